This is an optimization exercise on Yosys and OpenROAD, whose aim is small area and a short achievable clock period, not a production implementation. RTL that was checked went through simulation tests only; none was proved equivalent to the original. The runs stand in the order in which they began. Some may have run side by side, so a run need not build on the results above it, and the first need not be the original design. The series may have gaps, and a smaller design here may also do less where the tests do not look. The RTL of run 1 was laid out without a check of its function. No activity file was given, so power comes from the tool's default toggle rates.

File: run.sh
#!/bin/bash
# synth_recipe.tcl (not shown) runs the flow's synth.tcl, then flattens the netlist and writes it again
# the make line also repeats each setting of config.mk as NAME=value (left out here)
make -C /OpenROAD-flow-scripts/flow DESIGN_CONFIG=/design/flow/config.mk WORK_HOME=/design/flow/orfs CLKGATE_MAP_FILE= SYNTH_SCRIPT=/design/flow/synth_recipe.tcl finish
File: config.mk
export PLATFORM = sky130hd
export DESIGN_NAME = cic_stage
export DESIGN_NICKNAME = cic_stage
export VERILOG_FILES = /design/flow/design.v
export SDC_FILE = /design/flow/constraint.sdc
export NUM_CORES = 4
export LEC_CHECK = 0
export CAP_MARGIN = 20
export CORE_MARGIN = 2
export CORE_UTILIZATION = 40
export SLEW_MARGIN = 20
export SYNTH_MEMORY_MAX_BITS = 65536
File: constraint.sdc
create_clock -name core_clock -period 15.0 [get_ports {clk}]
set_input_delay 3.0000 -clock core_clock [delete_from_list [all_inputs] [get_ports {clk}]]
set_output_delay 3.0000 -clock core_clock [all_outputs]
set_load 0.01 [all_outputs]
File: design.v
module cic_gain_table (
    input  wire [2:0]  k,
    input  wire [6:0]  d,
    output reg  [4:0]  b,
    output reg  [23:0] g
);
  reg [28:0] gain;
  always @(*) begin
    case ({k, d})
      {3'd1, 7'd2}: gain = {5'd1, 24'd8388608};
      {3'd1, 7'd3}: gain = {5'd2, 24'd11184811};
      {3'd1, 7'd4}: gain = {5'd2, 24'd8388608};
      {3'd1, 7'd5}: gain = {5'd3, 24'd13421773};
      {3'd1, 7'd6}: gain = {5'd3, 24'd11184811};
      {3'd1, 7'd7}: gain = {5'd3, 24'd9586981};
      {3'd1, 7'd8}: gain = {5'd3, 24'd8388608};
      {3'd1, 7'd9}: gain = {5'd4, 24'd14913081};
      {3'd1, 7'd10}: gain = {5'd4, 24'd13421773};
      {3'd1, 7'd11}: gain = {5'd4, 24'd12201612};
      {3'd1, 7'd12}: gain = {5'd4, 24'd11184811};
      {3'd1, 7'd13}: gain = {5'd4, 24'd10324441};
      {3'd1, 7'd14}: gain = {5'd4, 24'd9586981};
      {3'd1, 7'd15}: gain = {5'd4, 24'd8947849};
      {3'd1, 7'd16}: gain = {5'd4, 24'd8388608};
      {3'd1, 7'd17}: gain = {5'd5, 24'd15790321};
      {3'd1, 7'd18}: gain = {5'd5, 24'd14913081};
      {3'd1, 7'd19}: gain = {5'd5, 24'd14128182};
      {3'd1, 7'd20}: gain = {5'd5, 24'd13421773};
      {3'd1, 7'd21}: gain = {5'd5, 24'd12782641};
      {3'd1, 7'd22}: gain = {5'd5, 24'd12201612};
      {3'd1, 7'd23}: gain = {5'd5, 24'd11671107};
      {3'd1, 7'd24}: gain = {5'd5, 24'd11184811};
      {3'd1, 7'd25}: gain = {5'd5, 24'd10737418};
      {3'd1, 7'd26}: gain = {5'd5, 24'd10324441};
      {3'd1, 7'd27}: gain = {5'd5, 24'd9942054};
      {3'd1, 7'd28}: gain = {5'd5, 24'd9586981};
      {3'd1, 7'd29}: gain = {5'd5, 24'd9256395};
      {3'd1, 7'd30}: gain = {5'd5, 24'd8947849};
      {3'd1, 7'd31}: gain = {5'd5, 24'd8659208};
      {3'd1, 7'd32}: gain = {5'd5, 24'd8388608};
      {3'd1, 7'd33}: gain = {5'd6, 24'd16268816};
      {3'd1, 7'd34}: gain = {5'd6, 24'd15790321};
      {3'd1, 7'd35}: gain = {5'd6, 24'd15339169};
      {3'd1, 7'd36}: gain = {5'd6, 24'd14913081};
      {3'd1, 7'd37}: gain = {5'd6, 24'd14510025};
      {3'd1, 7'd38}: gain = {5'd6, 24'd14128182};
      {3'd1, 7'd39}: gain = {5'd6, 24'd13765921};
      {3'd1, 7'd40}: gain = {5'd6, 24'd13421773};
      {3'd1, 7'd41}: gain = {5'd6, 24'd13094412};
      {3'd1, 7'd42}: gain = {5'd6, 24'd12782641};
      {3'd1, 7'd43}: gain = {5'd6, 24'd12485370};
      {3'd1, 7'd44}: gain = {5'd6, 24'd12201612};
      {3'd1, 7'd45}: gain = {5'd6, 24'd11930465};
      {3'd1, 7'd46}: gain = {5'd6, 24'd11671107};
      {3'd1, 7'd47}: gain = {5'd6, 24'd11422785};
      {3'd1, 7'd48}: gain = {5'd6, 24'd11184811};
      {3'd1, 7'd49}: gain = {5'd6, 24'd10956549};
      {3'd1, 7'd50}: gain = {5'd6, 24'd10737418};
      {3'd1, 7'd51}: gain = {5'd6, 24'd10526881};
      {3'd1, 7'd52}: gain = {5'd6, 24'd10324441};
      {3'd1, 7'd53}: gain = {5'd6, 24'd10129640};
      {3'd1, 7'd54}: gain = {5'd6, 24'd9942054};
      {3'd1, 7'd55}: gain = {5'd6, 24'd9761289};
      {3'd1, 7'd56}: gain = {5'd6, 24'd9586981};
      {3'd1, 7'd57}: gain = {5'd6, 24'd9418788};
      {3'd1, 7'd58}: gain = {5'd6, 24'd9256395};
      {3'd1, 7'd59}: gain = {5'd6, 24'd9099507};
      {3'd1, 7'd60}: gain = {5'd6, 24'd8947849};
      {3'd1, 7'd61}: gain = {5'd6, 24'd8801162};
      {3'd1, 7'd62}: gain = {5'd6, 24'd8659208};
      {3'd1, 7'd63}: gain = {5'd6, 24'd8521761};
      {3'd1, 7'd64}: gain = {5'd6, 24'd8388608};
      {3'd2, 7'd2}: gain = {5'd2, 24'd8388608};
      {3'd2, 7'd3}: gain = {5'd4, 24'd14913081};
      {3'd2, 7'd4}: gain = {5'd4, 24'd8388608};
      {3'd2, 7'd5}: gain = {5'd5, 24'd10737418};
      {3'd2, 7'd6}: gain = {5'd6, 24'd14913081};
      {3'd2, 7'd7}: gain = {5'd6, 24'd10956549};
      {3'd2, 7'd8}: gain = {5'd6, 24'd8388608};
      {3'd2, 7'd9}: gain = {5'd7, 24'd13256072};
      {3'd2, 7'd10}: gain = {5'd7, 24'd10737418};
      {3'd2, 7'd11}: gain = {5'd7, 24'd8873899};
      {3'd2, 7'd12}: gain = {5'd8, 24'd14913081};
      {3'd2, 7'd13}: gain = {5'd8, 24'd12707004};
      {3'd2, 7'd14}: gain = {5'd8, 24'd10956549};
      {3'd2, 7'd15}: gain = {5'd8, 24'd9544372};
      {3'd2, 7'd16}: gain = {5'd8, 24'd8388608};
      {3'd2, 7'd17}: gain = {5'd9, 24'd14861479};
      {3'd2, 7'd18}: gain = {5'd9, 24'd13256072};
      {3'd2, 7'd19}: gain = {5'd9, 24'd11897416};
      {3'd2, 7'd20}: gain = {5'd9, 24'd10737418};
      {3'd2, 7'd21}: gain = {5'd9, 24'd9739155};
      {3'd2, 7'd22}: gain = {5'd9, 24'd8873899};
      {3'd2, 7'd23}: gain = {5'd10, 24'd16238062};
      {3'd2, 7'd24}: gain = {5'd10, 24'd14913081};
      {3'd2, 7'd25}: gain = {5'd10, 24'd13743895};
      {3'd2, 7'd26}: gain = {5'd10, 24'd12707004};
      {3'd2, 7'd27}: gain = {5'd10, 24'd11783175};
      {3'd2, 7'd28}: gain = {5'd10, 24'd10956549};
      {3'd2, 7'd29}: gain = {5'd10, 24'd10213953};
      {3'd2, 7'd30}: gain = {5'd10, 24'd9544372};
      {3'd2, 7'd31}: gain = {5'd10, 24'd8938538};
      {3'd2, 7'd32}: gain = {5'd10, 24'd8388608};
      {3'd2, 7'd33}: gain = {5'd11, 24'd15775821};
      {3'd2, 7'd34}: gain = {5'd11, 24'd14861479};
      {3'd2, 7'd35}: gain = {5'd11, 24'd14024383};
      {3'd2, 7'd36}: gain = {5'd11, 24'd13256072};
      {3'd2, 7'd37}: gain = {5'd11, 24'd12549211};
      {3'd2, 7'd38}: gain = {5'd11, 24'd11897416};
      {3'd2, 7'd39}: gain = {5'd11, 24'd11295115};
      {3'd2, 7'd40}: gain = {5'd11, 24'd10737418};
      {3'd2, 7'd41}: gain = {5'd11, 24'd10220029};
      {3'd2, 7'd42}: gain = {5'd11, 24'd9739155};
      {3'd2, 7'd43}: gain = {5'd11, 24'd9291438};
      {3'd2, 7'd44}: gain = {5'd11, 24'd8873899};
      {3'd2, 7'd45}: gain = {5'd11, 24'd8483886};
      {3'd2, 7'd46}: gain = {5'd12, 24'd16238062};
      {3'd2, 7'd47}: gain = {5'd12, 24'd15554431};
      {3'd2, 7'd48}: gain = {5'd12, 24'd14913081};
      {3'd2, 7'd49}: gain = {5'd12, 24'd14310595};
      {3'd2, 7'd50}: gain = {5'd12, 24'd13743895};
      {3'd2, 7'd51}: gain = {5'd12, 24'd13210203};
      {3'd2, 7'd52}: gain = {5'd12, 24'd12707004};
      {3'd2, 7'd53}: gain = {5'd12, 24'd12232018};
      {3'd2, 7'd54}: gain = {5'd12, 24'd11783175};
      {3'd2, 7'd55}: gain = {5'd12, 24'd11358591};
      {3'd2, 7'd56}: gain = {5'd12, 24'd10956549};
      {3'd2, 7'd57}: gain = {5'd12, 24'd10575481};
      {3'd2, 7'd58}: gain = {5'd12, 24'd10213953};
      {3'd2, 7'd59}: gain = {5'd12, 24'd9870652};
      {3'd2, 7'd60}: gain = {5'd12, 24'd9544372};
      {3'd2, 7'd61}: gain = {5'd12, 24'd9234007};
      {3'd2, 7'd62}: gain = {5'd12, 24'd8938538};
      {3'd2, 7'd63}: gain = {5'd12, 24'd8657027};
      {3'd2, 7'd64}: gain = {5'd12, 24'd8388608};
      {3'd3, 7'd2}: gain = {5'd3, 24'd8388608};
      {3'd3, 7'd3}: gain = {5'd5, 24'd9942054};
      {3'd3, 7'd4}: gain = {5'd6, 24'd8388608};
      {3'd3, 7'd5}: gain = {5'd7, 24'd8589935};
      {3'd3, 7'd6}: gain = {5'd8, 24'd9942054};
      {3'd3, 7'd7}: gain = {5'd9, 24'd12521771};
      {3'd3, 7'd8}: gain = {5'd9, 24'd8388608};
      {3'd3, 7'd9}: gain = {5'd10, 24'd11783175};
      {3'd3, 7'd10}: gain = {5'd10, 24'd8589935};
      {3'd3, 7'd11}: gain = {5'd11, 24'd12907490};
      {3'd3, 7'd12}: gain = {5'd11, 24'd9942054};
      {3'd3, 7'd13}: gain = {5'd12, 24'd15639389};
      {3'd3, 7'd14}: gain = {5'd12, 24'd12521771};
      {3'd3, 7'd15}: gain = {5'd12, 24'd10180663};
      {3'd3, 7'd16}: gain = {5'd12, 24'd8388608};
      {3'd3, 7'd17}: gain = {5'd13, 24'd13987274};
      {3'd3, 7'd18}: gain = {5'd13, 24'd11783175};
      {3'd3, 7'd19}: gain = {5'd13, 24'd10018877};
      {3'd3, 7'd20}: gain = {5'd13, 24'd8589935};
      {3'd3, 7'd21}: gain = {5'd14, 24'd14840617};
      {3'd3, 7'd22}: gain = {5'd14, 24'd12907490};
      {3'd3, 7'd23}: gain = {5'd14, 24'd11296043};
      {3'd3, 7'd24}: gain = {5'd14, 24'd9942054};
      {3'd3, 7'd25}: gain = {5'd14, 24'd8796093};
      {3'd3, 7'd26}: gain = {5'd15, 24'd15639389};
      {3'd3, 7'd27}: gain = {5'd15, 24'd13965244};
      {3'd3, 7'd28}: gain = {5'd15, 24'd12521771};
      {3'd3, 7'd29}: gain = {5'd15, 24'd11270569};
      {3'd3, 7'd30}: gain = {5'd15, 24'd10180663};
      {3'd3, 7'd31}: gain = {5'd15, 24'd9226877};
      {3'd3, 7'd32}: gain = {5'd15, 24'd8388608};
      {3'd3, 7'd33}: gain = {5'd16, 24'd15297766};
      {3'd3, 7'd34}: gain = {5'd16, 24'd13987274};
      {3'd3, 7'd35}: gain = {5'd16, 24'd12822293};
      {3'd3, 7'd36}: gain = {5'd16, 24'd11783175};
      {3'd3, 7'd37}: gain = {5'd16, 24'd10853371};
      {3'd3, 7'd38}: gain = {5'd16, 24'd10018877};
      {3'd3, 7'd39}: gain = {5'd16, 24'd9267786};
      {3'd3, 7'd40}: gain = {5'd16, 24'd8589935};
      {3'd3, 7'd41}: gain = {5'd17, 24'd15953216};
      {3'd3, 7'd42}: gain = {5'd17, 24'd14840617};
      {3'd3, 7'd43}: gain = {5'd17, 24'd13829117};
      {3'd3, 7'd44}: gain = {5'd17, 24'd12907490};
      {3'd3, 7'd45}: gain = {5'd17, 24'd12065971};
      {3'd3, 7'd46}: gain = {5'd17, 24'd11296043};
      {3'd3, 7'd47}: gain = {5'd17, 24'd10590251};
      {3'd3, 7'd48}: gain = {5'd17, 24'd9942054};
      {3'd3, 7'd49}: gain = {5'd17, 24'd9345695};
      {3'd3, 7'd50}: gain = {5'd17, 24'd8796093};
      {3'd3, 7'd51}: gain = {5'd18, 24'd16577510};
      {3'd3, 7'd52}: gain = {5'd18, 24'd15639389};
      {3'd3, 7'd53}: gain = {5'd18, 24'd14770739};
      {3'd3, 7'd54}: gain = {5'd18, 24'd13965244};
      {3'd3, 7'd55}: gain = {5'd18, 24'd13217270};
      {3'd3, 7'd56}: gain = {5'd18, 24'd12521771};
      {3'd3, 7'd57}: gain = {5'd18, 24'd11874224};
      {3'd3, 7'd58}: gain = {5'd18, 24'd11270569};
      {3'd3, 7'd59}: gain = {5'd18, 24'd10707148};
      {3'd3, 7'd60}: gain = {5'd18, 24'd10180663};
      {3'd3, 7'd61}: gain = {5'd18, 24'd9688138};
      {3'd3, 7'd62}: gain = {5'd18, 24'd9226877};
      {3'd3, 7'd63}: gain = {5'd18, 24'd8794440};
      {3'd3, 7'd64}: gain = {5'd18, 24'd8388608};
      {3'd4, 7'd2}: gain = {5'd4, 24'd8388608};
      {3'd4, 7'd3}: gain = {5'd7, 24'd13256072};
      {3'd4, 7'd4}: gain = {5'd8, 24'd8388608};
      {3'd4, 7'd5}: gain = {5'd10, 24'd13743895};
      {3'd4, 7'd6}: gain = {5'd11, 24'd13256072};
      {3'd4, 7'd7}: gain = {5'd12, 24'd14310595};
      {3'd4, 7'd8}: gain = {5'd12, 24'd8388608};
      {3'd4, 7'd9}: gain = {5'd13, 24'd10473933};
      {3'd4, 7'd10}: gain = {5'd14, 24'd13743895};
      {3'd4, 7'd11}: gain = {5'd14, 24'd9387265};
      {3'd4, 7'd12}: gain = {5'd15, 24'd13256072};
      {3'd4, 7'd13}: gain = {5'd15, 24'd9624240};
      {3'd4, 7'd14}: gain = {5'd16, 24'd14310595};
      {3'd4, 7'd15}: gain = {5'd16, 24'd10859374};
      {3'd4, 7'd16}: gain = {5'd16, 24'd8388608};
      {3'd4, 7'd17}: gain = {5'd17, 24'd13164493};
      {3'd4, 7'd18}: gain = {5'd17, 24'd10473933};
      {3'd4, 7'd19}: gain = {5'd17, 24'd8436949};
      {3'd4, 7'd20}: gain = {5'd18, 24'd13743895};
      {3'd4, 7'd21}: gain = {5'd18, 24'd11307137};
      {3'd4, 7'd22}: gain = {5'd18, 24'd9387265};
      {3'd4, 7'd23}: gain = {5'd19, 24'd15716234};
      {3'd4, 7'd24}: gain = {5'd19, 24'd13256072};
      {3'd4, 7'd25}: gain = {5'd19, 24'd11258999};
      {3'd4, 7'd26}: gain = {5'd19, 24'd9624240};
      {3'd4, 7'd27}: gain = {5'd20, 24'd16551401};
      {3'd4, 7'd28}: gain = {5'd20, 24'd14310595};
      {3'd4, 7'd29}: gain = {5'd20, 24'd12436490};
      {3'd4, 7'd30}: gain = {5'd20, 24'd10859374};
      {3'd4, 7'd31}: gain = {5'd20, 24'd9524519};
      {3'd4, 7'd32}: gain = {5'd20, 24'd8388608};
      {3'd4, 7'd33}: gain = {5'd21, 24'd14834197};
      {3'd4, 7'd34}: gain = {5'd21, 24'd13164493};
      {3'd4, 7'd35}: gain = {5'd21, 24'd11723239};
      {3'd4, 7'd36}: gain = {5'd21, 24'd10473933};
      {3'd4, 7'd37}: gain = {5'd21, 24'd9386699};
      {3'd4, 7'd38}: gain = {5'd21, 24'd8436949};
      {3'd4, 7'd39}: gain = {5'd22, 24'd15208675};
      {3'd4, 7'd40}: gain = {5'd22, 24'd13743895};
      {3'd4, 7'd41}: gain = {5'd22, 24'd12451291};
      {3'd4, 7'd42}: gain = {5'd22, 24'd11307137};
      {3'd4, 7'd43}: gain = {5'd22, 24'd10291436};
      {3'd4, 7'd44}: gain = {5'd22, 24'd9387265};
      {3'd4, 7'd45}: gain = {5'd22, 24'd8580246};
      {3'd4, 7'd46}: gain = {5'd23, 24'd15716234};
      {3'd4, 7'd47}: gain = {5'd23, 24'd14420767};
      {3'd4, 7'd48}: gain = {5'd23, 24'd13256072};
      {3'd4, 7'd49}: gain = {5'd23, 24'd12206622};
      {3'd4, 7'd50}: gain = {5'd23, 24'd11258999};
      {3'd4, 7'd51}: gain = {5'd23, 24'd10401575};
      {3'd4, 7'd52}: gain = {5'd23, 24'd9624240};
      {3'd4, 7'd53}: gain = {5'd23, 24'd8918182};
      {3'd4, 7'd54}: gain = {5'd24, 24'd16551401};
      {3'd4, 7'd55}: gain = {5'd24, 24'd15380096};
      {3'd4, 7'd56}: gain = {5'd24, 24'd14310595};
      {3'd4, 7'd57}: gain = {5'd24, 24'd13332463};
      {3'd4, 7'd58}: gain = {5'd24, 24'd12436490};
      {3'd4, 7'd59}: gain = {5'd24, 24'd11614533};
      {3'd4, 7'd60}: gain = {5'd24, 24'd10859374};
      {3'd4, 7'd61}: gain = {5'd24, 24'd10164604};
      {3'd4, 7'd62}: gain = {5'd24, 24'd9524519};
      {3'd4, 7'd63}: gain = {5'd24, 24'd8934034};
      {3'd4, 7'd64}: gain = {5'd24, 24'd8388608};
      {3'd5, 7'd2}: gain = {5'd5, 24'd8388608};
      {3'd5, 7'd3}: gain = {5'd8, 24'd8837381};
      {3'd5, 7'd4}: gain = {5'd10, 24'd8388608};
      {3'd5, 7'd5}: gain = {5'd12, 24'd10995116};
      {3'd5, 7'd6}: gain = {5'd13, 24'd8837381};
      {3'd5, 7'd7}: gain = {5'd15, 24'd16354966};
      {3'd5, 7'd8}: gain = {5'd15, 24'd8388608};
      {3'd5, 7'd9}: gain = {5'd16, 24'd9310163};
      {3'd5, 7'd10}: gain = {5'd17, 24'd10995116};
      {3'd5, 7'd11}: gain = {5'd18, 24'd13654204};
      {3'd5, 7'd12}: gain = {5'd18, 24'd8837381};
      {3'd5, 7'd13}: gain = {5'd19, 24'd11845218};
      {3'd5, 7'd14}: gain = {5'd20, 24'd16354966};
      {3'd5, 7'd15}: gain = {5'd20, 24'd11583332};
      {3'd5, 7'd16}: gain = {5'd20, 24'd8388608};
      {3'd5, 7'd17}: gain = {5'd21, 24'd12390111};
      {3'd5, 7'd18}: gain = {5'd21, 24'd9310163};
      {3'd5, 7'd19}: gain = {5'd22, 24'd14209598};
      {3'd5, 7'd20}: gain = {5'd22, 24'd10995116};
      {3'd5, 7'd21}: gain = {5'd22, 24'd8614961};
      {3'd5, 7'd22}: gain = {5'd23, 24'd13654204};
      {3'd5, 7'd23}: gain = {5'd23, 24'd10933032};
      {3'd5, 7'd24}: gain = {5'd23, 24'd8837381};
      {3'd5, 7'd25}: gain = {5'd24, 24'd14411519};
      {3'd5, 7'd26}: gain = {5'd24, 24'd11845218};
      {3'd5, 7'd27}: gain = {5'd24, 24'd9808238};
      {3'd5, 7'd28}: gain = {5'd25, 24'd16354966};
      {3'd5, 7'd29}: gain = {5'd25, 24'd13723023};
      {3'd5, 7'd30}: gain = {5'd25, 24'd11583332};
      {3'd5, 7'd31}: gain = {5'd25, 24'd9831761};
      {3'd5, 7'd32}: gain = {5'd25, 24'd8388608};
      {3'd5, 7'd33}: gain = {5'd26, 24'd14384676};
      {3'd5, 7'd34}: gain = {5'd26, 24'd12390111};
      {3'd5, 7'd35}: gain = {5'd26, 24'd10718390};
      {3'd5, 7'd36}: gain = {5'd26, 24'd9310163};
      {3'd5, 7'd37}: gain = {5'd27, 24'd16236453};
      {3'd5, 7'd38}: gain = {5'd27, 24'd14209598};
      {3'd5, 7'd39}: gain = {5'd27, 24'd12478913};
      {3'd5, 7'd40}: gain = {5'd27, 24'd10995116};
      {3'd5, 7'd41}: gain = {5'd27, 24'd9718081};
      {3'd5, 7'd42}: gain = {5'd27, 24'd8614961};
      {3'd5, 7'd43}: gain = {5'd28, 24'd15317486};
      {3'd5, 7'd44}: gain = {5'd28, 24'd13654204};
      {3'd5, 7'd45}: gain = {5'd28, 24'd12203017};
      {3'd5, 7'd46}: gain = {5'd28, 24'd10933032};
      {3'd5, 7'd47}: gain = {5'd28, 24'd9818395};
      {3'd5, 7'd48}: gain = {5'd28, 24'd8837381};
      {3'd5, 7'd49}: gain = {5'd29, 24'd15943342};
      {3'd5, 7'd50}: gain = {5'd29, 24'd14411519};
      {3'd5, 7'd51}: gain = {5'd29, 24'd13052957};
      {3'd5, 7'd52}: gain = {5'd29, 24'd11845218};
      {3'd5, 7'd53}: gain = {5'd29, 24'd10769125};
      {3'd5, 7'd54}: gain = {5'd29, 24'd9808238};
      {3'd5, 7'd55}: gain = {5'd29, 24'd8948419};
      {3'd5, 7'd56}: gain = {5'd30, 24'd16354966};
      {3'd5, 7'd57}: gain = {5'd30, 24'd14969783};
      {3'd5, 7'd58}: gain = {5'd30, 24'd13723023};
      {3'd5, 7'd59}: gain = {5'd30, 24'd12598815};
      {3'd5, 7'd60}: gain = {5'd30, 24'd11583332};
      {3'd5, 7'd61}: gain = {5'd30, 24'd10664502};
      {3'd5, 7'd62}: gain = {5'd30, 24'd9831761};
      {3'd5, 7'd63}: gain = {5'd30, 24'd9075844};
      {3'd5, 7'd64}: gain = {5'd30, 24'd8388608};
      default: gain = 29'd0;
    endcase
    {b, g} = gain;
  end
endmodule
module cic_stage (
    input  wire        clk,
    input  wire        rst,
    input  wire [2:0]  cfg_k,
    input  wire [6:0]  cfg_d,
    input  wire        in_valid,
    input  wire        in_sync,
    input  wire [31:0] in_data,
    input  wire [5:0]  in_flags,
    input  wire [1:0]  in_range,
    output reg         out_valid,
    output reg  [31:0] out_data,
    output reg  [5:0]  out_flags,
    output reg  [1:0]  out_range,
    output reg  [7:0]  out_seq,
    output reg         out_sat
);
  localparam [8:0] AGE_MAX = 9'd511;
  reg        armed;            
  reg [2:0]  k_r;
  reg [6:0]  d_r;
  reg [8:0]  span_r;           
  reg [4:0]  b_r;
  reg [23:0] g_r;
  wire [4:0]  tbl_b;
  wire [23:0] tbl_g;
  cic_gain_table u_gain (.k(cfg_k), .d(cfg_d), .b(tbl_b), .g(tbl_g));
  wire [8:0] cfg_span = cfg_k * (cfg_d - 7'd1);
  wire       take   = in_valid & (armed | in_sync);
  wire [2:0] cur_k  = in_sync ? cfg_k    : k_r;
  wire [6:0] cur_d  = in_sync ? cfg_d    : d_r;
  wire [8:0] cur_n1 = in_sync ? cfg_span : span_r;
  wire [4:0] cur_b  = in_sync ? tbl_b    : b_r;
  wire [23:0] cur_g = in_sync ? tbl_g    : g_r;
  reg [6:0] phase;             
  reg [8:0] idx;               
  reg [7:0] seq;               
  reg       first_pending;     
  wire [6:0] cur_phase = in_sync ? 7'd0 : phase;
  wire [8:0] cur_idx   = in_sync ? 9'd0 : idx;
  wire [7:0] cur_seq   = in_sync ? 8'd0 : seq;
  wire       cur_first = in_sync | first_pending;
  wire       dump      = (cur_phase == cur_d - 7'd1);
  reg  [5:0][8:0] age;
  reg  [5:0][8:0] age_nxt;
  reg  [5:0] span_flags;
  integer f;
  always @(*) begin
    for (f = 0; f < 6; f = f + 1) begin
      if (in_flags[f])
        age_nxt[f] = 9'd0;
      else if (in_sync || age[f] == AGE_MAX)
        age_nxt[f] = AGE_MAX;
      else
        age_nxt[f] = age[f] + 9'd1;
      span_flags[f] = (age_nxt[f] <= cur_n1);
    end
  end
  wire       fill      = (cur_idx < cur_n1);
  wire [5:0] dump_flags = span_flags | {1'b0, fill, 4'b0};
  wire        zero_in = in_flags[2] | in_flags[5];
  wire [63:0] x = zero_in ? 64'd0 : {{32{in_data[31]}}, in_data};
  reg  [5:1][63:0] integ;
  reg  [5:1][63:0] integ_nxt;
  reg  [63:0] integ_top;
  integer i;
  always @(*) begin
    for (i = 1; i <= 5; i = i + 1) begin
      integ_nxt[i] = (in_sync ? 64'd0 : integ[i]) + ((i == 1) ? x : integ_nxt[i-1]);
    end
    case (cur_k)
      3'd1:    integ_top = integ_nxt[1];
      3'd2:    integ_top = integ_nxt[2];
      3'd3:    integ_top = integ_nxt[3];
      3'd4:    integ_top = integ_nxt[4];
      default: integ_top = integ_nxt[5];
    endcase
  end
  always @(posedge clk) begin
    if (take) begin
      for (i = 1; i <= 5; i = i + 1)
        integ[i] <= integ_nxt[i];
      for (f = 0; f < 6; f = f + 1)
        age[f] <= age_nxt[f];
      idx   <= (cur_idx == 9'd511) ? 9'd511 : cur_idx + 9'd1;
      phase <= dump ? 7'd0 : cur_phase + 7'd1;
      seq   <= dump ? cur_seq + 8'd1 : cur_seq;
    end
    if (take && in_sync) begin
      k_r    <= cfg_k;
      d_r    <= cfg_d;
      span_r <= cfg_span;
      b_r    <= tbl_b;
      g_r    <= tbl_g;
    end
  end
  always @(posedge clk) begin
    if (rst) begin
      armed         <= 1'b0;
      first_pending <= 1'b0;
    end else if (take) begin
      armed         <= 1'b1;
      first_pending <= cur_first & ~dump;
    end
  end
  reg        s1_valid;
  reg [63:0] s1_c;
  reg        s1_first;
  reg [2:0]  s1_k;
  reg [4:0]  s1_b;
  reg [23:0] s1_g;
  reg [5:0]  s1_flags;
  reg [1:0]  s1_range;
  reg [7:0]  s1_seq;
  always @(posedge clk) begin
    if (rst)
      s1_valid <= 1'b0;
    else
      s1_valid <= take & dump;
    if (take & dump) begin
      s1_c     <= integ_top;
      s1_first <= cur_first;
      s1_k     <= cur_k;
      s1_b     <= cur_b;
      s1_g     <= cur_g;
      s1_flags <= dump_flags;
      s1_range <= in_range;
      s1_seq   <= cur_seq;
    end
  end
  reg  [5:1][63:0] comb_prev;
  reg  [5:1][63:0] comb_in;
  reg  [5:1][63:0] comb_out;
  reg  [63:0] c_final;
  always @(*) begin
    for (i = 1; i <= 5; i = i + 1) begin
      comb_in[i]  = (i == 1) ? s1_c : comb_out[i-1];
      comb_out[i] = comb_in[i] - (s1_first ? 64'd0 : comb_prev[i]);
    end
    case (s1_k)
      3'd1:    c_final = comb_out[1];
      3'd2:    c_final = comb_out[2];
      3'd3:    c_final = comb_out[3];
      3'd4:    c_final = comb_out[4];
      default: c_final = comb_out[5];
    endcase
  end
  wire [63:0] c_shift  = $signed(c_final) >>> s1_b;
  wire [63:0] c_low    = c_final & ~({64{1'b1}} << s1_b);
  wire [63:0] c_half   = 64'd1 << (s1_b - 5'd1);
  wire        c_up     = (c_low > c_half) || ((c_low == c_half) && c_shift[0]);
  wire [33:0] u_val    = c_shift[33:0] + {33'd0, c_up};
  reg        s2_valid;
  reg [33:0] s2_u;
  reg [23:0] s2_g;
  reg [5:0]  s2_flags;
  reg [1:0]  s2_range;
  reg [7:0]  s2_seq;
  always @(posedge clk) begin
    if (rst)
      s2_valid <= 1'b0;
    else
      s2_valid <= s1_valid;
    if (s1_valid) begin
      for (i = 1; i <= 5; i = i + 1)
        comb_prev[i] <= comb_in[i];
      s2_u     <= u_val;
      s2_g     <= s1_g;
      s2_flags <= s1_flags;
      s2_range <= s1_range;
      s2_seq   <= s1_seq;
    end
  end
  wire signed [57:0] prod   = $signed(s2_u) * $signed({1'b0, s2_g});
  wire signed [34:0] p_shift = prod[57:23];
  wire        p_up    = prod[22] && ((|prod[21:0]) || prod[23]);
  wire signed [34:0] y_full = p_shift + {34'd0, p_up};
  wire        y_hi    = (y_full > 35'sd2147483647);
  wire        y_lo    = (y_full < -35'sd2147483648);
  wire [31:0] y_clamp = y_hi ? 32'h7fff_ffff : y_lo ? 32'h8000_0000 : y_full[31:0];
  always @(posedge clk) begin
    if (rst)
      out_valid <= 1'b0;
    else
      out_valid <= s2_valid;
    if (s2_valid) begin
      out_data  <= y_clamp;
      out_flags <= s2_flags | {5'd0, y_hi | y_lo};
      out_range <= s2_range;
      out_seq   <= s2_seq;
      out_sat   <= y_hi | y_lo;
    end
  end
endmodule
==> qor.yml, run 1 <==
status: "complete, no violations"
dieArea_um2: 325000
tightest_slew_ns: 1.30
row_count: 207
crit_buf_inv: 14
antenna_found_initial: 35
hold_buffers: 0
drt_iter0_drc: 13100
slew_headroom: 0.122
clock_skew_ns: 0.0875
final_cells: 20800
vias: 124000
clkSinkCount: 1007
hold_class: "flip-flop to flip-flop"
post_drt_via_cell_ratio: 5.96
drt_pre_antenna_iters: 8
path_clk_slew_ns: 0.07
io_buffer_count: 103
drive_above_1_share: 0.167
critPathKind: "flip-flop to flip-flop"
syn-mean-instance-area_um2: 8.58
final_area_um2: 153000
ys_seq_area_frac: 0.236
synthFlopType: "edfxtp_1"
endpoint_kind: "flip-flop"
arrival_ns: 15.08
ir_drop_mv: 0.147
final_core_util: 0.480
finalCritPeriodShare: 0.964
die_w_um: 570
die_h_um: 570
required_ns: 15.63
whs_ns: 0.403
hold_violations: 0
synth_cell_types: 143
wire_per_inst_um: 25.6
ctsLongestPathBuffers: 4
cts_root_buf: "clkbuf_16"
cpMaxStageDelayCell: "a2111oi_0"
cts_tree: "built"
gp_congestion: 1.09
placed_cells_incl_taps: 20500
netlist_area_um2: 128000
critPathMaxStageDelay_ns: 0.79
synth_edf_count: 1002
place_hpwl_mm: 408
core_area_um2: 318000
yosys_warnings: 2
final-max-slew-violation-count: 0
htreeDepth: 4
pin_count: 104
syn2layout_area_growth_pct: 19.3
cp_top_family: "compound AO/OA/AOI/OAI gates"
setup_tns_ns: 0
p_per_area_nw_per_um2: 145
final-setup-viol-count: 0
yosys_register_bits: 1007
track_usage: 0.319
grt_max_degree: 159
path_common_cell: "buf_4"
grt_pass1_vias: 120000
leakagePower_nw: 64.9
initial_core_util: 0.402
crit_path_max_fanout: 17
start_kind: "flip-flop"
grt.overflow.total: 0
numCtsBuffers: 139
drc: 0
synth-async-reset-ratio: 0
post_dp_cell_area_um2: 147000
ant_nets: 0
clk_latency_ns: 0.88
syn_inst: 14900
maxCapViolCount: 0
wl_mm: 532
synth_fp_nets: 16700
grt_pass1_wl_mm: 782
clock.fmax_mhz: 69.2
min_period_ns: 14.45
nets: 18300
==> repair_timing <==
item	4_1_cts	5_1_grt
setup endpoints to repair	4	46
cloned	0	2
resized for setup	1	118
endpoints found under the hold margin	0	0
pin swaps	1	63
setup buffers	0	19
==> flip-flops by register name, indices dropped and copies added, names as in the netlist, 8 cells and up <==
signal,count
age,54
s2_seq,8
comb_prev,320
s2_g,24
idx,9
integ,320
out_data,32
span_r,9
s1_seq,8
seq,8
s1_g,24
s1_c,64
s2_u,34
out_seq,8
g_r,24
==> worst register-to-register path: cells and delay by family, from the launching register on <==
family	cells	cell delay (ns)
AOI/OAI and AO/OA	16	4.24
xor gates and xnor gates	5	1.09
adders and majority gates	8	2.64
buffers and inverters	14	2.17
DFF	1	0.41
and+or+nand+nor	19	3.70
==> cell usage after synthesis, types with 48 or more instances <==
cell type  count  area, um2
nand3_1      313       1570
xor2_1       261       2290
nand2_1     1484       5570
nor2b_1      469       2930
mux2i_1      102       1020
o21bai_1     138       1040
clkbuf_1     623       2340
mux2_2        61        687
a22oi_1       71        533
or2_2         51        319
fa_1         841      16800
nor4_1        73        457
buf_1         77        289
a211o_1       51        447
or3_1         97        607
a311oi_1      53        464
edfxtp_1    1002      30100
a21o_1       398       2990
ha_1         935      11700
a31oi_1      159        995
o31ai_1       68        510
inv_1       1025       3850
nand4_1      242       1510
nor2_1       986       3700
o21ai_0      754       3770
and3_1       129        807
o22ai_1      114        713
o2111ai_1     48        420
a21oi_1     1157       5790
o21a_1       155       1160
o311ai_0      55        482
xnor2_1      456       3990
o21ai_1       53        265
buf_2         91        455
a221oi_1      54        473
and2_1       479       3000
o211ai_1     132        991
a211oi_1     151       1130
nor3_1       284       1420
nand2b_1     458       2870
==> power breakdown <==
group          switching, W  internal [W]
Sequential        0.0000726       0.00398
Combinational       0.00798       0.00656
Clock               0.00148       0.00204
Total               0.00953        0.0126
==> through the flow <==
step	setup slack, ns	power (W)
floorplan	0.0293	0.0122
global placement	-0.856	0.0179
detailed placement	-0.885	0.0180
CTS	0.00764	0.0216
global route	-0.0711	0.0235
finish	0.545	0.0221
==> area by class of cell <==
cell class,count,area (um2)
clock buffers,157,3590
repair buffers,2214,17100
multi-input cells,12100,91700
flip-flops and latches,1007,30200
diodes,10,25.0
well taps,4180,5230
clock inverters,93,1070
inverters,1035,3880
fillers,30900,166000
==> cell usage in the layout (no fill, tap or decap), types with 51 or more instances in the layout <==
cell                n
o21ai_1            66
a22oi_1            71
a21oi_1          1130
o21ai_0           738
o31ai_1            65
buf_4            2101
a21o_1            398
and2_1            476
o21a_1            154
edfxtp_1         1002
ha_1              927
nor2_1            964
or3_1              97
nor3_1            274
clkdlybuf4s50_1    91
a221oi_1           53
xnor2_1           442
o211ai_1          132
clkbuf_16         143
a211oi_1          144
o311ai_0           54
and3_1            129
nor2b_1           466
nand4_1           242
a31oi_1           153
nand3_1           313
inv_1            1023
nor4_1             69
o21bai_1          137
mux2_2             61
mux2i_1            99
xor2_1            253
o22ai_1           114
nand2_1          1477
or2_2              51
fa_1              840
nand2b_1          458
==> kinds of logic (layout without fill, tap and decap cells) <==
family	after synthesis	count (layout)	synth area share
buffers and inverters	1842	3499	0.0554
adder cells (fa/ha/maj)	1777	1777	0.223
flip-flops	1007	1007	0.236
other	0	10	0
AO/OA/AOI/OAI	4114	4114	0.211
AND/OR/NAND/NOR	5261	5261	0.206
multiplexers	193	193	0.0184
XOR/XNOR	721	721	0.0498
==> path summary, 6_finish.rpt <==
check	startpoint	to	slack (ns)	depth (start not counted)
worst min-delay path	s1_seq[2]	s2_seq[2]	0.40	0
worst max-delay path	s1_first	s2_u[33]	0.55	62
worst max register to register	s1_first	s2_u[33]	0.55	62
worst min register to register	s1_seq[2]	s2_seq[2]	0.40	0
==> routing by layer <==
| metal | share of wire | track usage | vias up |
|---|---|---|---|
| li1 | - | - | 56600 |
| met1 | 0.43 | 0.440 | 60200 |
| met5 | 0.00022 | 0 | - |
| met4 | 0.048 | 0.128 | 16 |
| met3 | 0.098 | 0.0725 | 1235 |
| met2 | 0.42 | 0.483 | 5796 |
==> inputs of run 2 (changes only) <==
==> design.v (replaced) <==
module cic_gain_table (
    input  wire [2:0]  k,
    input  wire [6:0]  d,
    output wire [4:0]  b,
    output reg  [22:0] g
);
  reg  [2:0] e;
  reg  [5:0] o;
  always @(*) begin
    casez (d[5:0])
      6'b?????1: begin e = 3'd0; o = d[5:0]; end
      6'b????10: begin e = 3'd1; o = {1'b0, d[5:1]}; end
      6'b???100: begin e = 3'd2; o = {2'b0, d[5:2]}; end
      6'b??1000: begin e = 3'd3; o = {3'b0, d[5:3]}; end
      6'b?10000: begin e = 3'd4; o = {4'b0, d[5:4]}; end
      6'b100000: begin e = 3'd5; o = {5'b0, d[5]}; end
      default:   begin e = 3'd6; o = 6'd1; end
    endcase
  end
  reg [4:0] bo;
  always @(*) begin
    case ({k, o[5:1]})
      {3'd1, 5'd0}: begin bo = 5'd0; g = 23'd0; end
      {3'd1, 5'd1}: begin bo = 5'd2; g = 23'd2796203; end
      {3'd1, 5'd2}: begin bo = 5'd3; g = 23'd5033165; end
      {3'd1, 5'd3}: begin bo = 5'd3; g = 23'd1198373; end
      {3'd1, 5'd4}: begin bo = 5'd4; g = 23'd6524473; end
      {3'd1, 5'd5}: begin bo = 5'd4; g = 23'd3813004; end
      {3'd1, 5'd6}: begin bo = 5'd4; g = 23'd1935833; end
      {3'd1, 5'd7}: begin bo = 5'd4; g = 23'd559241; end
      {3'd1, 5'd8}: begin bo = 5'd5; g = 23'd7401713; end
      {3'd1, 5'd9}: begin bo = 5'd5; g = 23'd5739574; end
      {3'd1, 5'd10}: begin bo = 5'd5; g = 23'd4394033; end
      {3'd1, 5'd11}: begin bo = 5'd5; g = 23'd3282499; end
      {3'd1, 5'd12}: begin bo = 5'd5; g = 23'd2348810; end
      {3'd1, 5'd13}: begin bo = 5'd5; g = 23'd1553446; end
      {3'd1, 5'd14}: begin bo = 5'd5; g = 23'd867787; end
      {3'd1, 5'd15}: begin bo = 5'd5; g = 23'd270600; end
      {3'd1, 5'd16}: begin bo = 5'd6; g = 23'd7880208; end
      {3'd1, 5'd17}: begin bo = 5'd6; g = 23'd6950561; end
      {3'd1, 5'd18}: begin bo = 5'd6; g = 23'd6121417; end
      {3'd1, 5'd19}: begin bo = 5'd6; g = 23'd5377313; end
      {3'd1, 5'd20}: begin bo = 5'd6; g = 23'd4705804; end
      {3'd1, 5'd21}: begin bo = 5'd6; g = 23'd4096762; end
      {3'd1, 5'd22}: begin bo = 5'd6; g = 23'd3541857; end
      {3'd1, 5'd23}: begin bo = 5'd6; g = 23'd3034177; end
      {3'd1, 5'd24}: begin bo = 5'd6; g = 23'd2567941; end
      {3'd1, 5'd25}: begin bo = 5'd6; g = 23'd2138273; end
      {3'd1, 5'd26}: begin bo = 5'd6; g = 23'd1741032; end
      {3'd1, 5'd27}: begin bo = 5'd6; g = 23'd1372681; end
      {3'd1, 5'd28}: begin bo = 5'd6; g = 23'd1030180; end
      {3'd1, 5'd29}: begin bo = 5'd6; g = 23'd710899; end
      {3'd1, 5'd30}: begin bo = 5'd6; g = 23'd412554; end
      {3'd1, 5'd31}: begin bo = 5'd6; g = 23'd133153; end
      {3'd2, 5'd0}: begin bo = 5'd0; g = 23'd0; end
      {3'd2, 5'd1}: begin bo = 5'd4; g = 23'd6524473; end
      {3'd2, 5'd2}: begin bo = 5'd5; g = 23'd2348810; end
      {3'd2, 5'd3}: begin bo = 5'd6; g = 23'd2567941; end
      {3'd2, 5'd4}: begin bo = 5'd7; g = 23'd4867464; end
      {3'd2, 5'd5}: begin bo = 5'd7; g = 23'd485291; end
      {3'd2, 5'd6}: begin bo = 5'd8; g = 23'd4318396; end
      {3'd2, 5'd7}: begin bo = 5'd8; g = 23'd1155764; end
      {3'd2, 5'd8}: begin bo = 5'd9; g = 23'd6472871; end
      {3'd2, 5'd9}: begin bo = 5'd9; g = 23'd3508808; end
      {3'd2, 5'd10}: begin bo = 5'd9; g = 23'd1350547; end
      {3'd2, 5'd11}: begin bo = 5'd10; g = 23'd7849454; end
      {3'd2, 5'd12}: begin bo = 5'd10; g = 23'd5355287; end
      {3'd2, 5'd13}: begin bo = 5'd10; g = 23'd3394567; end
      {3'd2, 5'd14}: begin bo = 5'd10; g = 23'd1825345; end
      {3'd2, 5'd15}: begin bo = 5'd10; g = 23'd549930; end
      {3'd2, 5'd16}: begin bo = 5'd11; g = 23'd7387213; end
      {3'd2, 5'd17}: begin bo = 5'd11; g = 23'd5635775; end
      {3'd2, 5'd18}: begin bo = 5'd11; g = 23'd4160603; end
      {3'd2, 5'd19}: begin bo = 5'd11; g = 23'd2906507; end
      {3'd2, 5'd20}: begin bo = 5'd11; g = 23'd1831421; end
      {3'd2, 5'd21}: begin bo = 5'd11; g = 23'd902830; end
      {3'd2, 5'd22}: begin bo = 5'd11; g = 23'd95278; end
      {3'd2, 5'd23}: begin bo = 5'd12; g = 23'd7165823; end
      {3'd2, 5'd24}: begin bo = 5'd12; g = 23'd5921987; end
      {3'd2, 5'd25}: begin bo = 5'd12; g = 23'd4821595; end
      {3'd2, 5'd26}: begin bo = 5'd12; g = 23'd3843410; end
      {3'd2, 5'd27}: begin bo = 5'd12; g = 23'd2969983; end
      {3'd2, 5'd28}: begin bo = 5'd12; g = 23'd2186873; end
      {3'd2, 5'd29}: begin bo = 5'd12; g = 23'd1482044; end
      {3'd2, 5'd30}: begin bo = 5'd12; g = 23'd845399; end
      {3'd2, 5'd31}: begin bo = 5'd12; g = 23'd268419; end
      {3'd3, 5'd0}: begin bo = 5'd0; g = 23'd0; end
      {3'd3, 5'd1}: begin bo = 5'd5; g = 23'd1553446; end
      {3'd3, 5'd2}: begin bo = 5'd7; g = 23'd201327; end
      {3'd3, 5'd3}: begin bo = 5'd9; g = 23'd4133163; end
      {3'd3, 5'd4}: begin bo = 5'd10; g = 23'd3394567; end
      {3'd3, 5'd5}: begin bo = 5'd11; g = 23'd4518882; end
      {3'd3, 5'd6}: begin bo = 5'd12; g = 23'd7250781; end
      {3'd3, 5'd7}: begin bo = 5'd12; g = 23'd1792055; end
      {3'd3, 5'd8}: begin bo = 5'd13; g = 23'd5598666; end
      {3'd3, 5'd9}: begin bo = 5'd13; g = 23'd1630269; end
      {3'd3, 5'd10}: begin bo = 5'd14; g = 23'd6452009; end
      {3'd3, 5'd11}: begin bo = 5'd14; g = 23'd2907435; end
      {3'd3, 5'd12}: begin bo = 5'd14; g = 23'd407485; end
      {3'd3, 5'd13}: begin bo = 5'd15; g = 23'd5576636; end
      {3'd3, 5'd14}: begin bo = 5'd15; g = 23'd2881961; end
      {3'd3, 5'd15}: begin bo = 5'd15; g = 23'd838269; end
      {3'd3, 5'd16}: begin bo = 5'd16; g = 23'd6909158; end
      {3'd3, 5'd17}: begin bo = 5'd16; g = 23'd4433685; end
      {3'd3, 5'd18}: begin bo = 5'd16; g = 23'd2464763; end
      {3'd3, 5'd19}: begin bo = 5'd16; g = 23'd879178; end
      {3'd3, 5'd20}: begin bo = 5'd17; g = 23'd7564608; end
      {3'd3, 5'd21}: begin bo = 5'd17; g = 23'd5440509; end
      {3'd3, 5'd22}: begin bo = 5'd17; g = 23'd3677363; end
      {3'd3, 5'd23}: begin bo = 5'd17; g = 23'd2201643; end
      {3'd3, 5'd24}: begin bo = 5'd17; g = 23'd957087; end
      {3'd3, 5'd25}: begin bo = 5'd18; g = 23'd8188902; end
      {3'd3, 5'd26}: begin bo = 5'd18; g = 23'd6382131; end
      {3'd3, 5'd27}: begin bo = 5'd18; g = 23'd4828662; end
      {3'd3, 5'd28}: begin bo = 5'd18; g = 23'd3485616; end
      {3'd3, 5'd29}: begin bo = 5'd18; g = 23'd2318540; end
      {3'd3, 5'd30}: begin bo = 5'd18; g = 23'd1299530; end
      {3'd3, 5'd31}: begin bo = 5'd18; g = 23'd405832; end
      {3'd4, 5'd0}: begin bo = 5'd0; g = 23'd0; end
      {3'd4, 5'd1}: begin bo = 5'd7; g = 23'd4867464; end
      {3'd4, 5'd2}: begin bo = 5'd10; g = 23'd5355287; end
      {3'd4, 5'd3}: begin bo = 5'd12; g = 23'd5921987; end
      {3'd4, 5'd4}: begin bo = 5'd13; g = 23'd2085325; end
      {3'd4, 5'd5}: begin bo = 5'd14; g = 23'd998657; end
      {3'd4, 5'd6}: begin bo = 5'd15; g = 23'd1235632; end
      {3'd4, 5'd7}: begin bo = 5'd16; g = 23'd2470766; end
      {3'd4, 5'd8}: begin bo = 5'd17; g = 23'd4775885; end
      {3'd4, 5'd9}: begin bo = 5'd17; g = 23'd48341; end
      {3'd4, 5'd10}: begin bo = 5'd18; g = 23'd2918529; end
      {3'd4, 5'd11}: begin bo = 5'd19; g = 23'd7327626; end
      {3'd4, 5'd12}: begin bo = 5'd19; g = 23'd2870391; end
      {3'd4, 5'd13}: begin bo = 5'd20; g = 23'd8162793; end
      {3'd4, 5'd14}: begin bo = 5'd20; g = 23'd4047882; end
      {3'd4, 5'd15}: begin bo = 5'd20; g = 23'd1135911; end
      {3'd4, 5'd16}: begin bo = 5'd21; g = 23'd6445589; end
      {3'd4, 5'd17}: begin bo = 5'd21; g = 23'd3334631; end
      {3'd4, 5'd18}: begin bo = 5'd21; g = 23'd998091; end
      {3'd4, 5'd19}: begin bo = 5'd22; g = 23'd6820067; end
      {3'd4, 5'd20}: begin bo = 5'd22; g = 23'd4062683; end
      {3'd4, 5'd21}: begin bo = 5'd22; g = 23'd1902828; end
      {3'd4, 5'd22}: begin bo = 5'd22; g = 23'd191638; end
      {3'd4, 5'd23}: begin bo = 5'd23; g = 23'd6032159; end
      {3'd4, 5'd24}: begin bo = 5'd23; g = 23'd3818014; end
      {3'd4, 5'd25}: begin bo = 5'd23; g = 23'd2012967; end
      {3'd4, 5'd26}: begin bo = 5'd23; g = 23'd529574; end
      {3'd4, 5'd27}: begin bo = 5'd24; g = 23'd6991488; end
      {3'd4, 5'd28}: begin bo = 5'd24; g = 23'd4943855; end
      {3'd4, 5'd29}: begin bo = 5'd24; g = 23'd3225925; end
      {3'd4, 5'd30}: begin bo = 5'd24; g = 23'd1775996; end
      {3'd4, 5'd31}: begin bo = 5'd24; g = 23'd545426; end
      {3'd5, 5'd0}: begin bo = 5'd0; g = 23'd0; end
      {3'd5, 5'd1}: begin bo = 5'd8; g = 23'd448773; end
      {3'd5, 5'd2}: begin bo = 5'd12; g = 23'd2606508; end
      {3'd5, 5'd3}: begin bo = 5'd15; g = 23'd7966358; end
      {3'd5, 5'd4}: begin bo = 5'd16; g = 23'd921555; end
      {3'd5, 5'd5}: begin bo = 5'd18; g = 23'd5265596; end
      {3'd5, 5'd6}: begin bo = 5'd19; g = 23'd3456610; end
      {3'd5, 5'd7}: begin bo = 5'd20; g = 23'd3194724; end
      {3'd5, 5'd8}: begin bo = 5'd21; g = 23'd4001503; end
      {3'd5, 5'd9}: begin bo = 5'd22; g = 23'd5820990; end
      {3'd5, 5'd10}: begin bo = 5'd22; g = 23'd226353; end
      {3'd5, 5'd11}: begin bo = 5'd23; g = 23'd2544424; end
      {3'd5, 5'd12}: begin bo = 5'd24; g = 23'd6022911; end
      {3'd5, 5'd13}: begin bo = 5'd24; g = 23'd1419630; end
      {3'd5, 5'd14}: begin bo = 5'd25; g = 23'd5334415; end
      {3'd5, 5'd15}: begin bo = 5'd25; g = 23'd1443153; end
      {3'd5, 5'd16}: begin bo = 5'd26; g = 23'd5996068; end
      {3'd5, 5'd17}: begin bo = 5'd26; g = 23'd2329782; end
      {3'd5, 5'd18}: begin bo = 5'd27; g = 23'd7847845; end
      {3'd5, 5'd19}: begin bo = 5'd27; g = 23'd4090305; end
      {3'd5, 5'd20}: begin bo = 5'd27; g = 23'd1329473; end
      {3'd5, 5'd21}: begin bo = 5'd28; g = 23'd6928878; end
      {3'd5, 5'd22}: begin bo = 5'd28; g = 23'd3814409; end
      {3'd5, 5'd23}: begin bo = 5'd28; g = 23'd1429787; end
      {3'd5, 5'd24}: begin bo = 5'd29; g = 23'd7554734; end
      {3'd5, 5'd25}: begin bo = 5'd29; g = 23'd4664349; end
      {3'd5, 5'd26}: begin bo = 5'd29; g = 23'd2380517; end
      {3'd5, 5'd27}: begin bo = 5'd29; g = 23'd559811; end
      {3'd5, 5'd28}: begin bo = 5'd30; g = 23'd6581175; end
      {3'd5, 5'd29}: begin bo = 5'd30; g = 23'd4210207; end
      {3'd5, 5'd30}: begin bo = 5'd30; g = 23'd2275894; end
      {3'd5, 5'd31}: begin bo = 5'd30; g = 23'd687236; end
      default: begin bo = 5'd0; g = 23'd0; end
    endcase
  end
  assign b = bo + k * e;
endmodule
module cic_stage (
    input  wire        clk,
    input  wire        rst,
    input  wire [2:0]  cfg_k,
    input  wire [6:0]  cfg_d,
    input  wire        in_valid,
    input  wire        in_sync,
    input  wire [31:0] in_data,
    input  wire [5:0]  in_flags,
    input  wire [1:0]  in_range,
    output reg         out_valid,
    output reg  [31:0] out_data,
    output reg  [5:0]  out_flags,
    output reg  [1:0]  out_range,
    output reg  [7:0]  out_seq,
    output reg         out_sat
);
  localparam W = 62;
  localparam SB = 19;          
  reg        armed;            
  reg [2:0]  k_r;
  reg        r_take;           
  reg        r_c1;             
  reg        r_xen;            
  reg        r_sync;
  reg [31:0] r_data;
  reg [5:0]  r_flags;
  reg [1:0]  r_range;
  reg [2:0]  r_k;
  reg [6:0]  r_d;
  wire       armed_n = armed | r_take;
  wire [2:0] k_n     = (r_take & r_sync) ? r_k : k_r;
  wire       take_n  = in_valid & ~rst & (in_sync | armed_n);
  always @(posedge clk) begin
    r_take  <= take_n;
    r_c1    <= take_n & (in_sync | (k_n != 3'd5));
    r_xen   <= take_n & ~(in_flags[2] | in_flags[5]);
    r_sync  <= in_sync;
    r_data  <= in_data;
    r_flags <= in_flags;
    r_range <= in_range;
    r_k     <= cfg_k;
    r_d     <= cfg_d;
  end
  reg        first_pending;
  reg [6:0]  d_r;
  reg [5:0]  phase;
  reg [2:0]  ocnt;             
  reg [5:0]  f_all;            
  reg [5:0]  f_tail;           
  reg [4:1][5:0] xsp;          
  wire       take  = r_take;
  wire [2:0] ck    = r_sync ? r_k : k_r;
  wire [6:0] cd    = r_sync ? r_d : d_r;
  wire [5:0] cph   = r_sync ? 6'd0 : phase;
  wire       pf    = (cph == 6'd0);
  wire       last  = ({1'b0, cph} == cd - 7'd1);
  wire       cfirst = r_sync | first_pending;
  wire [2:0] cocnt = r_sync ? 3'd0 : ocnt;
  reg  [2:0] sp_q, sp_r;
  always @(*) begin
    case (cd)
      7'd2:    begin sp_q = (ck - 3'd1) >> 1; sp_r = {2'd0, ~ck[0]}; end
      7'd3:    begin sp_q = (ck > 3'd3) ? 3'd1 : 3'd0; sp_r = (ck > 3'd3) ? ck - 3'd4 : ck - 3'd1; end
      7'd4:    begin sp_q = (ck > 3'd4) ? 3'd1 : 3'd0; sp_r = (ck > 3'd4) ? 3'd0 : ck - 3'd1; end
      default: begin sp_q = 3'd0; sp_r = ck - 3'd1; end
    endcase
  end
  wire [2:0] keff  = ck - sp_q;
  wire [5:0] fa_n  = (pf ? 6'd0 : f_all) | r_flags;
  wire       tail  = ({3'd0, cph} >= {6'd0, sp_r});
  wire [5:0] ft_n  = (pf ? 6'd0 : f_tail) | (tail ? r_flags : 6'd0);
  wire [4:1][5:0] xc = r_sync ? {4{6'd0}} : xsp;
  reg  [5:0] span_f;
  always @(*) begin
    case (keff)
      3'd1:    span_f = fa_n;
      3'd2:    span_f = xc[1] | fa_n;
      3'd3:    span_f = xc[2] | fa_n;
      3'd4:    span_f = xc[3] | fa_n;
      default: span_f = xc[4] | fa_n;
    endcase
  end
  reg [2:0] fill_lim;
  always @(*) begin
    case (cd)
      7'd2:    fill_lim = ck - ((ck + 3'd1) >> 1);
      7'd3:    fill_lim = (ck > 3'd3) ? ck - 3'd2 : ck - 3'd1;
      7'd4:    fill_lim = (ck > 3'd4) ? ck - 3'd2 : ck - 3'd1;
      default: fill_lim = ck - 3'd1;
    endcase
  end
  wire       fill = (cocnt < fill_lim);
  wire [5:0] oflags = span_f | {1'b0, fill, 4'd0};
  always @(posedge clk) begin
    if (rst) begin
      armed         <= 1'b0;
      first_pending <= 1'b0;
    end else if (take) begin
      armed         <= 1'b1;
      first_pending <= cfirst & ~last;
    end
    if (take) begin
      k_r    <= ck;
      d_r    <= cd;
      phase  <= last ? 6'd0 : cph + 6'd1;
      f_all  <= fa_n;
      f_tail <= ft_n;
      if (last) begin
        ocnt   <= (cocnt == 3'd7) ? 3'd7 : cocnt + 3'd1;
        xsp[1] <= ft_n;
        xsp[2] <= xc[1] | fa_n;
        xsp[3] <= xc[2] | fa_n;
        xsp[4] <= xc[3] | fa_n;
      end else begin
        ocnt   <= cocnt;
        xsp    <= xc;
      end
    end
  end
  reg  [5:1][W-1:0] integ;
  reg  [5:1]        p_v, p_last;
  reg               s_valid;       
  reg  [4:1][5:2]   p_cl;
  reg  [5:1][SB-1:0] p_sb;
  always @(posedge clk) begin
    integ[1] <= (r_c1 ? {W{1'b0}} : integ[1]) +
                (r_xen ? {{(W-32){r_data[31]}}, r_data} : {W{1'b0}});
    p_v[1]    <= take & ~rst;
    p_last[1] <= last;
    p_cl[1]   <= {4{take}} & {pf, r_sync | (ck < 3'd2), r_sync | (ck < 3'd3), r_sync | (ck < 3'd4)};
    p_sb[1]   <= {oflags, r_range, cfirst, ck, cd};
  end
  genvar n;
  generate
    for (n = 2; n <= 5; n = n + 1) begin : g_int
      always @(posedge clk) begin
        integ[n] <= (p_cl[n-1][n] ? {W{1'b0}} : integ[n]) + (p_v[n-1] ? integ[n-1] : {W{1'b0}});
        p_v[n]    <= p_v[n-1] & ~rst;
        p_last[n] <= p_last[n-1];
        if (n == 5)
          s_valid <= p_v[n-1] & p_last[n-1] & ~rst;
        p_sb[n]   <= p_sb[n-1];
      end
      if (n < 5) begin : g_cl
        always @(posedge clk)
          p_cl[n] <= p_cl[n-1];
      end
    end
  endgenerate
  reg  [4:1][W-1:0] cprev;
  reg  [W-1:0]      v1, v2;
  reg               u1a, u1b, u2a, u2b;   
  reg  [SB-1:0]     sb1, sb2;
  reg  [4:0]        b2;
  reg  [4:1]        sel_c;
  wire [W-1:0] u1_a = s_valid ? integ[5] : v1;
  wire [W-1:0] u1_b = ({W{sel_c[1]}} & cprev[1]) | ({W{sel_c[2]}} & cprev[2]);
  wire [W-1:0] u1_d = u1_a - u1_b;
  wire [W-1:0] u2_a = u1b ? v1 : v2;
  wire [W-1:0] u2_b = ({W{sel_c[3]}} & cprev[3]) | ({W{sel_c[4]}} & cprev[4]);
  wire [W-1:0] u2_d = u2_a - u2_b;
  always @(posedge clk) begin
    u1a <= s_valid & ~rst;
    u1b <= u1a & ~rst;
    u2a <= u1b & ~rst;
    u2b <= u2a & ~rst;
    sel_c[1] <= p_v[4] & p_last[4] & ~p_sb[4][10] & (p_sb[4][9:7] > 3'd1);
    sel_c[2] <= s_valid & ~p_sb[5][10] & (p_sb[5][9:7] > 3'd2);
    sel_c[3] <= u1a & ~sb1[10] & (sb1[9:7] > 3'd3);
    sel_c[4] <= u1b & ~sb1[10] & (sb1[9:7] > 3'd4);
    if (s_valid) begin
      cprev[1] <= integ[5];
      sb1      <= p_sb[5];
    end
    v1 <= u1_d;
    if (u1a)
      cprev[2] <= v1;
    if (u1b) begin
      cprev[3] <= v1;
      sb2      <= sb1;
      b2       <= tb_b;
    end
    v2 <= u2_d;
    if (u2a)
      cprev[4] <= v2;
  end
  wire [4:0]  tb_b;
  wire [22:0] tb_g;
  wire [4:0]  tb_b_unused;
  wire [22:0] tb_g_unused;
  cic_gain_table u_bits (.k(sb1[9:7]), .d(sb1[6:0]), .b(tb_b), .g(tb_g_unused));
  cic_gain_table u_gain (.k(sb2[9:7]), .d(sb2[6:0]), .b(tb_b_unused), .g(tb_g));
  wire [W-1:0] c_final = v2;         
  wire [4:0]   b_m1    = b2 - 5'd1;
  wire [W-1:0] c_t     = $signed(c_final) >>> b_m1;
  reg  [28:0]  c_por;
  integer q;
  always @(*) begin
    c_por[0] = c_final[0];
    for (q = 1; q < 29; q = q + 1)
      c_por[q] = c_por[q-1] | c_final[q];
  end
  wire [4:0]   b_m2    = b2 - 5'd2;
  wire         c_stk   = (b2 >= 5'd2) && c_por[b_m2];
  wire         c_up    = c_t[0] && (c_stk || c_t[1]);
  wire [32:0]  u_val   = c_t[33:1] + {32'd0, c_up};
  reg          s_v;
  reg  [32:0]  s_u;
  reg  [22:0]  s_g;
  reg  [11:0]  gsel;                
  reg  [8:0]   s_sb;                
  always @(posedge clk) begin
    s_v <= u2b & ~rst;
    if (u2b) begin
      s_u  <= u_val;
      s_g  <= tb_g;
      s_sb <= sb2[SB-1:10];
    end
  end
  function automatic [115:0] csa(input [57:0] a, input [57:0] b, input [57:0] c);
    csa = {a ^ b ^ c, ((a & b) | (a & c) | (b & c)) << 1};
  endfunction
  reg          m_v1, m_v2, m_v3;
  reg  [57:0]  m_s, m_c;            
  reg          m_stk1;              
  reg  [35:0]  m_hi;                
  reg          m_stk;               
  reg  [8:0]   m_sb2, m_sb;
  wire [12:0]  m_low = {1'b0, m_s[11:0]} + {1'b0, m_c[11:0]};
  reg  [57:0]  op [0:15];
  reg  [57:0]  l1 [0:10];
  reg  [57:0]  l2 [0:7];
  reg  [57:0]  l3 [0:5];
  reg  [57:0]  l4 [0:3];
  reg  [57:0]  l5 [0:2];
  reg  [57:0]  m_sn, m_cn;
  integer j;
  always @(*) begin
    for (j = 0; j < 12; j = j + 1)
      op[j] = gsel[j] ? ({26'd0, s_u[31:0]} << j) : 58'd0;
    op[12] = s_u[32] ? (58'd0 - ({46'd0, gsel} << 32)) : 58'd0;
    op[13] = m_v1 ? {{12{m_s[57]}}, m_s[57:12]} : 58'd0;
    op[14] = m_v1 ? {{12{m_c[57]}}, m_c[57:12]} : 58'd0;
    op[15] = {57'd0, m_v1 & m_low[12]};
    for (j = 0; j < 5; j = j + 1)
      {l1[2*j], l1[2*j+1]} = csa(op[3*j], op[3*j+1], op[3*j+2]);
    l1[10] = op[15];
    for (j = 0; j < 3; j = j + 1)
      {l2[2*j], l2[2*j+1]} = csa(l1[3*j], l1[3*j+1], l1[3*j+2]);
    l2[6] = l1[9];
    l2[7] = l1[10];
    for (j = 0; j < 2; j = j + 1)
      {l3[2*j], l3[2*j+1]} = csa(l2[3*j], l2[3*j+1], l2[3*j+2]);
    l3[4] = l2[6];
    l3[5] = l2[7];
    for (j = 0; j < 2; j = j + 1)
      {l4[2*j], l4[2*j+1]} = csa(l3[3*j], l3[3*j+1], l3[3*j+2]);
    {l5[0], l5[1]} = csa(l4[0], l4[1], l4[2]);
    l5[2] = l4[3];
    {m_sn, m_cn} = csa(l5[0], l5[1], l5[2]);
  end
  wire [45:0] m_sum = m_s[45:0] + m_c[45:0];    
  always @(posedge clk) begin
    m_v1 <= s_v & ~rst;
    m_v2 <= m_v1 & ~rst;
    m_v3 <= m_v2 & ~rst;
    if (u2b)
      gsel <= tb_g[11:0];
    else if (s_v)
      gsel <= {1'b1, s_g[22:12]};
    m_s <= m_sn;
    m_c <= m_cn;
    if (m_v1) begin
      m_stk1 <= |m_low[11:0];
      m_sb2  <= s_sb;
    end
    if (m_v2) begin
      m_hi  <= m_sum[45:10];
      m_stk <= (|m_sum[9:0]) | m_stk1;
      m_sb  <= m_sb2;
    end
  end
  wire signed [34:0] p_shift = m_hi[35:1];
  wire        p_up    = m_hi[0] && (m_stk || m_hi[1]);
  wire signed [34:0] y_full = p_shift + {34'd0, p_up};
  wire        y_hi    = (y_full > 35'sd2147483647);
  wire        y_lo    = (y_full < -35'sd2147483648);
  wire [31:0] y_clamp = y_hi ? 32'h7fff_ffff : y_lo ? 32'h8000_0000 : y_full[31:0];
  always @(posedge clk) begin
    if (rst)
      out_valid <= 1'b0;
    else
      out_valid <= m_v3;
    if (m_v3) begin
      out_data  <= y_clamp;
      out_flags <= m_sb[8:3] | {5'd0, y_hi | y_lo};
      out_range <= m_sb[2:1];
      out_seq   <= m_sb[0] ? 8'd0 : out_seq + 8'd1;
      out_sat   <= y_hi | y_lo;
    end
  end
endmodule
--- a/config.mk
+++ b/config.mk
@@ -7,5 +7,7 @@
 export LEC_CHECK = 0
+export ABC_CLOCK_PERIOD_IN_PS = 4500
 export CAP_MARGIN = 20
 export CORE_MARGIN = 2
-export CORE_UTILIZATION = 40
+export CORE_UTILIZATION = 50
+export SETUP_SLACK_MARGIN = 5
 export SLEW_MARGIN = 20
==> qor.yml, run 2 <==
layout_common_cells: "a21oi_1 (688), dfxtp_1 (686), and2_1 (680), ha_1 (643), nand2_1 (640)"
hold_class: "flip-flop to flip-flop"
yosys_register_bits: 1219  # +21%
numCtsBuffers: 142  # +2.2%
cp_top_family: "compound AO/OA/AOI/OAI gates"
pin_count: 104  # unchanged
yosys_warnings: 8  # +6
hold_depth: 0  # unchanged
grt_pass1_wl_mm: 389  # -50%
synth_edf_count: 514  # -49%
ir_drop_mv: 0.137  # -6.4%
endpoint_kind: "flip-flop"
path_common_cell: "a21oi_1"
hold_violations: 0  # unchanged
synth_compound_area_frac: 0.166  # -0.0456
synth-async-reset-ratio: 0  # unchanged
drc: 0  # unchanged
whs_ns: 0.318  # -0.0844 ns
post-place-ws_ns: 9.23  # +10.11 ns
path_clk_slew_ns: 0.06  # about the same
clk_latency_ns: 0.81  # -0.07 ns
place_hpwl_mm: 182  # -55%
leakagePower_nw: 41.0  # -37%
cpMaxStageDelayCell: "dfxtp_4"
row_count: 154  # -26%
cts_tree: "built"
finalCritPeriodShare: 0.394  # -0.570
tightest_slew_ns: 1.02  # -0.284 ns
grt_max_degree: 85  # -47%
nets: 10300  # -44%
start_kind: "flip-flop"
synthMuxAreaShare: 0.0462  # +0.0278
post_drt_via_cell_ratio: 5.88  # -1.4%
drt_pre_antenna_iters: 8  # unchanged
final_common_cell: "a21oi_1"
arrival_ns: 6.58  # -8.50 ns
required_ns: 15.67  # +0.04 ns
io_buffer_count: 103  # unchanged
slew_headroom: 0.317  # +0.195
yosys.area_share.simple: 0.171  # -0.0359
synth_top_area_share: 0.175  # -0.0598
synth_cell_types: 92  # -36%
ant_nets: 0  # unchanged
largest_register: "integ"
p_int_w: 0.00717  # -43%
syn-mean-instance-area_um2: 9.46  # +10%
final-max-slew-violation-count: 0  # unchanged
grt.overflow.total: 0  # unchanged
die_w_um: 424  # -26%
status: "complete, no violations"
syn_inst: 9310  # -38%
antenna_found_initial: 3  # -91%
clock_skew_ns: 0.0261  # -0.0614 ns
clock.fmax_mhz: 169  # +140%
wire_per_inst_um: 21.3  # -17%
ff2ff_setup_slack_ns: 9.10  # +8.55 ns
rsz0062_at_grt: "false"
p_comb_frac: 0.263  # -0.394
ys_seq_area_frac: 0.335  # +0.0997
reg2reg_depth: 15  # -76%
ctsLongestPathBuffers: 3  # -1
vias: 68400  # -45%
setup_slack_ns: 9.10  # +8.55 ns
synthFlopType: "dfxtp_1"
synthAdderAreaFrac: 0.185  # -0.0378
gp_congestion: 0.974  # -11%
drt_iter0_drc: 5670  # -57%
synth-xor-area-share: 0.0540  # +0.00423
grt_pass1_vias: 68000  # -43%
final-setup-viol-count: 0  # unchanged
htreeDepth: 4  # unchanged
yosysTopAreaCell: "edfxtp_1"
hold_buffers: 0  # unchanged
sw_frac_of_total: 0.323  # -0.107
synth_fp_nets: 10400  # -38%
cts_root_buf: "clkbuf_16"
netlist_area_um2: 88100  # -31%
path_cells: "buf_4 -> mux2_2 -> ha_1 -> nor2b_1 -> o21a_1 -> o21ai_0 -> a21oi_1 -> o2111ai_1 -> a21oi_1 -> o21ai_0 -> a21oi_1 -> o41ai_1 -> o31ai_1 -> mux2i_1 -> a2111o_1"
p_seq_frac: 0.406  # +0.223
setup_tns_ns: 0  # unchanged
maxCapViolCount: 0  # unchanged
critPathKind: "flip-flop to flip-flop"
crit_buf_inv: 1  # -13
clkSinkCount: 1219  # +21%
syn2layout_area_growth_pct: 8.78
power_switching_w: 0.00343  # -64%
track_usage: 0.272  # -0.0473
largestRegisters: "integ: 310 flops, cprev: 248 flops, p_sb: 90 flops"
initial_core_util: 0.502  # +0.0996
min_period_ns: 5.90  # -8.55 ns
dieArea_um2: 180000  # -45%
p_per_area_nw_per_um2: 111  # -24%
p_clk_frac: 0.331  # +0.172
cts_setup_buffers: 0  # unchanged
cp.depth: 15  # -76%
synth_most_common_cell: "dfxtp_1"
drive_above_1_share: 0.0653  # -0.101
core_area_um2: 176000  # -45%
synth_comb_area_leader: "adder cells"
critPathMaxStageDelay_ns: 0.86  # +0.07 ns
largest_register_ff_count: 310
crit_path_max_fanout: 58  # +41
synth.area.top_cells: "edfxtp_1 (18%), dfxtp_1 (16%), fa_1 (9.4%), ha_1 (9.1%), and2_1 (4.8%)"
die_h_um: 424  # -26%
synthTopCellsByCount: "dfxtp_1 (705), a21oi_1 (688), and2_1 (682)"
cts_resized: 0  # -1
wl_mm: 247  # -53%
## run 2: changes by cell type in the layout (fill, tap and decap cells not counted), moves of 428 or more
| cell | before | now |
|---|---|---|
| nand2_1 | 1477 | 640 |
| buf_4 | 2101 | 88 |
| dfxtp_1 | 3 | 686 |
| nor2_1 | 964 | 466 |
| inv_1 | 1023 | 526 |
| edfxtp_1 | 1002 | 514 |
| a21oi_1 | 1130 | 688 |
| fa_1 | 840 | 412 |
## run 2: final cells by class
| class | instances | area [um2] |
|---|---|---|
| Timing Repair Buffer | 193 | 1730 |
| Clock buffer | 194 | 4020 |
| Multi-Input combinational cell | 7092 | 54800 |
| Sequential cell | 1219 | 29600 |
| Inverter | 531 | 1990 |
| Fill cell | 15800 | 79700 |
| Antenna cell | 1 | 2.50 |
| Clock inverter | 70 | 721 |
| Tap cell | 2340 | 2930 |
## run 2: through the flow
stage / cell area [um2] / power (W) / utilization / std cells
final: 95800 / 0.0106 / 0.546 / 11600
after global routing: 95800 / 0.0111 / 0.546 / 11600
after CTS: 95800 / 0.0106 / 0.546 / 11600
after detailed placement: 91000 / 0.00708 / 0.519 / 11400
after global placement: 91000 / 0.00706 / 0.519 / 11400
after floorplan: 88100 / 0.00625 / - / 9310
## run 2: final timing paths
| kind | from | end |
|---|---|---|
| setup / recovery | s_valid | v1[61] |
| hold / removal | p_sb[5] | p_sb[24] |
| setup reg to reg | s_valid | v1[61] |
| hold reg to reg | p_sb[5] | p_sb[24] |
## run 2: kinds of logic after synthesis
family,count (synthesis)
simple gates,2889
compound gates,2307
flops,1219
fa+ha+maj,1056
buf+inv,999
xor+xnor,542
mux,298
## run 2: power by group through the flow
stage / Sequential [W] / Combinational, W / Clock (W)
2_1_floorplan: 0.00406 / 0.00219 / 0
3_3_place_gp: 0.00435 / 0.00271 / 0
3_5_place_dp: 0.00436 / 0.00273 / 0
4_1_cts: 0.00429 / 0.00275 / 0.00360
5_1_grt: 0.00432 / 0.00308 / 0.00372
6_report: 0.00430 / 0.00279 / 0.00351
## run 2: layer usage
layer  wire length (um)  GRT usage
met1             112000      0.378
met2             111000      0.433
met3              15400     0.0428
met4               8790     0.0921
met5                  0          0
==> inputs of run 3 (changes only) <==
--- a/design.v
+++ b/design.v
@@ -208,2 +208,3 @@
   reg [2:0]  k_r;
+  reg [6:0]  d_r;
   reg        r_take;           
@@ -215,6 +216,3 @@
   reg [1:0]  r_range;
-  reg [2:0]  r_k;
-  reg [6:0]  r_d;
   wire       armed_n = armed | r_take;
-  wire [2:0] k_n     = (r_take & r_sync) ? r_k : k_r;
   wire       take_n  = in_valid & ~rst & (in_sync | armed_n);
@@ -222,3 +220,3 @@
     r_take  <= take_n;
-    r_c1    <= take_n & (in_sync | (k_n != 3'd5));
+    r_c1    <= take_n & (in_sync | (k_r != 3'd5));
     r_xen   <= take_n & ~(in_flags[2] | in_flags[5]);
@@ -228,7 +226,8 @@
     r_range <= in_range;
-    r_k     <= cfg_k;
-    r_d     <= cfg_d;
+    if (take_n & in_sync) begin
+      k_r   <= cfg_k;
+      d_r   <= cfg_d;
+    end
   end
   reg        first_pending;
-  reg [6:0]  d_r;
   reg [5:0]  phase;
@@ -239,4 +238,4 @@
   wire       take  = r_take;
-  wire [2:0] ck    = r_sync ? r_k : k_r;
-  wire [6:0] cd    = r_sync ? r_d : d_r;
+  wire [2:0] ck    = k_r;
+  wire [6:0] cd    = d_r;
   wire [5:0] cph   = r_sync ? 6'd0 : phase;
@@ -290,4 +289,2 @@
     if (take) begin
-      k_r    <= ck;
-      d_r    <= cd;
       phase  <= last ? 6'd0 : cph + 6'd1;
==> flow/run.sh (new file) <==
#!/bin/bash
set -euo pipefail
bash standard.sh SETUP_SLACK_MARGIN=10.4 finish > standard_make.log 2>&1
==> standard.sh (new file) <==
#!/bin/bash
# synth_recipe.tcl (not shown) runs the flow's synth.tcl, then flattens the netlist and writes it again
# the make line also repeats each setting of config.mk as NAME=value (left out here)
make -C /OpenROAD-flow-scripts/flow DESIGN_CONFIG=/design/flow/config.mk WORK_HOME=/design/flow/orfs CLKGATE_MAP_FILE= SYNTH_SCRIPT=/design/flow/synth_recipe.tcl "${@:-finish}"
--- a/config.mk
+++ b/config.mk
@@ -7,3 +7,2 @@
 export LEC_CHECK = 0
-export ABC_CLOCK_PERIOD_IN_PS = 4500
 export CAP_MARGIN = 20
@@ -11,3 +10,2 @@
 export CORE_UTILIZATION = 50
-export SETUP_SLACK_MARGIN = 5
 export SLEW_MARGIN = 20
removed: run.sh
==> qor.yml, run 3 <==
status: "complete, no violations"
post_dp_cell_area_um2: 92100  # +1.2%
start_kind: "flip-flop"
leakagePower_nw: 42.4  # +3.3%
final-max-slew-violation-count: 0  # unchanged
critPathKind: "flip-flop to flip-flop"
syn-mean-instance-area_um2: 9.41  # -0.54%
fill_cells: 16000  # +1.5%
drive_above_1_share: 0.0823  # +0.0171
die_w_um: 426  # +0.63%
slew_headroom: 0.252  # -0.0653
met1_usage: 0.417  # +0.0393
endpoint_kind: "flip-flop"
finalCritPeriodShare: 0.310  # -0.0832
syn2layout_area_growth_pct: 10.4
vias: 70500  # +3.1%
path_clk_slew_ns: 0.07  # about the same
final_area_um2: 98500  # +2.8%
clock.fmax_mhz: 215  # +27%
synthTopCellsByCount: "a21oi_1 (697), dfxtp_1 (695), and2_1 (686)"
wire_per_inst_um: 21.7  # +2.1%
grt_pass1_vias: 68400  # +0.63%
initial_core_util: 0.502  # about the same
crit_start: "gsel[0]"
yosys_warnings: 8  # unchanged
row_count: 155  # +0.65%
largestRegisters: "integ: 310 flops, cprev: 248 flops, p_sb: 90 flops"
gp_congestion: 0.946  # -2.9%
crit_path_max_fanout: 2  # -97%
cts_tree: "built"
synth-async-reset-ratio: 0  # unchanged
synth_most_common_cell: "a21oi_1"
setup_tns_ns: 0  # unchanged
pin_count: 104  # unchanged
dieArea_um2: 182000  # +1.3%
die_h_um: 426  # +0.63%
io_buffer_count: 103  # unchanged
ys_seq_area_frac: 0.329  # -0.00648
ant_nets: 0  # unchanged
r2r-end: "m_s[37]"
synth.area.top_cells: "edfxtp_1 (17%), dfxtp_1 (16%), fa_1 (9.3%), ha_1 (9.0%), and2_1 (4.8%)"
netlist_area_um2: 89200  # +1.3%
core_area_um2: 178000  # +1.3%
antenna_found_initial: 7  # +4
arrival_ns: 5.35  # -1.23 ns
tightest_slew_ns: 1.11  # +0.0876 ns
htreeDepth: 4  # unchanged
final_cells: 11900  # +1.8%
whs_ns: 0.319  # +0.000599 ns
yosysTopAreaCell: "edfxtp_1"
clkSinkCount: 1209  # -0.82%
hold_class: "flip-flop to flip-flop"
final-setup-viol-count: 0  # unchanged
placed_cells_incl_taps: 11500  # +1.3%
largest_register: "integ"
cts_root_buf: "clkbuf_16"
grt_pass1_wl_mm: 402  # +3.3%
crit_end: "m_s[37]"
busiest_layer: "met1"
synth_cell_types: 100  # +8.7%
use_met3: 0.0442  # +0.00140
reg2reg_depth: 15  # unchanged
drt_pre_antenna_iters: 8  # unchanged
grt_max_degree: 100  # +18%
grt.overflow.total: 0  # unchanged
track_usage: 0.279  # +0.00660
nets: 10500  # +1.9%
rsz0062_at_grt: "true"
layout_common_cells: "a21oi_1 (686), and2_1 (679), dfxtp_1 (676), ha_1 (640), nand2_1 (630)"
final_common_cell: "a21oi_1"
yosys_register_bits: 1209  # -0.82%
clock_skew_ns: 0.0377  # +0.0116 ns
ctsLongestPathBuffers: 3  # unchanged
numCtsBuffers: 145  # +2.1%
p_per_area_nw_per_um2: 109  # -1.5%
drc: 0  # unchanged
largest_register_ff_count: 310  # unchanged
ir_drop_mv: 0.126  # -8.4%
drt_iter0_drc: 6248  # +10%
clk_latency_ns: 0.82  # about the same
post_drt_via_cell_ratio: 5.95  # +1.2%
synthFlopType: "dfxtp_1"
synth_edf_count: 514  # unchanged
ff2ff_setup_slack_ns: 10.35  # +1.25 ns
required_ns: 15.69  # +0.02 ns
place_hpwl_mm: 190  # +4.1%
synth_top_area_share: 0.173  # -0.00221
grtUsageMet2: 0.414  # -0.0183
maxCapViolCount: 0  # unchanged
min_period_ns: 4.65  # -1.25 ns
wl_mm: 257  # +4.0%
r2r-start: "gsel[0]"
hold_violations: 0  # unchanged
syn_inst: 9480  # +1.8%
synth_fp_nets: 10600  # +1.7%
-- run 3: logic make-up after synthesis --
| kind of cell | synth area share |
|---|---|
| AOI/OAI and AO/OA | 0.175 |
| xor gates and xnor gates | 0.0536 |
| adders and majority gates | 0.183 |
| buffers and inverters | 0.0466 |
| DFF | 0.329 |
| muxes | 0.0452 |
| and+or+nand+nor | 0.168 |
-- run 3: stage by stage --
| stage | setup slack [ns] | total power (W) | utilization |
|---|---|---|---|
| 6_report | 10.35 | 0.0107 | 0.554 |
| 5_1_grt | 10.19 | 0.0113 | 0.554 |
| 4_1_cts | 10.28 | 0.0107 | 0.548 |
| 3_5_place_dp | 9.14 | 0.00711 | 0.518 |
| 3_3_place_gp | 9.25 | 0.00708 | 0.517 |
| 2_1_floorplan | 10.36 | 0.00631 | - |
-- run 3: critical path: stages (launching register included) --
cell	delay, ns
edfxtp_1	0.43
buf_12	0.16
buf_6	0.11
or3_4	0.38
nor3_4	0.13
xnor2_1	0.13
nand2_1	0.10
fa_1	0.53
fa_1	0.49
inv_1	0.05
fa_1	0.49
inv_2	0.04
fa_1	0.49
inv_1	0.05
fa_1	0.51
fa_2	0.44
-- run 3: final cells by class --
type,count,area [um2],share of cell area
multi-input combinational,7193,56400,0.573
sequential,1209,29400,0.298
clock buffer,189,4010,0.0407
tap,2355,2950,0.0299
timing repair buffer,264,2760,0.0280
inverter,562,2110,0.0215
clock inverter,80,826,0.00839
antenna,1,2.50,0.0000254
-- run 3: per-layer routing --
metal / wire, um / part of all wire / vias up
met1: 125000 / 0.48 / 34500
li1: - / - / 33400
met3: 16600 / 0.065 / 393
met2: 109000 / 0.43 / 2235
met4: 6560 / 0.026 / 4
met5: 27 / 0.00010 / -
-- run 3: where the power goes --
part           internal, W  switching (W)
logic              0.00134        0.00161
clock network      0.00206        0.00151
registers          0.00381       0.000397
-- run 3: what timing repair did --
action / 4_1_cts / 5_1_grt
endpoints found under the setup margin: 197 / 154
setup buffers: 27 / 26
gates cloned: 4 / 5
pin swaps: 24 / 79
hold buffers: 0 / 0
resized for setup: 138 / 136
-- run 3: how the worst min path moves through the flow --
| stage | from | slack (ns) | cells after the start | to |
|---|---|---|---|---|
| 6_report | p_sb[41] | 0.32 | 0 | p_sb[60] |
| 4_1_cts | p_sb[41] | 0.32 | 0 | p_sb[60] |
| 3_3_place_gp | p_sb[69] | 0.31 | 0 | p_sb[88] |
| 5_1_grt | p_sb[41] | 0.32 | 0 | p_sb[60] |
| 2_1_floorplan | p_cl[6] | 0.31 | 0 | p_cl[10] |
| 3_5_place_dp | p_sb[45] | 0.31 | 0 | p_sb[64] |
==> inputs of run 4 (changes only) <==
==> flow/run.sh (replaced) <==
#!/bin/bash
set -euo pipefail
bash standard.sh SETUP_SLACK_MARGIN=10.75 finish > standard_make.log 2>&1
--- a/config.mk
+++ b/config.mk
@@ -9,3 +9,3 @@
 export CORE_MARGIN = 2
-export CORE_UTILIZATION = 50
+export CORE_UTILIZATION = 55
 export SLEW_MARGIN = 20
==> qor.yml, run 4 <==
whs_ns: 0.309  # -0.00964 ns
r2r-end: "m_s[36]"
track_usage: 0.306  # +0.0268
wl_met3_mm: 21.3  # +28%
cts_tree: "built"
arrival_ns: 5.25  # -0.10 ns
initial_core_util: 0.555  # +0.0533
grt_pass1_vias: 69400  # +1.5%
drive_above_1_share: 0.118  # +0.0357
min_period_ns: 4.57  # -0.0861 ns
final-max-slew-violation-count: 0  # unchanged
critPathKind: "flip-flop to flip-flop"
hold_violations: 0  # unchanged
p_per_area_nw_per_um2: 108  # -0.42%
ys_seq_area_frac: 0.329  # unchanged
gp_congestion: 0.958  # +1.3%
synth.area.top_cells: "edfxtp_1 (17%), dfxtp_1 (16%), fa_1 (9.3%), ha_1 (9.0%), and2_1 (4.8%)"
clock.fmax_mhz: 219  # +1.9%
ant_nets: 0  # unchanged
wl_mm: 261  # +1.5%
largest_register: "integ"
synth_cell_types: 100  # unchanged
clk_latency_ns: 0.82  # about the same
synth_most_common_cell: "a21oi_1"
post_drt_via_cell_ratio: 6.11  # +2.8%
hold_class: "flip-flop to flip-flop"
netlist_area_um2: 89200  # unchanged
fill_cells: 13600  # -15%
grt_pass1_wl_mm: 399  # -0.91%
regArea_um2: 29400  # about the same
hold_depth: 0  # unchanged
row_count: 147  # -5.2%
cts_root_buf: "clkbuf_16"
endpoint_kind: "flip-flop"
final_common_cell: "a21oi_1"
ff2ff_setup_slack_ns: 10.43  # +0.09 ns
m1WireLength_mm: 121  # -2.8%
io_buffer_count: 103  # unchanged
synth_fp_nets: 10600  # unchanged
slew_headroom: 0.230  # -0.0218
grt_max_degree: 84  # -16%
nets: 10600  # +0.98%
setup_tns_ns: 0  # unchanged
die_w_um: 407  # -4.6%
status: "complete, no violations"
synthFlopType: "dfxtp_1"
required_ns: 15.68  # about the same
synth-async-reset-ratio: 0  # unchanged
syn_inst: 9480  # unchanged
r2r-start: "gsel[0]"
rsz0062_at_grt: "true"
htreeDepth: 4  # unchanged
top_layer_used: "met5"
finalCritPeriodShare: 0.305  # -0.00574
ctsLongestPathBuffers: 3  # unchanged
start_kind: "flip-flop"
syn2layout_area_growth_pct: 12.5
numCtsBuffers: 140  # -3.4%
core_area_um2: 161000  # -9.6%
synthTopCellsByCount: "a21oi_1 (697), dfxtp_1 (695), and2_1 (686)"
reg2reg_depth: 16  # +1
yosys_warnings: 8  # unchanged
setup_slack_ns: 10.43  # +0.0861 ns
vias: 71900  # +2.0%
hold_buffers: 0  # unchanged
synth_edf_count: 514  # unchanged
wl_met2_mm: 111  # +1.3%
maxCapViolCount: 0  # unchanged
largest_register_ff_count: 310  # unchanged
clkSinkCount: 1209  # unchanged
multiInputGateArea_um2: 57300  # +1.5%
yosysTopAreaCell: "edfxtp_1"
leakagePower_nw: 43.0  # +1.6%
post-place-ws_ns: 9.28  # +0.143 ns
die_h_um: 407  # -4.6%
yosys_register_bits: 1209  # unchanged
dieArea_um2: 165000  # -9.0%
crit_path_max_fanout: 3  # +1
antenna_found_initial: 12  # +5
ir_drop_mv: 0.171  # +36%
syn-mean-instance-area_um2: 9.41  # unchanged
pin_count: 104  # unchanged
crit_end: "m_s[36]"
crit_start: "gsel[0]"
clock_skew_ns: 0.0280  # -0.00971 ns
path_clk_slew_ns: 0.07  # about the same
largestRegisters: "integ: 310 flops, cprev: 248 flops, p_sb: 90 flops"
grt.overflow.total: 0  # unchanged
drt_pre_antenna_iters: 8  # unchanged
drt_iter0_drc: 6550  # +4.8%
wire_per_inst_um: 22.2  # +2.3%
tightest_slew_ns: 1.15  # +0.0425 ns
drc: 0  # unchanged
place_hpwl_mm: 184  # -3.0%
synth_top_area_share: 0.173  # unchanged
final-setup-viol-count: 0  # unchanged
layout_common_cells: "a21oi_1 (676), dfxtp_1 (673), and2_1 (669), nand2_1 (625), ha_1 (610)"
[run 4: worst min-delay path by stage]
| stage | slack, ns | from | to |
|---|---|---|---|
| 2_1_floorplan | 0.31 | p_cl[6] | p_cl[10] |
| 5_1_grt | 0.33 | p_sb[60] | p_sb[79] |
| 3_3_place_gp | 0.31 | p_sb[56] | p_sb[75] |
| 4_1_cts | 0.31 | p_sb[11] | p_sb[30] |
| 6_report | 0.31 | p_sb[11] | p_sb[30] |
| 3_5_place_dp | 0.31 | p_cl[6] | p_cl[10] |
[run 4: cell families (layout without fill, tap and decap cells)]
kind of cell | count (synthesis) | count (layout) | share of synthesized area
and+or+nand+nor | 2857 | 2857 | 0.168
AOI/OAI and AO/OA | 2424 | 2424 | 0.175
DFF | 1209 | 1209 | 0.329
buffers and inverters | 1079 | 1195 | 0.0466
adders and majority gates | 1058 | 1058 | 0.183
xor gates and xnor gates | 544 | 544 | 0.0536
muxes | 309 | 309 | 0.0452
other | 0 | 6 | 0
[run 4: repair_timing]
action                     in CTS  in global routing
resized for setup             395                296
hold endpoints to repair        0                  0
setup buffers                  80                 72
cloned                         10                 11
pin swaps                      77                166
setup endpoints to repair     331                248
[run 4: through the flow]
step                       util  area (um2)  instances  total power [W]
after global placement    0.572       91900      11300          0.00706
after global routing      0.624      100000      11800           0.0114
after detailed placement  0.572       92000      11300          0.00710
final                     0.624      100000      11800           0.0109
after floorplan               -       89500       9480          0.00634
after CTS                 0.612       98400      11700           0.0108
[run 4: power by group]
part	leakage [nW]	internal [W]	switching, W
logic	30.3	0.00141	0.00167
clock network	2.39	0.00211	0.00150
registers	10.4	0.00381	0.000391
[run 4: metal layers]
layer  vias to the layer above  track usage
met5                         -            0
met4                         4       0.0951
met3                       472       0.0531
met2                      2683        0.456
met1                     35100        0.450
li1                      33600            -
[run 4: critical path, stage by stage, from the launching register on]
cell and delay [ns]:
edfxtp_1 0.49, buf_6 0.17, inv_4 0.04, ha_4 0.14, nand2b_4 0.06, or3_1 0.30
and3_4 0.18, fa_1 0.53, inv_1 0.05, fa_1 0.47, inv_1 0.05, fa_1 0.48
inv_1 0.05, fa_1 0.47, inv_1 0.05, fa_1 0.50, fa_1 0.42
[run 4: cell type report]
| type | instances | share of cell area |
|---|---|---|
| multi-input cells | 7192 | 0.571 |
| diodes | 6 | 0.000150 |
| clock inverters | 75 | 0.00943 |
| clock buffers | 185 | 0.0392 |
| well taps | 2160 | 0.0269 |
| flip-flops and latches | 1209 | 0.293 |
| inverters | 562 | 0.0211 |
| repair buffers | 373 | 0.0394 |
==> inputs of run 5 (changes only) <==
--- a/design.v
+++ b/design.v
@@ -404,3 +404,3 @@
   end
-  function automatic [115:0] csa(input [57:0] a, input [57:0] b, input [57:0] c);
+  function automatic [111:0] csa(input [55:0] a, input [55:0] b, input [55:0] c);
     csa = {a ^ b ^ c, ((a & b) | (a & c) | (b & c)) << 1};
@@ -408,5 +408,5 @@
   reg          m_v1, m_v2, m_v3;
-  reg  [57:0]  m_s, m_c;            
+  reg  [55:0]  m_s, m_c;            
   reg          m_stk1;              
-  reg  [35:0]  m_hi;                
+  reg  [33:0]  m_hi;                
   reg          m_stk;               
@@ -414,9 +414,9 @@
   wire [12:0]  m_low = {1'b0, m_s[11:0]} + {1'b0, m_c[11:0]};
-  reg  [57:0]  op [0:15];
-  reg  [57:0]  l1 [0:10];
-  reg  [57:0]  l2 [0:7];
-  reg  [57:0]  l3 [0:5];
-  reg  [57:0]  l4 [0:3];
-  reg  [57:0]  l5 [0:2];
-  reg  [57:0]  m_sn, m_cn;
+  reg  [55:0]  op [0:15];
+  reg  [55:0]  l1 [0:10];
+  reg  [55:0]  l2 [0:7];
+  reg  [55:0]  l3 [0:5];
+  reg  [55:0]  l4 [0:3];
+  reg  [55:0]  l5 [0:2];
+  reg  [55:0]  m_sn, m_cn;
   integer j;
@@ -424,7 +424,7 @@
     for (j = 0; j < 12; j = j + 1)
-      op[j] = gsel[j] ? ({26'd0, s_u[31:0]} << j) : 58'd0;
-    op[12] = s_u[32] ? (58'd0 - ({46'd0, gsel} << 32)) : 58'd0;
-    op[13] = m_v1 ? {{12{m_s[57]}}, m_s[57:12]} : 58'd0;
-    op[14] = m_v1 ? {{12{m_c[57]}}, m_c[57:12]} : 58'd0;
-    op[15] = {57'd0, m_v1 & m_low[12]};
+      op[j] = gsel[j] ? ({24'd0, s_u[31:0]} << j) : 56'd0;
+    op[12] = s_u[32] ? (56'd0 - ({44'd0, gsel} << 32)) : 56'd0;
+    op[13] = m_v1 ? {{12{m_s[55]}}, m_s[55:12]} : 56'd0;
+    op[14] = m_v1 ? {{12{m_c[55]}}, m_c[55:12]} : 56'd0;
+    op[15] = {55'd0, m_v1 & m_low[12]};
     for (j = 0; j < 5; j = j + 1)
@@ -446,3 +446,3 @@
   end
-  wire [45:0] m_sum = m_s[45:0] + m_c[45:0];    
+  wire [43:0] m_sum = m_s[43:0] + m_c[43:0];    
   always @(posedge clk) begin
@@ -457,13 +457,9 @@
     m_c <= m_cn;
-    if (m_v1) begin
-      m_stk1 <= |m_low[11:0];
-      m_sb2  <= s_sb;
-    end
-    if (m_v2) begin
-      m_hi  <= m_sum[45:10];
-      m_stk <= (|m_sum[9:0]) | m_stk1;
-      m_sb  <= m_sb2;
-    end
+    m_stk1 <= |m_low[11:0];
+    m_sb2  <= s_sb;
+    m_hi   <= m_sum[43:10];
+    m_stk  <= (|m_sum[9:0]) | m_stk1;
+    m_sb   <= m_sb2;
   end
-  wire signed [34:0] p_shift = m_hi[35:1];
+  wire signed [34:0] p_shift = {{2{m_hi[33]}}, m_hi[33:1]};
   wire        p_up    = m_hi[0] && (m_stk || m_hi[1]);
@@ -478,9 +474,8 @@
       out_valid <= m_v3;
-    if (m_v3) begin
-      out_data  <= y_clamp;
-      out_flags <= m_sb[8:3] | {5'd0, y_hi | y_lo};
-      out_range <= m_sb[2:1];
-      out_seq   <= m_sb[0] ? 8'd0 : out_seq + 8'd1;
-      out_sat   <= y_hi | y_lo;
-    end
+    out_data  <= y_clamp;
+    out_flags <= m_sb[8:3] | {5'd0, y_hi | y_lo};
+    out_range <= m_sb[2:1];
+    out_sat   <= y_hi | y_lo;
+    if (m_v3)
+      out_seq <= m_sb[0] ? 8'd0 : out_seq + 8'd1;
   end
==> flow/run.sh (replaced) <==
#!/bin/bash
set -euo pipefail
bash standard.sh SETUP_SLACK_MARGIN=10.5 finish > standard_make.log 2>&1
--- a/config.mk
+++ b/config.mk
@@ -9,3 +9,5 @@
 export CORE_MARGIN = 2
-export CORE_UTILIZATION = 55
+export CORE_UTILIZATION = 50
+export CTS_CLUSTER_DIAMETER = 60
+export CTS_CLUSTER_SIZE = 30
 export SLEW_MARGIN = 20
==> qor.yml, run 5 <==
ir_drop_mv: 0.115  # -33%
min_period_ns: 4.52  # -0.0535 ns
crit_start: "gsel[0]"
synth-async-reset-ratio: 0  # unchanged
wl_mm: 234  # -10%
clk_latency_ns: 0.81  # about the same
cpMaxStageDelayCell: "fa_2"
clock_skew_ns: 0.0709  # +0.0429 ns
busiest_layer: "met2"
critPathKind: "flip-flop to flip-flop"
cts_tree: "built"
p_comb_frac: 0.274  # -0.009
setup_tns_ns: 0  # unchanged
grt_pass1_vias: 66400  # -4.4%
path_cells: "buf_12 -> or3_4 -> nor3_4 -> xnor2_1 -> nand2_1 -> fa_1 -> fa_1 -> inv_1 -> fa_1 -> inv_1 -> fa_1 -> inv_1 -> fa_2 -> fa_2"
core_area_um2: 172000  # +6.7%
row_count: 152  # +3.4%
layout_common_cells: "dfxtp_1 (774), and2_1 (683), a21oi_1 (647), ha_1 (636), nand2_1 (632)"
grt_pass1_wl_mm: 367  # -7.9%
slew_headroom: 0.243  # +0.0134
cp_top_family: "adder cells"
p_seq_frac: 0.404  # +0.018
r2r-start: "gsel[0]"
p_per_area_nw_per_um2: 108  # -0.57%
synth_fp_nets: 10300  # -3.2%
drc: 0  # unchanged
start_kind: "flip-flop"
wire_per_inst_um: 20.4  # -8.2%
status: "complete, no violations"
syn2layout_area_growth_pct: 10.0
place_hpwl_mm: 173  # -6.2%
grt_max_degree: 77  # -8.3%
dieArea_um2: 176000  # +6.4%
yosys_warnings: 8  # unchanged
required_ns: 15.64  # -0.04 ns
tightest_slew_ns: 1.13  # -0.0201 ns
antenna_found_initial: 3  # -9
final_common_cell: "dfxtp_1"
initial_core_util: 0.503  # -0.0518
numCtsBuffers: 115  # -18%
synth_top_area_share: 0.183  # +0.0102
syn_inst: 9142  # -3.6%
endpoint_kind: "flip-flop"
synth_cell_types: 104  # +4.0%
pin_count: 104  # unchanged
yosysTopAreaCell: "dfxtp_1"
final-max-slew-violation-count: 0  # unchanged
track_usage: 0.260  # -0.0458
gp_congestion: 1.01  # +5.3%
largest_register: "integ"
finalCritPeriodShare: 0.301  # -0.00357
final-setup-viol-count: 0  # unchanged
power_switching_w: 0.00351  # -1.3%
arrival_ns: 5.16  # -0.09 ns
syn-mean-instance-area_um2: 9.44  # +0.33%
hold_violations: 0  # unchanged
crit_buf_inv: 4  # -2
synthFlopType: "dfxtp_1"
leakagePower_nw: 41.1  # -4.6%
netlist_area_um2: 86300  # -3.2%
synthTopCellsByCount: "dfxtp_1 (790), and2_1 (686), a21oi_1 (655)"
die_w_um: 419  # +3.1%
grt.overflow.total: 0  # unchanged
p_clk_frac: 0.322  # -0.010
hold_class: "flip-flop to flip-flop"
sw_frac_of_total: 0.343  # +0.0159
clkSinkCount: 1207  # -0.17%
die_h_um: 419  # +3.1%
ys_seq_area_frac: 0.328  # -0.000673
hold_start: "p_sb[5]"
synth.area.top_cells: "dfxtp_1 (18%), edfxtp_1 (15%), fa_1 (9.6%), ha_1 (9.3%), and2_1 (5.0%)"
grtUsageMet2: 0.434  # -0.0227
synth_most_common_cell: "dfxtp_1"
vias: 66600  # -7.4%
synth_edf_count: 417  # -19%
largestRegisters: "integ: 310 flops, cprev: 248 flops, p_sb: 90 flops"
nets: 10200  # -4.0%
cts_root_buf: "clkbuf_16"
crit_path_max_fanout: 5  # +2
p_int_w: 0.00673  # -8.1%
yosys_register_bits: 1207  # -0.17%
maxCapViolCount: 0  # unchanged
power_w: 0.0102  # -5.9%
ant_nets: 0  # unchanged
largest_register_ff_count: 310  # unchanged
critPathMaxStageDelay_ns: 0.54  # about the same
drive_above_1_share: 0.0820  # -0.0360
drt_pre_antenna_iters: 9  # +1
post_drt_via_cell_ratio: 5.81  # -5.0%
io_buffer_count: 103  # unchanged
path_clk_slew_ns: 0.10  # +0.03 ns
drt_iter0_drc: 4849  # -26%
rsz0062_at_grt: "true"
met1_usage: 0.339  # -0.111
ctsLongestPathBuffers: 3  # unchanged
clock.fmax_mhz: 221  # +1.2%
htreeDepth: 3  # -1
path_common_cell: "fa_1"
use_met3: 0.0341  # -0.0190
## run 5: worst paths after layout
path,to,slack [ns],depth (start not counted)
setup / recovery,m_s[37],10.48,14
hold / removal,p_sb[24],0.32,0
setup reg to reg,m_s[37],10.48,14
hold reg to reg,p_sb[24],0.32,0
## run 5: area by class of cell
| cell class | count | area [um2] |
|---|---|---|
| Timing Repair Buffer | 258 | 2580 |
| Inverter | 511 | 1920 |
| Clock inverter | 90 | 1410 |
| Multi-Input combinational cell | 6960 | 54700 |
| Antenna cell | 4 | 10.0 |
| Sequential cell | 1207 | 28400 |
| Clock buffer | 128 | 3040 |
| Tap cell | 2310 | 2890 |
| Fill cell | 15500 | 76600 |
## run 5: cell families after synthesis
logic type	share of synthesized area
muxes	0.0445
DFF	0.328
xor gates and xnor gates	0.0550
and+or+nand+nor	0.168
AOI/OAI and AO/OA	0.171
adders and majority gates	0.189
buffers and inverters	0.0442
## run 5: through the flow
stage	std cells	setup slack [ns]	hold WS [ns]	cell area [um2]	util
final	11500	10.48	0.323	95000	0.554
after detailed placement	11200	9.55	0.312	89200	0.520
after CTS	11400	10.44	0.326	94200	0.549
after global placement	11200	9.45	0.309	89100	0.520
after global routing	11500	10.31	0.332	95000	0.554
after floorplan	9142	10.50	0.310	86500	-
## run 5: power by group through the flow
stage	Clock [W]	Combinational, W	Sequential (W)
CTS	0.00339	0.00275	0.00413
finish	0.00330	0.00280	0.00414
global route	0.00352	0.00309	0.00418
global placement	0	0.00271	0.00419
detailed placement	0	0.00272	0.00421
floorplan	0	0.00218	0.00399
## run 5: repair_timing
action / in CTS / in global routing
gates resized for setup: 153 / 95
hold buffers: 0 / 0
setup endpoints to repair: 191 / 115
cloned: 2 / 6
pin swaps: 6 / 35
setup buffers: 28 / 33
## run 5: metal layers
metal	vias up	share of wire	wire, um
li1	32100	-	-
met1	32100	0.43	101000
met2	1935	0.47	110000
met3	510	0.054	12600
met4	2	0.043	10200
met5	-	0.000056	13
==> inputs of run 6 (changes only) <==
--- a/config.mk
+++ b/config.mk
@@ -7,8 +7,8 @@
 export LEC_CHECK = 0
-export CAP_MARGIN = 20
+export CAP_MARGIN = 5
 export CORE_MARGIN = 2
-export CORE_UTILIZATION = 50
+export CORE_UTILIZATION = 60
 export CTS_CLUSTER_DIAMETER = 60
 export CTS_CLUSTER_SIZE = 30
-export SLEW_MARGIN = 20
+export SLEW_MARGIN = 5
 export SYNTH_MEMORY_MAX_BITS = 65536
==> qor.yml, run 6 <==
ctsLongestPathBuffers: 3  # unchanged
synth_cell_types: 104  # unchanged
hold_start: "p_sb[47]"
synth_top_area_share: 0.183  # unchanged
ys_seq_area_frac: 0.328  # unchanged
netlist_area_um2: 86300  # unchanged
final_common_cell: "dfxtp_1"
row_count: 139  # -8.6%
syn-mean-instance-area_um2: 9.44  # unchanged
final-setup-viol-count: 0  # unchanged
htreeDepth: 3  # unchanged
io_buffer_count: 103  # unchanged
die_w_um: 383  # -8.6%
gp_congestion: 1.03  # +1.8%
maxCapViolCount: 0  # unchanged
yosysTopAreaCell: "dfxtp_1"
die_h_um: 383  # -8.6%
ant_nets: 0  # unchanged
track_usage: 0.311  # +0.0512
hold_class: "flip-flop to flip-flop"
clkSinkCount: 1207  # unchanged
critPathKind: "flip-flop to flip-flop"
final_cells: 11000  # -3.7%
drive_above_1_share: 0.0797  # -0.00230
grt_pass1_wl_mm: 367  # about the same
cts_tree: "built"
r2r-start: "gsel[0]"
yosys_warnings: 8  # unchanged
largestRegisters: "integ: 310 flops, cprev: 248 flops, p_sb: 90 flops"
initial_core_util: 0.603  # +0.0999
drt_pre_antenna_iters: 7  # -2
min_period_ns: 4.52  # +0.00470 ns
grt_max_degree: 75  # -2.6%
placed_cells_incl_taps: 10800  # -3.7%
status: "complete, no violations"
rsz0062_at_grt: "true"
start_kind: "flip-flop"
p_per_area_nw_per_um2: 107  # -1.1%
wl_mm: 233  # -0.26%
synthTopCellsByCount: "dfxtp_1 (790), and2_1 (686), a21oi_1 (655)"
dieArea_um2: 147000  # -17%
min_to: "p_sb[66]"
final-max-slew-violation-count: 0  # unchanged
numCtsBuffers: 110  # -4.3%
whs_ns: 0.310  # -0.0129 ns
tightest_slew_ns: 1.32  # +0.188 ns
synthFlopType: "dfxtp_1"
ff2ff_setup_slack_ns: 10.48  # about the same
hold_violations: 0  # unchanged
synth_fp_nets: 10300  # unchanged
pin_count: 104  # unchanged
largest_register: "integ"
drc: 0  # unchanged
synth.area.top_cells: "dfxtp_1 (18%), edfxtp_1 (15%), fa_1 (9.6%), ha_1 (9.3%), and2_1 (5.0%)"
layout_common_cells: "dfxtp_1 (773), and2_1 (685), a21oi_1 (649), ha_1 (635), nand2_1 (631)"
clock.fmax_mhz: 221  # -0.10%
arrival_ns: 5.14  # -0.02 ns
reg2reg_depth: 11  # -3
synth_most_common_cell: "dfxtp_1"
place_hpwl_mm: 168  # -2.4%
regArea_um2: 28400  # about the same
cts_root_buf: "clkbuf_16"
crit_path_max_fanout: 18  # +13
wire_per_inst_um: 21.1  # +3.5%
r2r-end: "m_s[19]"
leakagePower_nw: 40.8  # -0.50%
antenna_found_initial: 4  # +1
final_core_util: 0.657  # +0.103
fill_cells: 11700  # -25%
drt_iter0_drc: 5994  # +24%
post_drt_via_cell_ratio: 6.13  # +5.6%
syn_inst: 9142  # unchanged
clock_skew_ns: 0.0587  # -0.0121 ns
core_area_um2: 143000  # -17%
nets: 10200  # -0.089%
vias: 67700  # +1.7%
required_ns: 15.62  # -0.02 ns
endpoint_kind: "flip-flop"
grt_pass1_vias: 66600  # +0.31%
grt.overflow.total: 0  # unchanged
setup_tns_ns: 0  # unchanged
multiInputGateArea_um2: 54700  # -0.13%
ir_drop_mv: 0.107  # -6.7%
hold_buffers: 0  # unchanged
slew_headroom: 0.119  # -0.124
path_clk_slew_ns: 0.09  # about the same
hold_depth: 0  # unchanged
yosys_register_bits: 1207  # unchanged
synth-async-reset-ratio: 0  # unchanged
finalCritPeriodShare: 0.301  # +0.000313
syn2layout_area_growth_pct: 8.97
synth_edf_count: 417  # unchanged
largest_register_ff_count: 310  # unchanged
clk_latency_ns: 0.78  # -0.03 ns
==> run 6: cell counts after synthesis <==
Identical to the previous run, type by type.
==> run 6: final cells by class <==
cell class	instances	area share
Antenna cell	3	0.0000798
Clock buffer	117	0.0299
Clock inverter	93	0.0136
Inverter	511	0.0205
Multi-Input combinational cell	6960	0.581
Sequential cell	1207	0.302
Tap cell	1903	0.0253
Timing Repair Buffer	254	0.0277
==> run 6: power by group <==
| group | leakage, nW | switching, W | internal (W) |
|---|---|---|---|
| Sequential | 10.3 | 0.000385 | 0.00376 |
| Clock | 1.96 | 0.00156 | 0.00153 |
| Combinational | 28.6 | 0.00151 | 0.00128 |
==> run 6: worst max path at each step <==
stage | to | start
finish | m_s[19] | gsel[0]
global route | v2[60] | sel_c[4]
CTS | v2[60] | u1b
detailed placement | v2[60] | u1b
global placement | v2[60] | u1b
floorplan | v1[60] | s_valid
==> run 6: metal layers <==
| metal | part of all wire | global-route usage | up-vias | wire [um] |
|---|---|---|---|---|
| li1 | - | - | 32100 | - |
| met1 | 0.43 | 0.423 | 32500 | 101000 |
| met2 | 0.45 | 0.498 | 2590 | 105000 |
| met3 | 0.075 | 0.0530 | 574 | 17500 |
| met4 | 0.039 | 0.115 | 4 | 9070 |
| met5 | 0.000090 | 0 | - | 21 |
==> run 6: repair_timing <==
action / 4_1_cts / 5_1_grt
cloned: 5 / 3
setup buffers: 32 / 35
resized for setup: 134 / 95
pin swaps: 2 / 28
hold endpoints to repair: 0 / 0
setup endpoints to repair: 215 / 136
==> run 6: logic make-up after synthesis <==
logic type / Yosys count / share of synthesized area
buffers and inverters: 975 / 0.0442
flip-flops: 1207 / 0.328
AO/OA/AOI/OAI: 2302 / 0.171
AND/OR/NAND/NOR: 2787 / 0.168
adder cells (fa/ha/maj): 1056 / 0.189
multiplexers: 279 / 0.0445
XOR/XNOR: 536 / 0.0550
==> run 6: worst max-delay path, stage by stage, from the launching register on <==
cell      delay, ns
edfxtp_1       0.51
buf_6          0.23
buf_8          0.18
and2_1         0.17
fa_1           0.57
inv_1          0.08
fa_1           0.51
fa_1           0.53
fa_1           0.55
inv_1          0.06
fa_1           0.51
fa_1           0.49
==> run 6: per-stage QoR <==
stage                     setup WS (ns)  cell area, um2  power (W)
after global routing              10.33           94000     0.0105
final                             10.48           94100     0.0100
after CTS                         10.39           93300     0.0100
after global placement             9.52           88600    0.00685
after floorplan                   10.50           86500    0.00617
after detailed placement           9.51           88600    0.00689
==> inputs of run 7 (changes only) <==
--- a/design.v
+++ b/design.v
@@ -339,2 +339,3 @@
   reg  [4:0]        b2;
+  reg  [22:0]       g2;
   reg  [4:1]        sel_c;
@@ -366,2 +367,3 @@
       b2       <= tb_b;
+      g2       <= tb_g;
     end
@@ -373,6 +375,3 @@
   wire [22:0] tb_g;
-  wire [4:0]  tb_b_unused;
-  wire [22:0] tb_g_unused;
-  cic_gain_table u_bits (.k(sb1[9:7]), .d(sb1[6:0]), .b(tb_b), .g(tb_g_unused));
-  cic_gain_table u_gain (.k(sb2[9:7]), .d(sb2[6:0]), .b(tb_b_unused), .g(tb_g));
+  cic_gain_table u_gain (.k(sb1[9:7]), .d(sb1[6:0]), .b(tb_b), .g(tb_g));
   wire [W-1:0] c_final = v2;         
@@ -391,6 +390,9 @@
   wire [32:0]  u_val   = c_t[33:1] + {32'd0, c_up};
+  wire [23:0]  g_full = {1'b1, g2};
+  wire [25:0]  g_x3   = {2'd0, g_full} + {1'd0, g_full, 1'b0};
   reg          s_v;
-  reg  [32:0]  s_u;
-  reg  [22:0]  s_g;
-  reg  [11:0]  gsel;                
+  reg  [16:0]  s_uh;                
+  reg  [15:0]  udig;                
+  reg  [23:0]  s_g1;                
+  reg  [25:0]  s_g3;                
   reg  [8:0]   s_sb;                
@@ -399,8 +401,13 @@
     if (u2b) begin
-      s_u  <= u_val;
-      s_g  <= tb_g;
+      s_uh <= u_val[32:16];
+      s_g1 <= g_full;
+      s_g3 <= g_x3;
       s_sb <= sb2[SB-1:10];
     end
+    if (u2b)
+      udig <= u_val[15:0];
+    else if (s_v)
+      udig <= s_uh[15:0];
   end
-  function automatic [111:0] csa(input [55:0] a, input [55:0] b, input [55:0] c);
+  function automatic [83:0] csa(input [41:0] a, input [41:0] b, input [41:0] c);
     csa = {a ^ b ^ c, ((a & b) | (a & c) | (b & c)) << 1};
@@ -408,3 +415,3 @@
   reg          m_v1, m_v2, m_v3;
-  reg  [55:0]  m_s, m_c;            
+  reg  [41:0]  m_s, m_c;            
   reg          m_stk1;              
@@ -413,36 +420,40 @@
   reg  [8:0]   m_sb2, m_sb;
-  wire [12:0]  m_low = {1'b0, m_s[11:0]} + {1'b0, m_c[11:0]};
-  reg  [55:0]  op [0:15];
-  reg  [55:0]  l1 [0:10];
-  reg  [55:0]  l2 [0:7];
-  reg  [55:0]  l3 [0:5];
-  reg  [55:0]  l4 [0:3];
-  reg  [55:0]  l5 [0:2];
-  reg  [55:0]  m_sn, m_cn;
+  wire [16:0]  m_low = {1'b0, m_s[15:0]} + {1'b0, m_c[15:0]};
+  reg  [41:0]  op [0:10];
+  reg  [41:0]  l1 [0:7];
+  reg  [41:0]  l2 [0:5];
+  reg  [41:0]  l3 [0:3];
+  reg  [41:0]  l4 [0:2];
+  reg  [41:0]  m_sn, m_cn;
+  reg  [25:0]  rowv;
   integer j;
   always @(*) begin
-    for (j = 0; j < 12; j = j + 1)
-      op[j] = gsel[j] ? ({24'd0, s_u[31:0]} << j) : 56'd0;
-    op[12] = s_u[32] ? (56'd0 - ({44'd0, gsel} << 32)) : 56'd0;
-    op[13] = m_v1 ? {{12{m_s[55]}}, m_s[55:12]} : 56'd0;
-    op[14] = m_v1 ? {{12{m_c[55]}}, m_c[55:12]} : 56'd0;
-    op[15] = {55'd0, m_v1 & m_low[12]};
-    for (j = 0; j < 5; j = j + 1)
-      {l1[2*j], l1[2*j+1]} = csa(op[3*j], op[3*j+1], op[3*j+2]);
-    l1[10] = op[15];
+    for (j = 0; j < 8; j = j + 1) begin
+      case (udig[2*j +: 2])
+        2'd1:    rowv = {2'd0, s_g1};
+        2'd2:    rowv = {1'd0, s_g1, 1'b0};
+        2'd3:    rowv = s_g3;
+        default: rowv = 26'd0;
+      endcase
+      op[j] = {16'd0, rowv} << (2 * j);
+    end
+    op[1][0] = m_v1 & m_low[16];           
+    op[8] = m_v1 ? {16'd0, m_s[41:16]} : 42'd0;
+    op[9] = m_v1 ? {16'd0, m_c[41:16]} : 42'd0;
+    op[10] = (m_v1 & s_uh[16]) ? (42'd0 - ({18'd0, s_g1} << 16)) : 42'd0;
     for (j = 0; j < 3; j = j + 1)
+      {l1[2*j], l1[2*j+1]} = csa(op[3*j], op[3*j+1], op[3*j+2]);
+    l1[6] = op[9];
+    l1[7] = op[10];
+    for (j = 0; j < 2; j = j + 1)
       {l2[2*j], l2[2*j+1]} = csa(l1[3*j], l1[3*j+1], l1[3*j+2]);
-    l2[6] = l1[9];
-    l2[7] = l1[10];
+    l2[4] = l1[6];
+    l2[5] = l1[7];
     for (j = 0; j < 2; j = j + 1)
       {l3[2*j], l3[2*j+1]} = csa(l2[3*j], l2[3*j+1], l2[3*j+2]);
-    l3[4] = l2[6];
-    l3[5] = l2[7];
-    for (j = 0; j < 2; j = j + 1)
-      {l4[2*j], l4[2*j+1]} = csa(l3[3*j], l3[3*j+1], l3[3*j+2]);
-    {l5[0], l5[1]} = csa(l4[0], l4[1], l4[2]);
-    l5[2] = l4[3];
-    {m_sn, m_cn} = csa(l5[0], l5[1], l5[2]);
+    {l4[0], l4[1]} = csa(l3[0], l3[1], l3[2]);
+    l4[2] = l3[3];
+    {m_sn, m_cn} = csa(l4[0], l4[1], l4[2]);
   end
-  wire [43:0] m_sum = m_s[43:0] + m_c[43:0];    
+  wire [39:0] m_sum = m_s[39:0] + m_c[39:0];    
   always @(posedge clk) begin
@@ -451,12 +462,8 @@
     m_v3 <= m_v2 & ~rst;
-    if (u2b)
-      gsel <= tb_g[11:0];
-    else if (s_v)
-      gsel <= {1'b1, s_g[22:12]};
     m_s <= m_sn;
     m_c <= m_cn;
-    m_stk1 <= |m_low[11:0];
+    m_stk1 <= |m_low[15:0];
     m_sb2  <= s_sb;
-    m_hi   <= m_sum[43:10];
-    m_stk  <= (|m_sum[9:0]) | m_stk1;
+    m_hi   <= m_sum[39:6];
+    m_stk  <= (|m_sum[5:0]) | m_stk1;
     m_sb   <= m_sb2;
--- a/config.mk
+++ b/config.mk
@@ -7,8 +7,8 @@
 export LEC_CHECK = 0
-export CAP_MARGIN = 5
+export CAP_MARGIN = 20
 export CORE_MARGIN = 2
-export CORE_UTILIZATION = 60
+export CORE_UTILIZATION = 50
 export CTS_CLUSTER_DIAMETER = 60
 export CTS_CLUSTER_SIZE = 30
-export SLEW_MARGIN = 5
+export SLEW_MARGIN = 20
 export SYNTH_MEMORY_MAX_BITS = 65536
==> qor.yml, run 7 <==
min_period_ns: 4.47  # -0.0482 ns
post_dp_cell_area_um2: 87700  # -1.0%
place_hpwl_mm: 176  # +4.3%
rsz0062_at_grt: "true"
hold_violations: 0  # unchanged
hold_buffers: 0  # unchanged
required_ns: 15.54  # -0.08 ns
drc: 0  # unchanged
die_w_um: 415  # +8.3%
syn-mean-instance-area_um2: 9.40  # -0.47%
initial_core_util: 0.505  # -0.0984
fill_cells: 15000  # +29%
clock_skew_ns: 0.0363  # -0.0224 ns
r2r-start: "sb1[0]"
io_buffer_count: 103  # unchanged
maxCapViolCount: 0  # unchanged
hold_start: "p_sb[0]"
synth_top_area_share: 0.184  # +0.00117
row_count: 150  # +7.9%
arrival_ns: 5.01  # -0.13 ns
p_comb_frac: 0.278  # about the same
htreeDepth: 3  # unchanged
numCtsBuffers: 115  # +4.5%
clk_latency_ns: 0.79  # about the same
cpMaxStageDelayCell: "nor2_1"
drive_above_1_share: 0.112  # +0.0323
status: "complete, no violations"
p_clk_frac: 0.308  # about the same
gp_congestion: 0.997  # -2.9%
synth_most_common_cell: "dfxtp_1"
power_switching_w: 0.00346  # +0.17%
grt.overflow.total: 0  # unchanged
tightest_slew_ns: 1.00  # -0.315 ns
path_common_cell: "ha_1"
sw_frac_of_total: 0.339  # -0.00579
cts_tree: "built"
largest_register_ff_count: 310  # unchanged
synth_edf_count: 456  # +9.4%
ir_drop_mv: 0.125  # +17%
path_clk_slew_ns: 0.08  # about the same
track_usage: 0.272  # -0.0385
drt_iter0_drc: 6624  # +11%
drt_pre_antenna_iters: 7  # unchanged
synth.area.top_cells: "dfxtp_1 (18%), edfxtp_1 (16%), ha_1 (9.2%), fa_1 (5.2%), mux2_2 (4.3%)"
final_area_um2: 93700  # -0.34%
crit_path_max_fanout: 9  # -9
critPathKind: "flip-flop to flip-flop"
endpoint_kind: "flip-flop"
largestRegisters: "integ: 310 flops, cprev: 248 flops, p_sb: 90 flops"
synth-async-reset-ratio: 0  # unchanged
synth_fp_nets: 9893  # -3.5%
final_core_util: 0.559  # -0.0978
path_cells: "buf_4 -> o21bai_1 -> o22ai_1 -> clkbuf_8 -> clkinvlp_4 -> nor2_1 -> nand2_1 -> a211o_1 -> o2111ai_1 -> nand3_1 -> ha_1 -> ha_1 -> fa_1 -> xor2_1"
dieArea_um2: 172000  # +17%
critPathMaxStageDelay_ns: 0.55  # -0.02 ns
yosys_register_bits: 1235  # +2.3%
final-max-slew-violation-count: 0  # unchanged
yosysTopAreaCell: "dfxtp_1"
crit_start: "sb1[0]"
wire_per_inst_um: 21.8  # +3.4%
grt_pass1_wl_mm: 378  # +3.2%
die_h_um: 415  # +8.3%
cts_root_buf: "clkbuf_16"
core_area_um2: 168000  # +17%
grt_max_degree: 94  # +25%
p_per_area_nw_per_um2: 109  # +2.2%
grt_pass1_vias: 65500  # -1.6%
p_seq_frac: 0.414  # about the same
cp_top_family: "simple AND/OR/NAND/NOR gates"
leakagePower_nw: 39.5  # -3.4%
syn2layout_area_growth_pct: 10.8
layout_common_cells: "dfxtp_1 (762), a21oi_1 (631), ha_1 (592), nand2_1 (589), nor2_1 (516)"
pin_count: 104  # unchanged
largest_register: "integ"
netlist_area_um2: 84600  # -2.0%
syn_inst: 9000  # -1.6%
hold_class: "flip-flop to flip-flop"
ctsLongestPathBuffers: 3  # unchanged
synthTopCellsByCount: "dfxtp_1 (779), a21oi_1 (640), ha_1 (619)"
clkSinkCount: 1235  # +2.3%
slew_headroom: 0.328  # +0.209
synthFlopType: "dfxtp_1"
ys_seq_area_frac: 0.346  # +0.0180
start_kind: "flip-flop"
p_int_w: 0.00676  # +2.8%
nets: 9847  # -3.0%
post_drt_via_cell_ratio: 6.03  # -1.7%
setup_tns_ns: 0  # unchanged
wl_mm: 246  # +5.4%
yosys_warnings: 7  # -1
ant_nets: 0  # unchanged
antenna_found_initial: 9  # +5
final-setup-viol-count: 0  # unchanged
crit_buf_inv: 3  # -1
finalCritPeriodShare: 0.298  # -0.00321
vias: 67900  # +0.26%
synth_cell_types: 101  # -2.9%
final_common_cell: "dfxtp_1"
clock.fmax_mhz: 224  # +1.1%
[run 7: path summary, 6_finish.rpt]
| check | endpoint | slack (ns) | cells past startpoint |
|---|---|---|---|
| max | b2[3] | 10.53 | 14 |
| max reg2reg | b2[3] | 10.53 | 14 |
| min reg2reg | p_sb[19] | 0.32 | 0 |
| min | p_sb[19] | 0.32 | 0 |
[run 7: per-stage QoR]
step / setup WS [ns] / hold WS (ns) / std cells / power (W)
2_1_floorplan: 10.37 / 0.310 / 9000 / 0.00626
3_3_place_gp: 9.56 / 0.311 / 10900 / 0.00699
3_5_place_dp: 9.53 / 0.312 / 10900 / 0.00703
4_1_cts: 10.40 / 0.325 / 11200 / 0.0102
5_1_grt: 10.41 / 0.330 / 11300 / 0.0108
6_report: 10.53 / 0.317 / 11300 / 0.0102
[run 7: cells by family after synthesis]
logic type               Yosys count  share of synthesized area
AO/OA/AOI/OAI                   2488                      0.192
XOR/XNOR                         551                     0.0574
adder cells (fa/ha/maj)          839                      0.144
buffers and inverters            876                     0.0400
flip-flops                      1235                      0.346
multiplexers                     467                     0.0673
AND/OR/NAND/NOR                 2544                      0.153
[run 7: cell type report]
cell class	count	area [um2]	share of cell area
diodes	3	7.51	0.0000801
clock buffers	127	3010	0.0321
clock inverters	93	1170	0.0125
inverters	393	1490	0.0159
multi-input cells	6892	52700	0.563
flip-flops and latches	1235	29300	0.313
well taps	2204	2760	0.0294
repair buffers	315	3220	0.0343
repair inverters	2	8.76	0.0000934
[run 7: power by group through the flow]
stage | logic [W] | registers [W] | clock network (W)
after floorplan | 0.00220 | 0.00406 | 0
after global placement | 0.00271 | 0.00428 | 0
after detailed placement | 0.00273 | 0.00429 | 0
after CTS | 0.00276 | 0.00422 | 0.00325
after global routing | 0.00313 | 0.00426 | 0.00337
final | 0.00284 | 0.00423 | 0.00315
[run 7: repair_timing]
item | in CTS | in global routing
pin swaps | 8 | 32
resized for setup | 151 | 136
setup endpoints to repair | 214 | 148
setup buffers | 35 | 57
cloned | 4 | 12
[run 7: layer usage]
layer / GRT usage / wire, um / vias to the layer above
met1: 0.396 / 116000 / 32400
met3: 0.0493 / 17200 / 552
met2: 0.407 / 104000 / 2525
met5: 0 / 34 / -
met4: 0.0908 / 8760 / 4
li1: - / - / 32400
==> inputs of run 8 (changes only) <==
==> flow/run.sh (replaced) <==
#!/bin/bash
set -euo pipefail
bash standard.sh SETUP_SLACK_MARGIN=10.6 finish > standard_make.log 2>&1
--- a/config.mk
+++ b/config.mk
@@ -7,3 +7,3 @@
 export LEC_CHECK = 0
-export CAP_MARGIN = 20
+export CAP_MARGIN = 5
 export CORE_MARGIN = 2
@@ -12,3 +12,3 @@
 export CTS_CLUSTER_SIZE = 30
-export SLEW_MARGIN = 20
+export SLEW_MARGIN = 5
 export SYNTH_MEMORY_MAX_BITS = 65536
==> qor.yml, run 8 <==
crit_path_max_fanout: 14  # +5
rsz0062_at_grt: "true"
setup_tns_ns: 0  # unchanged
pin_count: 104  # unchanged
grt_pass1_vias: 66300  # +1.2%
ir_drop_mv: 0.117  # -6.7%
arrival_ns: 4.93  # -0.08 ns
final-setup-viol-count: 0  # unchanged
syn_inst: 9000  # unchanged
yosysTopAreaCell: "dfxtp_1"
largest_register: "integ"
place_hpwl_mm: 178  # +1.5%
wl_mm: 251  # +2.2%
cts_root_buf: "clkbuf_16"
nets: 9891  # +0.45%
layout_common_cells: "dfxtp_1 (760), a21oi_1 (629), ha_1 (594), nand2_1 (589), nor2_1 (511)"
post_drt_via_cell_ratio: 6.02  # -0.14%
htreeDepth: 3  # unchanged
grt.overflow.total: 0  # unchanged
path_clk_slew_ns: 0.10  # +0.02 ns
synth_edf_count: 456  # unchanged
fill_cells: 15000  # -0.10%
synth.area.top_cells: "dfxtp_1 (18%), edfxtp_1 (16%), ha_1 (9.2%), fa_1 (5.2%), mux2_2 (4.3%)"
clk_latency_ns: 0.80  # about the same
clock.fmax_mhz: 227  # +1.3%
maxCapViolCount: 0  # unchanged
endpoint_kind: "flip-flop"
antenna_found_initial: 8  # -1
ys_seq_area_frac: 0.346  # unchanged
track_usage: 0.281  # +0.00838
required_ns: 15.51  # -0.03 ns
grt_pass1_wl_mm: 386  # +2.0%
drt_pre_antenna_iters: 9  # +2
vias: 68100  # +0.21%
status: "complete, no violations"
synthTopCellsByCount: "dfxtp_1 (779), a21oi_1 (640), ha_1 (619)"
critPathKind: "flip-flop to flip-flop"
hold_buffers: 0  # unchanged
row_count: 150  # unchanged
synth-async-reset-ratio: 0  # unchanged
hold_class: "flip-flop to flip-flop"
grt_max_degree: 64  # -32%
synth_top_area_share: 0.184  # unchanged
syn2layout_area_growth_pct: 11.6
drc: 0  # unchanged
final_common_cell: "dfxtp_1"
initial_core_util: 0.505  # unchanged
slew_headroom: 0.211  # -0.117
reg2reg_depth: 14  # unchanged
final_area_um2: 94300  # +0.65%
post_dp_cell_area_um2: 87800  # +0.13%
hold_depth: 0  # unchanged
yosys_register_bits: 1235  # unchanged
hold_violations: 0  # unchanged
finalCritPeriodShare: 0.294  # -0.00381
ant_nets: 0  # unchanged
core_area_um2: 168000  # unchanged
numCtsBuffers: 112  # -2.6%
start_kind: "flip-flop"
clkSinkCount: 1235  # unchanged
synthFlopType: "dfxtp_1"
largest_register_ff_count: 310  # unchanged
drt_iter0_drc: 5767  # -13%
p_per_area_nw_per_um2: 110  # +0.47%
min_period_ns: 4.41  # -0.0572 ns
gp_congestion: 0.999  # +0.19%
leakagePower_nw: 39.8  # +0.89%
io_buffer_count: 103  # unchanged
cts_tree: "built"
synth_fp_nets: 9893  # unchanged
ctsLongestPathBuffers: 3  # unchanged
synth_most_common_cell: "dfxtp_1"
largestRegisters: "integ: 310 flops, cprev: 248 flops, p_sb: 90 flops"
dieArea_um2: 172000  # unchanged
die_h_um: 415  # unchanged
whs_ns: 0.306  # -0.0106 ns
clock_skew_ns: 0.0387  # +0.00241 ns
drive_above_1_share: 0.119  # +0.00742
die_w_um: 415  # unchanged
syn-mean-instance-area_um2: 9.40  # unchanged
final-max-slew-violation-count: 0  # unchanged
netlist_area_um2: 84600  # unchanged
yosys_warnings: 7  # unchanged
wire_per_inst_um: 22.2  # +1.8%
synth_cell_types: 101  # unchanged
tightest_slew_ns: 1.18  # +0.175 ns
run 8: layer usage:
layer / GRT usage / vias up / part of all wire
met5: 0 / - / 0.00015
met4: 0.103 / 6 / 0.037
met3: 0.0475 / 586 / 0.071
met2: 0.426 / 2482 / 0.43
met1: 0.400 / 32500 / 0.46
li1: - / 32500 / -
run 8: critical path, cell delays in order, from the launching register on:
cell        delay (ns)
edfxtp_1          0.43
nor2b_2           0.18
o21ai_0           0.16
and2_4            0.23
buf_12            0.18
clkinvlp_4        0.11
buf_4             0.17
buf_4             0.14
ha_2              0.24
and2_1            0.27
nor3_1            0.80
a211oi_1          0.11
a211oi_1          0.59
a21oi_1           0.09
o221ai_1          0.43
run 8: worst paths after layout:
check               start        to  slack [ns]
setup / recovery   sb1[5]    g2[16]       10.59
hold / removal    p_sb[0]  p_sb[19]        0.31
setup reg to reg   sb1[5]    g2[16]       10.59
hold reg to reg   p_sb[0]  p_sb[19]        0.31
run 8: power by group:
group	switching, W	internal (W)
Combinational	0.00152	0.00134
Sequential	0.000403	0.00384
Clock	0.00158	0.00166
run 8: cell families (layout without fill, tap and decap cells):
logic type,Yosys count,in the layout,synth area share
buffers and inverters,876,969,0.0400
xor gates and xnor gates,551,551,0.0574
AOI/OAI and AO/OA,2488,2490,0.192
other,0,2,0
adders and majority gates,839,839,0.144
and+or+nand+nor,2544,2546,0.153
muxes,467,467,0.0673
DFF,1235,1235,0.346
run 8: area by class of cell:
type                    count  area [um2]  share of cell area
well taps                2204        2760              0.0292
inverters                 393        1500              0.0159
multi-input cells        6893       52800               0.560
diodes                      2        5.00           0.0000530
clock inverters            88        1300              0.0138
clock buffers             125        2980              0.0315
flip-flops and latches   1235       29300               0.311
repair inverters            2        13.8            0.000146
repair buffers            361        3660              0.0388
run 8: what timing repair did:
item	4_1_cts	5_1_grt
setup buffers	44	77
gates cloned	11	6
setup endpoints to repair	256	147
resized for setup	254	125
pin swaps	18	31
run 8: per-stage QoR:
| step | utilization | setup WS, ns | total power [W] | instances |
|---|---|---|---|---|
| 3_3_place_gp | 0.524 | 9.43 | 0.00701 | 11000 |
| 3_5_place_dp | 0.524 | 9.33 | 0.00704 | 11000 |
| 4_1_cts | 0.555 | 10.54 | 0.0103 | 11200 |
| 6_report | 0.563 | 10.59 | 0.0103 | 11300 |
| 5_1_grt | 0.563 | 10.47 | 0.0109 | 11300 |
| 2_1_floorplan | - | 10.37 | 0.00627 | 9000 |

[static timing again, ports no longer ideal]
Ports are ideal in the flow. The routed layouts listed here were re-timed in OpenROAD.
Step 1 assumes that a clkbuf_16 drives the clock port and a buf_2 every other input.
Step 2 adds t to the input delays and takes it off the output delays; t is the mean of the earliest and latest rising clock arrival at the registers after step 1. Input paths then give back, and output paths get back, about the clock's delay inside the block.
a / b / c = ideal / step 1 / step 2; a / b = the first two.
run	t (ns)	slack for setup (ns)	worst register clock-pin slew, ns	worst data-port slew with drivers (ns)	pins driven straight from the clock port
run 1	0.933	0.545 / 0.545 / -0.178	0.09 / 0.09	0.20	1
run 2	0.881	9.097 / 9.097 / 9.097	0.07 / 0.07	0.06	1
run 3	0.886	10.345 / 10.345 / 10.122	0.07 / 0.07	0.09	1
run 4	0.887	10.431 / 10.431 / 10.075	0.07 / 0.07	0.08	1
run 5	0.855	10.485 / 10.485 / 10.473	0.10 / 0.10	0.06	1
run 6	0.833	10.480 / 10.477 / 10.480	0.10 / 0.10	0.04	1
run 7	0.855	10.528 / 10.515 / 10.504	0.09 / 0.09	0.07	1
run 8	0.864	10.585 / 10.531 / 10.498	0.10 / 0.10	0.06	1
Met with ideal ports but missed after step 2: setup timing in run 1. The setup slack of run 1, which loses most, moves by 0.000 ns with the drivers and by -0.723 ns with both steps.
